Background: an optimization exercise with open tools, aiming at small area, a short achievable clock period and few clock cycles per item. Do not read the settings as production practice. Only simulation tests tie the RTL to the original design; equivalence was not proved. Order is by start time. A run may have started before the one above it ended, and the first run may already hold edits. The series may have gaps, and a smaller design here may also do less where the tests do not look.

==> design.v <==
module loop_sample (
    input  wire        clk,
    input  wire        rst,
    input  wire        cfg_we,
    input  wire [5:0]  cfg_addr,
    input  wire [31:0] cfg_wdata,
    input  wire        init,
    input  wire [31:0] init_last,
    input  wire        hold,
    input  wire        start,
    input  wire [31:0] sp_in,
    input  wire [31:0] fb_raw,
    input  wire [31:0] ff_raw,
    input  wire        ff_present,
    input  wire        blocked,
    output wire        busy,
    output reg         done,
    output reg  [31:0] out_value,
    output reg         clipped,
    output reg         rate_limited,
    output reg         at_limit,
    output reg         suspended
);
    reg  [2:0]  c_type;
    reg  [2:0]  c_sections;
    reg         c_dmeas;
    reg         c_ff_en;
    reg         c_sp_direct;
    reg  [7:0]  c_out_code;
    reg  signed [31:0] c_in_offset;
    reg  signed [31:0] c_in_mul;
    reg  [5:0]  c_in_shift;
    reg  [5:0]  c_ff_shift;
    reg  [5:0]  c_out_shift;
    reg  signed [31:0] c_ff_mul;
    reg  signed [31:0] c_out_offset;
    reg  signed [31:0] c_out_mul;
    reg  signed [31:0] c_out_low;
    reg  signed [31:0] c_out_high;
    reg  [31:0] c_step_up;
    reg  [31:0] c_step_down;
    reg  signed [15:0] c_i_init;
    reg  signed [15:0] c_mant  [0:19];
    reg  signed [4:0]  c_shift [0:19];
    always @(posedge clk) begin
        if (cfg_we) begin
            case (cfg_addr)
                6'd0: begin
                    c_type      <= cfg_wdata[2:0];
                    c_sections  <= cfg_wdata[6:4];
                    c_dmeas     <= cfg_wdata[8];
                    c_ff_en     <= cfg_wdata[9];
                    c_sp_direct <= cfg_wdata[10];
                    c_out_code  <= cfg_wdata[23:16];
                end
                6'd1:  c_in_offset  <= cfg_wdata;
                6'd2:  c_in_mul     <= cfg_wdata;
                6'd3: begin
                    c_in_shift  <= cfg_wdata[5:0];
                    c_ff_shift  <= cfg_wdata[13:8];
                    c_out_shift <= cfg_wdata[21:16];
                end
                6'd4:  c_ff_mul     <= cfg_wdata;
                6'd5:  c_out_offset <= cfg_wdata;
                6'd6:  c_out_mul    <= cfg_wdata;
                6'd7:  c_out_low    <= cfg_wdata;
                6'd8:  c_out_high   <= cfg_wdata;
                6'd9:  c_step_up    <= cfg_wdata;
                6'd10: c_step_down  <= cfg_wdata;
                6'd11: c_i_init     <= cfg_wdata[15:0];
                default: ;
            endcase
            if (cfg_addr >= 6'd32 && cfg_addr < 6'd52) begin
                c_mant[cfg_addr[4:0]]  <= cfg_wdata[15:0];
                c_shift[cfg_addr[4:0]] <= cfg_wdata[20:16];
            end
        end
    end
    wire outer = (c_out_code == 8'hFF);
    reg signed [31:0] range_lo, range_hi;
    always @(*) begin
        if (c_out_code <= 8'h05) begin
            range_lo = 32'sd0;      range_hi = 32'sd25000;
        end else if (c_out_code >= 8'h10 && c_out_code <= 8'h17) begin
            range_lo = 32'sd0;      range_hi = 32'sd4095;
        end else if (c_out_code == 8'h20 || c_out_code == 8'h21) begin
            range_lo = -32'sd10000; range_hi = 32'sd10000;
        end else begin
            range_lo = -32'sd32768; range_hi = 32'sd32767;
        end
    end
    localparam signed [40:0] MAX40 = 41'sh0_7F_FFFF_FFFF;
    localparam signed [40:0] MIN40 = -41'sh0_80_0000_0000;
    function signed [39:0] sat40;
        input signed [40:0] v;
        begin
            if (v > MAX40)      sat40 = MAX40[39:0];
            else if (v < MIN40) sat40 = MIN40[39:0];
            else                sat40 = v[39:0];
        end
    endfunction
    function signed [15:0] sat16_17;
        input signed [16:0] v;
        begin
            if (v > 17'sd32767)       sat16_17 = 16'sh7FFF;
            else if (v < -17'sd32768) sat16_17 = 16'sh8000;
            else                      sat16_17 = v[15:0];
        end
    endfunction
    function signed [15:0] sat16_32;
        input signed [31:0] v;
        begin
            if (v > 32'sd32767)       sat16_32 = 16'sh7FFF;
            else if (v < -32'sd32768) sat16_32 = 16'sh8000;
            else                      sat16_32 = v[15:0];
        end
    endfunction
    function signed [15:0] out16;
        input signed [39:0] a;
        reg signed [40:0] r;
        reg signed [25:0] q;
        begin
            r = {a[39], a} + 41'sd16384;
            q = r[40:15];
            if (q > 26'sd32767)       out16 = 16'sh7FFF;
            else if (q < -26'sd32768) out16 = 16'sh8000;
            else                      out16 = q[15:0];
        end
    endfunction
    function signed [39:0] term;
        input signed [15:0] m;
        input signed [4:0]  sh;
        input signed [15:0] x;
        reg signed [31:0] p;
        reg signed [40:0] wide;
        reg signed [40:0] rnd;
        reg [4:0] rs;
        begin
            p = m * x;
            if (!sh[4]) begin
                wide = {{9{p[31]}}, p} <<< sh[3:0];
                term = sat40(wide);
            end else begin
                rs   = -sh;
                rnd  = {{9{p[31]}}, p} + (41'sd1 <<< (rs - 5'd1));
                wide = rnd >>> rs;
                term = wide[39:0];
            end
        end
    endfunction
    localparam [4:0] S_IDLE  = 5'd0,
                     S_NSP   = 5'd1,    
                     S_NFB   = 5'd2,    
                     S_NFF   = 5'd3,    
                     S_PI_I  = 5'd4,    
                     S_PI_P  = 5'd5,    
                     S_PID_1 = 5'd6,    
                     S_PID_2 = 5'd7,    
                     S_PID_3 = 5'd8,    
                     S_CEND  = 5'd9,    
                     S_LL0   = 5'd10,   
                     S_LL1   = 5'd11,   
                     S_LL2   = 5'd12,   
                     S_LEND  = 5'd13,
                     S_SEC0  = 5'd14,   
                     S_SEC1  = 5'd15,   
                     S_SEC2  = 5'd16,   
                     S_SEC3  = 5'd17,   
                     S_SEC4  = 5'd18,   
                     S_SEND  = 5'd19,
                     S_FF    = 5'd20,   
                     S_OUT   = 5'd21,   
                     S_LIM   = 5'd22;   
    reg [4:0] state;
    assign busy = (state != S_IDLE);
    reg signed [31:0] r_sp, r_fb, r_ff;
    reg               r_ff_ok;
    reg               r_blocked;
    reg signed [15:0] spq, fbq, ffq, e_r, sig;
    reg signed [39:0] acc, dn;
    reg signed [49:0] raw;
    reg               clip_r;
    reg               susp_r;
    reg [1:0]         j;
    reg signed [39:0] integ, dstate;
    reg signed [16:0] x_prev;
    reg               first;
    reg signed [15:0] ll_e1, ll_y1;
    reg signed [15:0] s_x1 [0:3];
    reg signed [15:0] s_x2 [0:3];
    reg signed [15:0] s_y1 [0:3];
    reg signed [15:0] s_y2 [0:3];
    reg signed [31:0] last;
    reg               hup, hdn;
    reg  signed [32:0] wm_a;
    reg  signed [31:0] wm_b;
    reg  [5:0]         wm_s;
    wire signed [64:0] wm_p = wm_a * wm_b;
    wire signed [65:0] wm_rnd = {wm_p[64], wm_p}
                              + ((wm_s == 6'd0) ? 66'sd0 : (66'sd1 <<< (wm_s - 6'd1)));
    wire signed [65:0] wm_q = wm_rnd >>> wm_s;
    wire signed [15:0] wm_sat = (wm_q > 66'sd32767)  ? 16'sh7FFF :
                                (wm_q < -66'sd32768) ? 16'sh8000 : wm_q[15:0];
    wire               wm_clip = (wm_q > 66'sd32767) || (wm_q < -66'sd32768);
    always @(*) begin
        wm_a = {r_sp[31], r_sp} - {c_in_offset[31], c_in_offset};
        wm_b = c_in_mul;
        wm_s = c_in_shift;
        case (state)
            S_NFB: begin
                wm_a = {r_fb[31], r_fb} - {c_in_offset[31], c_in_offset};
            end
            S_NFF: begin
                wm_a = {r_ff[31], r_ff};
                wm_b = c_ff_mul;
                wm_s = c_ff_shift;
            end
            S_OUT: begin
                wm_a = {{17{sig[15]}}, sig};
                wm_b = c_out_mul;
                wm_s = c_out_shift;
            end
            default: ;
        endcase
    end
    wire signed [15:0] e_w = sat16_17({spq[15], spq} - {fbq[15], fbq});
    wire signed [16:0] x_w = c_dmeas ? -{fbq[15], fbq} : {e_r[15], e_r};
    wire signed [16:0] xp_w = first ? x_w : x_prev;
    wire signed [15:0] dx_w = sat16_17(x_w - xp_w);
    wire [4:0] sec_base = {j, 2'b00} + {3'b000, j};    
    reg  [4:0]         t_slot;
    reg  signed [15:0] t_x;
    always @(*) begin
        t_slot = 5'd1;
        t_x    = e_r;
        case (state)
            S_NFF:   begin t_slot = 5'd1; t_x = e_w;           end
            S_PI_I:  begin t_slot = 5'd1; t_x = e_r;           end
            S_PI_P:  begin t_slot = 5'd0; t_x = e_r;           end
            S_PID_1: begin t_slot = 5'd3; t_x = out16(dstate); end
            S_PID_2: begin t_slot = 5'd2; t_x = dx_w;          end
            S_LL0:   begin t_slot = 5'd0; t_x = e_r;           end
            S_LL1:   begin t_slot = 5'd1; t_x = ll_e1;         end
            S_LL2:   begin t_slot = 5'd2; t_x = ll_y1;         end
            S_SEC0:  begin t_slot = sec_base;        t_x = sig;     end
            S_SEC1:  begin t_slot = sec_base + 5'd1; t_x = s_x1[j]; end
            S_SEC2:  begin t_slot = sec_base + 5'd2; t_x = s_x2[j]; end
            S_SEC3:  begin t_slot = sec_base + 5'd3; t_x = s_y1[j]; end
            S_SEC4:  begin t_slot = sec_base + 5'd4; t_x = s_y2[j]; end
            default: ;
        endcase
    end
    wire signed [39:0] t_val = term(c_mant[t_slot], c_shift[t_slot], t_x);
    wire signed [39:0] acc_add = sat40({acc[39], acc} + {t_val[39], t_val});
    wire signed [39:0] acc_sub = sat40({acc[39], acc} - {t_val[39], t_val});
    wire ws_pos_t = !t_val[39] && (t_val != 40'sd0);
    wire ws_neg_t = t_val[39];
    wire flip     = !outer && c_out_mul[31];
    wire ws_pos   = flip ? ws_neg_t : ws_pos_t;
    wire ws_neg   = flip ? ws_pos_t : ws_neg_t;
    wire susp_w   = r_blocked ||
                    ((c_type <= 3'd1) &&
                     ((ws_pos && (last == c_out_high || hup)) ||
                      (ws_neg && (last == c_out_low  || hdn))));
    wire [2:0] j_last  = (c_type == 3'd3) ? (c_sections - 3'd1) : c_sections;
    wire signed [49:0] out_conv = {{18{c_out_offset[31]}}, c_out_offset}
                                + {{2{wm_q[47]}}, wm_q[47:0]};
    reg signed [49:0] lim_v;
    reg               lim_rl;
    reg signed [31:0] lim_lo, lim_hi;
    wire signed [49:0] last_w = {{18{last[31]}}, last};
    wire signed [49:0] up_w   = {18'd0, c_step_up};
    wire signed [49:0] dn_w   = {18'd0, c_step_down};
    wire signed [49:0] low_w  = {{18{c_out_low[31]}}, c_out_low};
    wire signed [49:0] high_w = {{18{c_out_high[31]}}, c_out_high};
    wire signed [49:0] rlo_w  = {{18{range_lo[31]}}, range_lo};
    wire signed [49:0] rhi_w  = {{18{range_hi[31]}}, range_hi};
    always @(*) begin
        lim_v  = raw;
        lim_rl = 1'b0;
        if (c_step_up != 32'd0 && raw > last_w) begin
            if (raw - last_w > up_w) begin
                lim_v  = last_w + up_w;
                lim_rl = 1'b1;
            end
        end else if (c_step_down != 32'd0 && raw < last_w) begin
            if (last_w - raw > dn_w) begin
                lim_v  = last_w - dn_w;
                lim_rl = 1'b1;
            end
        end
        if (lim_v < low_w)   lim_v = low_w;
        if (lim_v > high_w)  lim_v = high_w;
        if (lim_v < rlo_w)   lim_v = rlo_w;
        if (lim_v > rhi_w)   lim_v = rhi_w;
        lim_lo = (c_out_low  > range_lo) ? c_out_low  : range_lo;
        lim_hi = (c_out_high < range_hi) ? c_out_high : range_hi;
    end
    wire signed [31:0] lim_out = lim_v[31:0];
    wire lim_at = (lim_out <= lim_lo) || (lim_out >= lim_hi);
    integer k;
    always @(posedge clk) begin
        if (rst) begin
            state <= S_IDLE;
            done  <= 1'b0;
        end else begin
            done <= 1'b0;
            case (state)
                S_IDLE: begin
                    if (init) begin
                        integ  <= (c_type <= 3'd1) ? {{9{c_i_init[15]}}, c_i_init, 15'd0} : 40'sd0;
                        dstate <= 40'sd0;
                        x_prev <= 17'sd0;
                        first  <= 1'b1;
                        ll_e1  <= 16'sd0;
                        ll_y1  <= 16'sd0;
                        for (k = 0; k < 4; k = k + 1) begin
                            s_x1[k] <= 16'sd0;
                            s_x2[k] <= 16'sd0;
                            s_y1[k] <= 16'sd0;
                            s_y2[k] <= 16'sd0;
                        end
                        last <= init_last;
                        hup  <= 1'b0;
                        hdn  <= 1'b0;
                    end else if (hold) begin
                        last <= 32'sd0;
                        hup  <= 1'b0;
                        hdn  <= 1'b0;
                    end else if (start) begin
                        r_sp      <= sp_in;
                        r_fb      <= fb_raw;
                        r_ff      <= ff_raw;
                        r_ff_ok   <= c_ff_en && ff_present;
                        r_blocked <= blocked;
                        clip_r    <= 1'b0;
                        state     <= S_NSP;
                    end
                end
                S_NSP: begin
                    if (c_sp_direct) begin
                        spq <= sat16_32(r_sp);
                    end else begin
                        spq    <= wm_sat;
                        clip_r <= wm_clip;
                    end
                    state <= S_NFB;
                end
                S_NFB: begin
                    if (c_type <= 3'd3) begin
                        fbq <= wm_sat;
                        if (wm_clip) clip_r <= 1'b1;
                    end else begin
                        fbq <= 16'sd0;
                    end
                    state <= S_NFF;
                end
                S_NFF: begin
                    if (r_ff_ok) begin
                        ffq <= wm_sat;
                        if (wm_clip) clip_r <= 1'b1;
                    end else begin
                        ffq <= 16'sd0;
                    end
                    e_r    <= e_w;
                    susp_r <= susp_w;
                    acc    <= 40'sd0;
                    case (c_type)
                        3'd0, 3'd1: state <= S_PI_I;
                        3'd2:       state <= S_LL0;
                        3'd3: begin
                            sig   <= e_w;
                            j     <= 2'd0;
                            state <= S_SEC0;
                        end
                        default: begin
                            sig   <= spq;
                            state <= S_FF;
                        end
                    endcase
                end
                S_PI_I: begin
                    if (!susp_r) begin
                        integ <= sat40({integ[39], integ} + {t_val[39], t_val});
                        acc   <= sat40({integ[39], integ} + {t_val[39], t_val});
                    end else begin
                        acc   <= integ;
                    end
                    state <= S_PI_P;
                end
                S_PI_P: begin
                    acc   <= acc_add;
                    state <= (c_type == 3'd1) ? S_PID_1 : S_CEND;
                end
                S_PID_1: begin
                    dn    <= t_val;
                    state <= S_PID_2;
                end
                S_PID_2: begin
                    dstate <= sat40({dn[39], dn} + {t_val[39], t_val});
                    x_prev <= x_w;
                    state  <= S_PID_3;
                end
                S_PID_3: begin
                    acc   <= sat40({acc[39], acc} + {dstate[39], dstate});
                    state <= S_CEND;
                end
                S_CEND: begin
                    sig <= out16(acc);
                    acc <= 40'sd0;
                    j   <= 2'd1;
                    state <= (c_sections == 3'd0) ? S_FF : S_SEC0;
                end
                S_LL0: begin acc <= acc_add; state <= S_LL1; end
                S_LL1: begin acc <= acc_add; state <= S_LL2; end
                S_LL2: begin acc <= acc_sub; state <= S_LEND; end
                S_LEND: begin
                    sig   <= out16(acc);
                    ll_e1 <= e_r;
                    ll_y1 <= out16(acc);
                    acc   <= 40'sd0;
                    j     <= 2'd1;
                    state <= (c_sections == 3'd0) ? S_FF : S_SEC0;
                end
                S_SEC0: begin acc <= acc_add; state <= S_SEC1; end
                S_SEC1: begin acc <= acc_add; state <= S_SEC2; end
                S_SEC2: begin acc <= acc_add; state <= S_SEC3; end
                S_SEC3: begin acc <= acc_sub; state <= S_SEC4; end
                S_SEC4: begin acc <= acc_sub; state <= S_SEND; end
                S_SEND: begin
                    s_x2[j] <= s_x1[j];
                    s_x1[j] <= sig;
                    s_y2[j] <= s_y1[j];
                    s_y1[j] <= out16(acc);
                    sig     <= out16(acc);
                    acc     <= 40'sd0;
                    if ({1'b0, j} == j_last) begin
                        state <= S_FF;
                    end else begin
                        j     <= j + 2'd1;
                        state <= S_SEC0;
                    end
                end
                S_FF: begin
                    if (r_ff_ok)
                        sig <= sat16_17({sig[15], sig} + {ffq[15], ffq});
                    state <= S_OUT;
                end
                S_OUT: begin
                    if (outer)
                        raw <= {{34{sig[15]}}, sig};
                    else
                        raw <= out_conv;
                    state <= S_LIM;
                end
                S_LIM: begin
                    out_value    <= lim_out;
                    rate_limited <= lim_rl;
                    at_limit     <= lim_at;
                    clipped      <= clip_r;
                    suspended    <= susp_r;
                    last         <= lim_out;
                    hup          <= lim_rl && (raw > last_w);
                    hdn          <= lim_rl && (raw < last_w);
                    first        <= 1'b0;
                    done         <= 1'b1;
                    state        <= S_IDLE;
                end
                default: state <= S_IDLE;
            endcase
        end
    end
endmodule
==> run.sh <==
#!/bin/bash
# synth_recipe.tcl (not shown) runs the flow's synth.tcl, then flattens the netlist and writes it again
# the make line also repeats each setting of config.mk as NAME=value (left out here)
make -C /OpenROAD-flow-scripts/flow DESIGN_CONFIG=/design/flow/config.mk WORK_HOME=/design/flow/orfs CLKGATE_MAP_FILE= SYNTH_SCRIPT=/design/flow/synth_recipe.tcl finish
==> config.mk <==
export PLATFORM = sky130hd
export DESIGN_NAME = loop_sample
export DESIGN_NICKNAME = loop_sample
export VERILOG_FILES = /design/flow/design.v
export SDC_FILE = /design/flow/constraint.sdc
export NUM_CORES = 4
export LEC_CHECK = 0
export CAP_MARGIN = 20
export CORE_MARGIN = 2
export CORE_UTILIZATION = 25
export GPL_ROUTABILITY_DRIVEN = 1
export PLACE_DENSITY = 0.35
export SLEW_MARGIN = 20
==> constraint.sdc <==
create_clock -name core_clock -period 24.0 [get_ports {clk}]
set_input_delay 4.8000 -clock core_clock [delete_from_list [all_inputs] [get_ports {clk}]]
set_output_delay 4.8000 -clock core_clock [all_outputs]
set_load 0.01 [all_outputs]
==> flow_metrics.py, run 1 <==
metrics = {
    "run": {
        "maxCapViolations": 0,
    },
    "floorplan": {
        "die_w_microns": 807,
        "design.core.area_sq_mm": 0.644,
        "die_area_sq_mm": 0.652,
        "start_util_pct": 25.0,
        "dieHeight_microns": 807,
        "num_rows": 295,
        "num_io_pins": 212,
    },
    "routing": {
        "met1_length_mm": 339,
        "routed.top_layer": "met5",
        "drtAntennaViolNets": 0,
        "num_vias": 134000,
        "routed_wl_mm": 726,
        "wl_per_cell_microns": 27.2,
        "met3_length_mm": 33.3,
        "drt-vias-per-instance": 5.02,
        "drt_iter0_drc": 11100,
        "drc": 0,
        "wl_met2_mm": 332,
        "first_pass_iters": 6,
    },
    "final_layout": {
        "final_common_cell": "inv_1",
        "syn_to_final_growth_pct": 15.2,
        "layout_common_cells": "inv_1, nor2_1, edfxtp_1",
        "final_nets": 20600,
        "final_util_pct": 28.9,
        "num-fill-cells": 68800,
        "design_area_sq_mm": 0.186,
        "drive_gt1_share_pct": 9.32,
    },
    "logic_synthesis": {
        "ys_seq_elements": 1534,
        "async_reset_ff_share_pct": 0,
        "yosysWarnings": 1,
        "synth_edf_count": 1526,
        "synth_cell_types": 111,
        "syn_inst": 17400,
        "syn_area_sq_mm": 0.161,
        "synth-main-ff-cell": "edfxtp_1",
        "yosysSeqAreaShare_pct": 28.5,
        "avgSynthCellArea_sq_um": 9.26,
    },
    "place": {
        "io_buffers": 211,
        "dp_hpwl_mm": 562,
        "place.gp.congestion": 0.888,
        "place_area_sq_mm": 0.179,
        "pre_cts_ws_ps": -181,
    },
    "setup_path": {
        "critPathLaunch": "last[4]",
        "required_ps": 24710,
        "r2r_start": "last[4]",
        "crit_family": "compound AO/OA/AOI/OAI gates",
        "end_kind": "register",
        "r2r_cells": 100,
        "cp-endpoint": "at_limit",
        "worst-path-buf-inv": 10,
        "crit_type": "reg2reg",
        "cp-start-kind": "register",
        "reg2reg_slack_ps": 1220,
        "reg2reg_to": "at_limit",
        "crit_arrival_ps": 23490,
        "crit_top_cell": "a21oi_1",
        "cp_slowest_cell": "or4_4",
        "crit_path_max_incr_delay_ps": 630,
        "cp_max_fo": 16,
        "path_depth": 100,
    },
    "timing": {
        "period_share_pct": 94.9,
        "setup_violations": 0,
        "final_hold_viol_count": 0,
        "slew_headroom_pct": 18.0,
        "min_period_ps": 22780,
        "fmax_mhz": 43.9,
        "finalClockSkew_ps": 151,
        "rsz0062_at_grt": "false",
        "finalSetupTns_ps": 0,
        "worst_pin_slew_ps": 1230,
        "final_max_slew_viol_count": 0,
        "worst_slack_ps": 1220,
    },
    "grt": {
        "grt_pass1_vias": 135000,
        "grt_usage_pct": 21.7,
        "antenna_found_initial": 53,
        "grt.overflow.total": 0,
        "grt_pass1_wl_mm": 1030,
        "grt_max_degree": 119,
    },
    "cts": {
        "cts_made_buffers": 210,
        "clock-root-buffer": "clkbuf_16",
        "cts_buffer_depth": 4,
        "cts.sinks": 1534,
        "cts_tree": "built",
        "clock_latency_ps": 1030,
        "cts_max_level": 4,
        "clk_pin_slew_ps": 60,
        "hold_buffers": 0,
    },
    "worst_hold_path": {
        "hp-class": "reg2reg",
    },
    "run_status": {
        "status": "complete, no violations",
    },
}
==> worst reg2reg max path, delay by kind of cell (launching register included) <==
| kind | cells | cell delay, ps |
|---|---|---|
| AO/OA/AOI/OAI | 51 | 10880 |
| XOR/XNOR | 2 | 340 |
| adder cells (fa/ha/maj) | 7 | 2460 |
| buffers and inverters | 10 | 1620 |
| flip-flops | 1 | 610 |
| multiplexers | 3 | 1160 |
| AND/OR/NAND/NOR | 27 | 5480 |
==> cell type report <==
type / instances / area [sq um] / share of cell area [%]
tap: 8613 / 10800 / 5.79
clock inverter: 128 / 1390 / 0.745
inverter: 2112 / 7930 / 4.26
sequential: 1534 / 46000 / 24.7
antenna: 70 / 175 / 0.0942
clock buffer: 260 / 5440 / 2.93
timing repair buffer: 1003 / 8160 / 4.39
multi-input combinational: 13000 / 106000 / 57.1
==> synthesized netlist by cell type, types with 375 or more instances <==
master,n,area share (%)
nor2_1,2102,4.9
clkbuf_1,655,1.5
xnor2_1,448,2.4
a21oi_1,1003,3.1
fa_1,1392,17
nand2_1,1316,3.1
o21ai_0,697,2.2
inv_1,2103,4.9
ha_1,1205,9.3
nand3_1,390,1.2
edfxtp_1,1526,28
a21o_1,375,1.7
==> state kept, by name, indices dropped and copies added (netlist names), 49 cells and up, named ones only <==
signal	flops
c_mant	320
c_shift	100
raw	49
s_x1	64
s_x2	64
s_y1	64
s_y2	64
==> per-layer routing <==
layer  vias up  track usage [%]
li1      61500                -
met3       616             2.00
met2      3407             35.4
met4         4             5.09
met1     68600             30.9
met5         -                0
==> kinds of logic after synthesis <==
| logic type | share of synthesized area [%] |
|---|---|
| flops | 28.5 |
| fa+ha+maj | 26.6 |
| xor+xnor | 3.51 |
| compound gates | 15.4 |
| other cells | 0.00232 |
| buf+inv | 6.86 |
| simple gates | 15.9 |
| mux | 3.15 |
==> how the worst min path moves through the flow <==
stage,from,to,slack (ps),depth (start not counted)
2_1_floorplan,susp_r,suspended,420,0
5_1_grt,clip_r,clipped,530,0
3_3_place_gp,clip_r,clipped,490,0
3_5_place_dp,clip_r,clipped,500,0
6_report,clip_r,clipped,510,0
4_1_cts,clip_r,clipped,510,0
==> metrics by stage <==
step	hold WS [ps]	cells
global route	532	26700
CTS	512	26600
finish	514	26700
floorplan	424	17400
global placement	492	26200
detailed placement	499	26200
==> timing repair <==
action                                  4_1_cts  5_1_grt
gates resized for setup                       4       51
hold endpoints to repair                      0        0
gates cloned                                  0        0
pin swaps                                     0        7
endpoints found under the setup margin        1       92
setup buffers                                 1       14
Testbench counts, summed over its fixed seeds: cycles 228,384, samples 12,288.
Power of run 1 is not shown: default switching activity piles up to over one toggle a cycle in this logic, so the estimate is an artifact.
==> run 2, diff against run 1 <==
==> design.v (replaced) <==
module loop_sample (
    input  wire        clk,
    input  wire        rst,
    input  wire        cfg_we,
    input  wire [5:0]  cfg_addr,
    input  wire [31:0] cfg_wdata,
    input  wire        init,
    input  wire [31:0] init_last,
    input  wire        hold,
    input  wire        start,
    input  wire [31:0] sp_in,
    input  wire [31:0] fb_raw,
    input  wire [31:0] ff_raw,
    input  wire        ff_present,
    input  wire        blocked,
    output reg         busy,
    output reg         done,
    output reg  [31:0] out_value,
    output reg         clipped,
    output reg         rate_limited,
    output reg         at_limit,
    output reg         suspended
);
    reg  [2:0]  c_type;
    reg  [2:0]  c_sections;
    reg         c_dmeas;
    reg         c_ff_en;
    reg         c_sp_direct;
    reg         c_outer;           
    reg  [1:0]  c_range;           
    reg  signed [31:0] c_in_offset;
    reg  signed [31:0] c_in_mul;
    reg  [5:0]  c_in_shift;
    reg  [5:0]  c_ff_shift;
    reg  [5:0]  c_out_shift;
    reg  signed [31:0] c_ff_mul;
    reg  signed [31:0] c_out_offset;
    reg  signed [31:0] c_out_mul;
    reg  signed [31:0] c_out_low;
    reg  signed [31:0] c_out_high;
    reg  [31:0] c_step_up;
    reg  [31:0] c_step_down;
    reg  signed [15:0] c_i_init;
    reg  signed [15:0] c_mant [0:19];
    reg  [4:0]  c_rs   [0:19];     
    always @(posedge clk) begin
        if (cfg_we) begin
            case (cfg_addr)
                6'd0: begin
                    c_type      <= cfg_wdata[2:0];
                    c_sections  <= cfg_wdata[6:4];
                    c_dmeas     <= cfg_wdata[8];
                    c_ff_en     <= cfg_wdata[9];
                    c_sp_direct <= cfg_wdata[10];
                    c_outer     <= (cfg_wdata[23:16] == 8'hFF);
                    if (cfg_wdata[23:16] <= 8'h05)
                        c_range <= 2'd0;
                    else if (cfg_wdata[23:16] >= 8'h10 && cfg_wdata[23:16] <= 8'h17)
                        c_range <= 2'd1;
                    else if (cfg_wdata[23:16] == 8'h20 || cfg_wdata[23:16] == 8'h21)
                        c_range <= 2'd2;
                    else
                        c_range <= 2'd3;
                end
                6'd1:  c_in_offset  <= cfg_wdata;
                6'd2:  c_in_mul     <= cfg_wdata;
                6'd3: begin
                    c_in_shift  <= cfg_wdata[5:0];
                    c_ff_shift  <= cfg_wdata[13:8];
                    c_out_shift <= cfg_wdata[21:16];
                end
                6'd4:  c_ff_mul     <= cfg_wdata;
                6'd5:  c_out_offset <= cfg_wdata;
                6'd6:  c_out_mul    <= cfg_wdata;
                6'd7:  c_out_low    <= cfg_wdata;
                6'd8:  c_out_high   <= cfg_wdata;
                6'd9:  c_step_up    <= cfg_wdata;
                6'd10: c_step_down  <= cfg_wdata;
                6'd11: c_i_init     <= cfg_wdata[15:0];
                default: ;
            endcase
            if (cfg_addr >= 6'd32 && cfg_addr < 6'd52) begin
                c_mant[cfg_addr[4:0]] <= cfg_wdata[15:0];
                c_rs[cfg_addr[4:0]]   <= 5'd8 - cfg_wdata[20:16];
            end
        end
    end
    reg signed [31:0] range_lo, range_hi;
    always @(*) begin
        case (c_range)
            2'd0:    begin range_lo = 32'sd0;      range_hi = 32'sd25000; end
            2'd1:    begin range_lo = 32'sd0;      range_hi = 32'sd4095;  end
            2'd2:    begin range_lo = -32'sd10000; range_hi = 32'sd10000; end
            default: begin range_lo = -32'sd32768; range_hi = 32'sd32767; end
        endcase
    end
    localparam signed [40:0] MAX40 = 41'sh0_7F_FFFF_FFFF;
    localparam signed [40:0] MIN40 = -41'sh0_80_0000_0000;
    function signed [39:0] sat40;
        input signed [40:0] v;
        begin
            if (v[40] != v[39]) sat40 = v[40] ? MIN40[39:0] : MAX40[39:0];
            else                sat40 = v[39:0];
        end
    endfunction
    function signed [15:0] sat16_17;
        input signed [16:0] v;
        begin
            if (v[16] != v[15]) sat16_17 = v[16] ? 16'sh8000 : 16'sh7FFF;
            else                sat16_17 = v[15:0];
        end
    endfunction
    function signed [15:0] sat16_32;
        input signed [31:0] v;
        begin
            if (v > 32'sd32767)       sat16_32 = 16'sh7FFF;
            else if (v < -32'sd32768) sat16_32 = 16'sh8000;
            else                      sat16_32 = v[15:0];
        end
    endfunction
    function signed [15:0] out16;
        input signed [39:0] a;
        reg signed [26:0] q;
        begin
            q = {a[39], a[39:14]} + 27'sd1;
            if (q[26:16] == 11'h000 || q[26:16] == 11'h7FF)
                out16 = q[16:1];
            else
                out16 = q[26] ? 16'sh8000 : 16'sh7FFF;
        end
    endfunction
    localparam [2:0] P_IDLE = 3'd0,
                     P_WIN  = 3'd1,    
                     P_TRM  = 3'd2,    
                     P_FFO  = 3'd3,    
                     P_LIM  = 3'd5;    
    reg [2:0] phase;
    reg signed [31:0] d_sp, d_fb;
    reg signed [31:0] d_ff;
    reg               r_ff_ok;
    reg               r_blocked;
    reg               pend_sp, pend_fb, pend_ff;
    reg               dn_pend;
    reg               k_stale;         
    reg  [64:0] c_k;
    reg signed [15:0] spq, fbq, ffq, e_r, sig, xin;
    reg signed [39:0] acc, dn;
    reg signed [34:0] q35;
    reg               clip_r, susp_r;
    reg [1:0]         j;
    reg [1:0]         k;
    reg               in_sec;
    reg               upd;
    reg [1:0]         upd_j;
    reg signed [39:0] integ, dstate;
    reg signed [16:0] x_prev;
    reg               first;
    reg signed [15:0] s_x1 [0:3];
    reg signed [15:0] s_x2 [0:3];
    reg signed [15:0] s_y1 [0:3];
    reg signed [15:0] s_y2 [0:3];
    reg signed [31:0] last;
    reg               hup, hdn;
    wire signed [15:0] y_ffo;
    reg  signed [32:0] wa;
    reg  signed [31:0] wb;
    reg  [5:0]         ws;
    reg                wk;      
    always @(*) begin
        wk = 1'b0;
        if (phase == P_IDLE) begin
            wb = c_in_mul;
            if (k_stale) begin
                wa = {c_in_offset[31], c_in_offset}; ws = 6'd0;
            end else begin
                wa = c_sp_direct ? {fb_raw[31], fb_raw} : {sp_in[31], sp_in};
                ws = c_in_shift; wk = 1'b1;
            end
        end else if (phase == P_FFO) begin
            wa = {{17{y_ffo[15]}}, y_ffo}; wb = c_out_mul; ws = c_out_shift;
        end else if (pend_sp) begin
            wa = {d_sp[31], d_sp}; wb = c_in_mul; ws = c_in_shift; wk = 1'b1;
        end else if (pend_fb) begin
            wa = {d_fb[31], d_fb}; wb = c_in_mul; ws = c_in_shift; wk = 1'b1;
        end else begin
            wa = {d_ff[31], d_ff}; wb = c_ff_mul; ws = c_ff_shift;
        end
    end
    wire [64:0] w_rc = (ws == 6'd0) ? 65'd0 : (65'd1 << (ws - 6'd1));
    wire [64:0] w_p;
    ls_mul #(.NA(33), .NB(32), .W(65)) u_wmul (.a(wa), .b(wb), .c(w_rc), .c2(wk ? ~c_k : 65'd0), .cin(wk), .p(w_p));
    wire signed [64:0] w_ps   = w_p;
    wire signed [64:0] w_sh   = w_ps >>> ws;
    wire [64:0] w_x    = w_p ^ {65{w_p[64]}};
    wire [64:0] w_m16  = {65{1'b1}} << (ws + 7'd15);
    wire [64:0] w_m35  = {65{1'b1}} << (ws + 7'd34);
    wire        w_clip = |(w_x & w_m16);
    wire        w_o35  = |(w_x & w_m35);
    wire signed [15:0] w_sat   = w_clip ? (w_p[64] ? 16'sh8000 : 16'sh7FFF) : w_sh[15:0];
    wire signed [15:0] w_e_n = sat16_17({spq[15], spq} - {w_sh[15], w_sh[15:0]});
    wire signed [15:0] w_e_p = sat16_17({spq[15], spq} - 17'sd32767);
    wire signed [15:0] w_e_m = sat16_17({spq[15], spq} + 17'sd32768);
    wire signed [15:0] w_e   = w_clip ? (w_p[64] ? w_e_m : w_e_p) : w_e_n;
    wire signed [34:0] w_sat35 = w_o35 ? (w_p[64] ? -35'sh4_0000_0000 : 35'sh3_FFFF_FFFF) : w_sh[34:0];
    localparam [1:0] X_REG = 2'd0, X_E = 2'd1, X_ACC = 2'd2;
    reg signed [15:0] ta_m, tb_m, ta_x, tb_x;
    reg [4:0]         ta_rs, tb_rs;
    reg [1:0]         ta_xs;
    reg               tb_xe;
    wire signed [15:0] acc16 = out16(acc);
    wire acc_pbig = !acc[39] && ((acc[38:30] != 9'd0) || (acc[29:15] == 15'h7FFF));
    wire acc_nbig =  acc[39] && (acc[38:30] != 9'h1FF);
    wire signed [15:0] acc_q = acc_pbig ? 16'sh7FFF : acc_nbig ? 16'sh8000 : acc[30:15];
    wire acc_r = acc[14] && !acc_pbig && !acc_nbig;
    wire signed [15:0] xa = (ta_xs == X_E) ? e_r : (ta_xs == X_ACC) ? acc_q : ta_x;
    wire ta_rr = (ta_xs == X_ACC) && acc_r;
    wire signed [15:0] xb = tb_xe ? e_r : tb_x;
    wire [32:0] ta_rc = (ta_rs > 5'd8) ? (33'd1 << (ta_rs - 5'd9)) : 33'd0;
    wire [32:0] tb_rc = (tb_rs > 5'd8) ? (33'd1 << (tb_rs - 5'd9)) : 33'd0;
    wire [32:0] ta_p, tb_p;
    ls_mul #(.NA(16), .NB(16), .W(33)) u_tamul (.a(xa), .b(ta_m), .c(ta_rc), .c2(ta_rr ? {{17{ta_m[15]}}, ta_m} : 33'd0), .cin(1'b0), .p(ta_p));
    ls_mul #(.NA(16), .NB(16), .W(33)) u_tbmul (.a(xb), .b(tb_m), .c(tb_rc), .c2(33'd0), .cin(1'b0), .p(tb_p));
    wire signed [40:0] ta_pw = {ta_p, 8'd0};
    wire signed [40:0] tb_pw = {tb_p, 8'd0};
    wire signed [40:0] ta_w = ta_pw >>> ta_rs;
    wire signed [40:0] tb_w = tb_pw >>> tb_rs;
    wire signed [39:0] ta = ta_w[39:0];
    wire signed [39:0] tb = tb_w[39:0];
    wire is_pid_ctl = !in_sec && (c_type <= 3'd1);
    wire ws_pos_t = !ta[39] && (ta != 40'sd0);
    wire ws_neg_t = ta[39];
    wire flip     = !c_outer && c_out_mul[31];
    wire ws_pos   = flip ? ws_neg_t : ws_pos_t;
    wire ws_neg   = flip ? ws_pos_t : ws_neg_t;
    wire susp_w   = r_blocked ||
                    ((ws_pos && (last == c_out_high || hup)) ||
                     (ws_neg && (last == c_out_low  || hdn)));
    wire op_pi = !in_sec && (c_type <= 3'd1) && (k == 2'd0);
    wire op_kd = !in_sec && (c_type <= 3'd1) && (k != 2'd0);
    wire op_s1 = in_sec ? (k == 2'd0) : ((c_type > 3'd1) && (k == 2'd0));
    wire op_s2 = in_sec && (k == 2'd1);
    wire op_s3 = in_sec ? (k == 2'd2) : ((c_type > 3'd1) && (k != 2'd0));
    wire signed [39:0] u_x = op_pi ? integ : op_kd ? dn : op_s1 ? 40'sd0 : acc;
    wire use_y = op_pi ? !susp_w : !op_s3;
    wire signed [39:0] u_y = use_y ? ta : 40'sd0;
    wire signed [39:0] u_zs = op_kd ? acc : op_s3 ? ta : tb;
    wire               u_zn = op_s2 || op_s3;
    wire signed [40:0] u_z  = u_zn ? ~{u_zs[39], u_zs} : {u_zs[39], u_zs};
    wire signed [41:0] u_s1 = {{2{u_x[39]}}, u_x} + {{2{u_y[39]}}, u_y};
    wire signed [41:0] u_s2 = {{2{u_x[39]}}, u_x} + {{2{u_y[39]}}, u_y} + {u_z[40], u_z} + {41'd0, u_zn};
    wire signed [41:0] u_zp = {2'b00, MAX40[39:0]} + {u_z[40], u_z} + {41'd0, u_zn};
    wire signed [41:0] u_zm = {2'b11, MIN40[39:0]} + {u_z[40], u_z} + {41'd0, u_zn};
    wire u_s1ok = (u_s1[41:39] == 3'b000) || (u_s1[41:39] == 3'b111);
    wire u_s2ok = (u_s2[41:39] == 3'b000) || (u_s2[41:39] == 3'b111);
    wire signed [39:0] u_n = u_s1ok ? u_s1[39:0] : (u_s1[41] ? MIN40[39:0] : MAX40[39:0]);
    wire signed [39:0] u_r = !u_s1ok ? (u_s1[41] ? sat40(u_zm[40:0]) : sat40(u_zp[40:0])) :
                             u_s2ok ? u_s2[39:0] : (u_s2[41] ? MIN40[39:0] : MAX40[39:0]);
    wire signed [16:0] x_w  = c_dmeas ? -{fbq[15], fbq} : {e_r[15], e_r};
    wire signed [16:0] xp_w = first ? x_w : x_prev;
    wire signed [17:0] dxd  = {x_w[16], x_w} - {xp_w[16], xp_w};
    wire signed [15:0] dx_w = (dxd > 18'sd32767) ? 16'sh7FFF :
                              (dxd < -18'sd32768) ? 16'sh8000 : dxd[15:0];
    wire [1:0] j_last   = (c_type == 3'd3) ? (c_sections[1:0] - 2'd1) : c_sections[1:0];
    wire       ctl_last = (c_type == 3'd0) ? 1'b1 : (k == 2'd1);
    wire       sec_last = (k == 2'd2);
    wire       trm_end  = in_sec ? (sec_last && (j == j_last)) : (ctl_last && (c_sections == 3'd0));
    reg        n_sec;
    reg [1:0]  n_j, n_k;
    always @(*) begin
        n_sec = in_sec; n_j = j; n_k = k + 2'd1;
        if (phase != P_TRM) begin
            n_sec = (c_type == 3'd3); n_j = 2'd0; n_k = 2'd0;
        end else if (!in_sec) begin
            if (ctl_last) begin n_sec = 1'b1; n_j = 2'd1; n_k = 2'd0; end
        end else if (sec_last) begin
            n_j = j + 2'd1; n_k = 2'd0;
        end
    end
    wire [4:0] n_base = {n_j, 2'b00} + {3'b000, n_j};    
    reg [4:0]         na_slot, nb_slot;
    reg signed [15:0] na_x, nb_x;
    reg [1:0]         na_xs;
    reg               nb_xe;
    always @(*) begin
        na_slot = n_base; nb_slot = n_base + 5'd1;
        na_x = s_x2[n_j]; nb_x = s_x1[n_j];
        na_xs = X_REG; nb_xe = 1'b0;
        if (!n_sec) begin
            case (c_type)
                3'd0, 3'd1: begin
                    if (n_k == 2'd0) begin
                        na_slot = 5'd1; na_xs = X_E;      
                        nb_slot = 5'd0; nb_xe = 1'b1;     
                    end else begin
                        na_slot = 5'd2; na_x = dx_w;      
                    end
                end
                default: begin
                    if (n_k == 2'd0) begin
                        na_slot = 5'd0; na_xs = X_E;      
                        nb_slot = 5'd1; nb_x = s_x1[0];   
                    end else begin
                        na_slot = 5'd2; na_x = s_y1[0];   
                    end
                end
            endcase
        end else begin
            case (n_k)
                2'd0: begin
                    na_slot = n_base;
                    na_xs   = (c_type == 3'd3 && n_j == 2'd0) ? X_E : X_ACC;
                    nb_slot = n_base + 5'd1; nb_x = s_x1[n_j];
                end
                2'd1: begin
                    na_slot = n_base + 5'd2; na_x = s_x2[n_j];
                    nb_slot = n_base + 5'd3; nb_x = s_y1[n_j];
                end
                default: begin
                    na_slot = n_base + 5'd4; na_x = s_y2[n_j];
                end
            endcase
        end
    end
    reg [20:0] na_c, nb_c;
    reg [20:0] cs0, cs1, cs2, cs3, cs4;
    always @(*) begin
        case (n_j)
            2'd0: begin cs0 = {c_rs[0],  c_mant[0]};  cs1 = {c_rs[1],  c_mant[1]};  cs2 = {c_rs[2],  c_mant[2]};
                        cs3 = {c_rs[3],  c_mant[3]};  cs4 = {c_rs[4],  c_mant[4]};  end
            2'd1: begin cs0 = {c_rs[5],  c_mant[5]};  cs1 = {c_rs[6],  c_mant[6]};  cs2 = {c_rs[7],  c_mant[7]};
                        cs3 = {c_rs[8],  c_mant[8]};  cs4 = {c_rs[9],  c_mant[9]};  end
            2'd2: begin cs0 = {c_rs[10], c_mant[10]}; cs1 = {c_rs[11], c_mant[11]}; cs2 = {c_rs[12], c_mant[12]};
                        cs3 = {c_rs[13], c_mant[13]}; cs4 = {c_rs[14], c_mant[14]}; end
            default: begin cs0 = {c_rs[15], c_mant[15]}; cs1 = {c_rs[16], c_mant[16]}; cs2 = {c_rs[17], c_mant[17]};
                        cs3 = {c_rs[18], c_mant[18]}; cs4 = {c_rs[19], c_mant[19]}; end
        endcase
        if (n_sec) begin
            na_c = (n_k == 2'd0) ? cs0 : (n_k == 2'd1) ? cs2 : cs4;
            nb_c = (n_k == 2'd0) ? cs1 : cs3;
        end else begin
            na_c = (n_k != 2'd0) ? {c_rs[2], c_mant[2]} :
                   (c_type <= 3'd1) ? {c_rs[1], c_mant[1]} : {c_rs[0], c_mant[0]};
            nb_c = (c_type <= 3'd1) ? {c_rs[0], c_mant[0]} : {c_rs[1], c_mant[1]};
        end
    end
    wire signed [15:0] na_m  = na_c[15:0];
    wire        [4:0]  na_rs = na_c[20:16];
    wire signed [15:0] nb_m  = nb_c[15:0];
    wire        [4:0]  nb_rs = nb_c[20:16];
    wire signed [35:0] raw = (phase == P_FFO) ? {{20{y_ffo[15]}}, y_ffo}
                                              : {q35[34], q35} + {{4{c_out_offset[31]}}, c_out_offset};
    wire signed [35:0] last_w = {{4{last[31]}}, last};
    wire signed [35:0] hi_lim = last_w + {4'd0, c_step_up};
    wire signed [35:0] lo_lim = last_w - {4'd0, c_step_down};
    wire rl_up = (c_step_up != 32'd0) && (raw > hi_lim);
    wire rl_dn = (c_step_down != 32'd0) && (raw < lo_lim);
    wire signed [35:0] v0 = rl_up ? hi_lim : rl_dn ? lo_lim : raw;
    wire signed [31:0] c_lo = (c_out_low  < range_lo) ? range_lo : (c_out_low  > range_hi) ? range_hi : c_out_low;
    wire signed [31:0] c_hi = (c_out_high < range_lo) ? range_lo : (c_out_high > range_hi) ? range_hi : c_out_high;
    wire signed [35:0] c_lo36 = c_lo;
    wire signed [35:0] c_hi36 = c_hi;
    wire signed [31:0] v = (v0 < c_lo36) ? c_lo : (v0 > c_hi36) ? c_hi : v0[31:0];
    wire signed [31:0] lim_lo = (c_out_low  > range_lo) ? c_out_low  : range_lo;
    wire signed [31:0] lim_hi = (c_out_high < range_hi) ? c_out_high : range_hi;
    wire lim_at = (v <= lim_lo) || (v >= lim_hi);
    wire signed [15:0] ff_v  = r_ff_ok ? ffq : 16'sd0;
    wire        y_top  = acc_pbig || (acc[30:15] == 16'sh7FFF && acc[14]);
    wire signed [15:0] y_hi  = ff_v[15] ? (16'sh7FFF + ff_v) : 16'sh7FFF;
    wire signed [15:0] y_lo  = ff_v[15] ? 16'sh8000 : (16'sh8000 + ff_v);
    wire signed [17:0] y_sum = {{2{acc[30]}}, acc[30:15]} + {17'd0, acc[14]} + {{2{ff_v[15]}}, ff_v};
    wire signed [15:0] y_acc = y_top ? y_hi : acc_nbig ? y_lo :
                               (y_sum > 18'sd32767) ? 16'sh7FFF :
                               (y_sum < -18'sd32768) ? 16'sh8000 : y_sum[15:0];
    wire signed [15:0] y_sp  = sat16_17({spq[15], spq} + {ff_v[15], ff_v});
    assign y_ffo = (c_type <= 3'd3) ? y_acc : y_sp;
    integer i;
    always @(posedge clk) begin
        if (rst) begin
            phase <= P_IDLE;
            k_stale <= 1'b0;
            busy  <= 1'b0;
            done  <= 1'b0;
        end else begin
            done <= 1'b0;
            ta_m  <= na_m; ta_rs <= na_rs;
            tb_m  <= nb_m; tb_rs <= nb_rs;
            ta_x  <= na_x;  ta_xs <= na_xs;
            tb_x  <= nb_x;  tb_xe <= nb_xe;
            if (phase == P_WIN || phase == P_TRM) begin
                if (pend_sp) begin
                    spq     <= w_sat;
                    pend_sp <= 1'b0;
                    if (w_clip) clip_r <= 1'b1;
                end else if (pend_fb) begin
                    fbq     <= w_sat;
                    e_r     <= w_e;
                    pend_fb <= 1'b0;
                    if (w_clip) clip_r <= 1'b1;
                end else if (pend_ff) begin
                    ffq     <= w_sat;
                    pend_ff <= 1'b0;
                    if (w_clip) clip_r <= 1'b1;
                end
            end
            if (upd) begin
                s_x2[upd_j] <= s_x1[upd_j];
                s_x1[upd_j] <= xin;
                s_y2[upd_j] <= s_y1[upd_j];
                s_y1[upd_j] <= acc16;
                upd <= 1'b0;
            end
            if (phase == P_IDLE) begin
                d_sp      <= sp_in;
                d_fb      <= fb_raw;
                d_ff      <= ff_raw;
                if (k_stale) c_k <= w_p;
                k_stale   <= cfg_we && (cfg_addr == 6'd1 || cfg_addr == 6'd2);
                r_ff_ok   <= c_ff_en && ff_present;
                r_blocked <= blocked;
                tb_m  <= c_mant[3]; tb_rs <= c_rs[3];
                tb_x  <= out16(dstate); tb_xe <= 1'b0;
            end
            case (phase)
                P_IDLE: begin
                    if (init) begin
                        integ  <= (c_type <= 3'd1) ? {{9{c_i_init[15]}}, c_i_init, 15'd0} : 40'sd0;
                        dstate <= 40'sd0;
                        x_prev <= 17'sd0;
                        first  <= 1'b1;
                        for (i = 0; i < 4; i = i + 1) begin
                            s_x1[i] <= 16'sd0;
                            s_x2[i] <= 16'sd0;
                            s_y1[i] <= 16'sd0;
                            s_y2[i] <= 16'sd0;
                        end
                        last <= init_last;
                        hup  <= 1'b0;
                        hdn  <= 1'b0;
                    end else if (hold) begin
                        last <= 32'sd0;
                        hup  <= 1'b0;
                        hdn  <= 1'b0;
                    end else if (start) begin
                        if (c_sp_direct) begin
                            spq    <= sat16_32(sp_in);
                            fbq    <= w_sat;
                            clip_r <= w_clip && (c_type <= 3'd3) && !k_stale;
                        end else begin
                            spq    <= w_sat;
                            fbq    <= 16'sd0;
                            clip_r <= w_clip && !k_stale;
                        end
                        ffq       <= 16'sd0;
                        susp_r    <= blocked;
                        pend_sp   <= !c_sp_direct && k_stale;
                        pend_fb   <= (c_type <= 3'd3) && (!c_sp_direct || k_stale);
                        pend_ff   <= c_ff_en && ff_present;
                        dn_pend   <= 1'b1;
                        busy      <= 1'b1;
                        if (c_type > 3'd3 && !(c_ff_en && ff_present) && !(k_stale && !c_sp_direct))
                            phase <= P_FFO;
                        else
                            phase <= P_WIN;
                    end
                end
                P_WIN: begin
                    if (dn_pend) dn <= tb;
                    dn_pend <= 1'b0;
                    in_sec  <= (c_type == 3'd3);
                    j       <= 2'd0;
                    k       <= 2'd0;
                    if (!pend_sp && !pend_fb) e_r <= sat16_17({spq[15], spq} - {fbq[15], fbq});
                    if (c_type <= 3'd3) begin
                        if (!pend_sp) phase <= P_TRM;
                    end else begin
                        if (!(pend_sp && pend_ff)) phase <= P_FFO;
                    end
                end
                P_TRM: begin
                    in_sec <= n_sec;
                    j      <= n_j;
                    k      <= n_k;
                    if (!in_sec) begin
                        if (c_type <= 3'd1) begin
                            if (k == 2'd0) begin
                                susp_r <= susp_w;
                                integ  <= u_n;
                                acc    <= u_r;
                            end else begin
                                dstate <= u_n;
                                x_prev <= x_w;
                                acc    <= u_r;
                            end
                        end else begin
                            if (k == 2'd0) begin
                                acc <= u_r;
                                xin <= e_r;
                            end else begin
                                acc   <= u_r;
                                upd   <= 1'b1;
                                upd_j <= 2'd0;
                            end
                        end
                    end else begin
                        case (k)
                            2'd0: begin
                                acc <= u_r;
                                xin <= (ta_xs == X_ACC) ? acc16 : xa;
                            end
                            2'd1: acc <= u_r;
                            default: begin
                                acc   <= u_r;
                                upd   <= 1'b1;
                                upd_j <= j;
                            end
                        endcase
                    end
                    if (trm_end) phase <= P_FFO;
                end
                P_FFO: begin
                    q35   <= w_sat35;
                    phase <= P_LIM;
                    if (c_outer) begin
                        out_value    <= v;
                        rate_limited <= rl_up || rl_dn;
                        at_limit     <= lim_at;
                        clipped      <= clip_r;
                        suspended    <= susp_r;
                        last         <= v;
                        hup          <= rl_up;
                        hdn          <= rl_dn;
                        first        <= 1'b0;
                        done         <= 1'b1;
                        busy         <= 1'b0;
                        phase        <= P_IDLE;
                    end
                end
                P_LIM: begin
                    out_value    <= v;
                    rate_limited <= rl_up || rl_dn;
                    at_limit     <= lim_at;
                    clipped      <= clip_r;
                    suspended    <= susp_r;
                    last         <= v;
                    hup          <= rl_up;
                    hdn          <= rl_dn;
                    first        <= 1'b0;
                    done         <= 1'b1;
                    busy         <= 1'b0;
                    phase        <= P_IDLE;
                end
                default: begin
                    phase <= P_IDLE;
                    busy  <= 1'b0;
                end
            endcase
        end
    end
endmodule
module ls_mul #(
    parameter NA = 16,       
    parameter NB = 16,       
    parameter W  = 33        
) (
    input  wire [NA-1:0] a,
    input  wire [NB-1:0] b,
    input  wire [W-1:0]  c,
    input  wire [W-1:0]  c2,
    input  wire          cin,
    output wire [W-1:0]  p
);
    localparam NPP = NB / 2;
    localparam NR0 = NPP + 3;
    function integer nxt;
        input integer r;
        begin
            nxt = 2 * (r / 3) + (r % 3);
        end
    endfunction
    function integer nlev;
        input integer r;
        integer n;
        begin
            n = 0;
            while (r > 2) begin
                r = nxt(r);
                n = n + 1;
            end
            nlev = n;
        end
    endfunction
    function integer loff;
        input integer l;
        integer i, r, o;
        begin
            r = NR0; o = 0;
            for (i = 0; i < l; i = i + 1) begin
                o = o + r;
                r = nxt(r);
            end
            loff = o;
        end
    endfunction
    function integer lcnt;
        input integer l;
        integer i, r;
        begin
            r = NR0;
            for (i = 0; i < l; i = i + 1) r = nxt(r);
            lcnt = r;
        end
    endfunction
    localparam NL   = nlev(NR0);
    localparam NTOT = loff(NL) + 2;
    wire [W-1:0] rows [0:NTOT-1];
    wire [NA:0] ae  = {a[NA-1], a};
    wire [NB:0] be  = {b, 1'b0};
    wire [W-1:0] negrow;
    wire [W-1:0] konst;
    genvar i, k, l;
    generate
        for (i = 0; i < NPP; i = i + 1) begin : pp
            wire b0 = be[2*i];
            wire b1 = be[2*i+1];
            wire b2 = be[2*i+2];
            wire one = b1 ^ b0;
            wire two = (b2 & ~b1 & ~b0) | (~b2 & b1 & b0);
            wire neg = b2;
            wire [NA:0] sel;
            for (k = 0; k <= NA; k = k + 1) begin : bt
                if (k == 0)
                    assign sel[k] = one & ae[0];
                else
                    assign sel[k] = (one & ae[k]) | (two & ae[k-1]);
            end
            wire [NA:0] ppv = sel ^ {(NA+1){neg}};
            wire [NA:0] rowb = {~ppv[NA], ppv[NA-1:0]};
            wire [1:0]  lowb = (i == 0) ? 2'b00 : {1'b0, negrow[(i == 0) ? 0 : 2*i-2]};
            if (i == 0) begin : r0
                assign rows[i] = {{(W-NA-1){1'b0}}, rowb};
            end else if (2*i + NA + 1 <= W) begin : rm
                assign rows[i] = {{(W-2*i-NA-1){1'b0}}, rowb, lowb, {(2*i-2){1'b0}}};
            end else begin : rt
                assign rows[i] = {rowb[W-2*i-1:0], lowb, {(2*i-2){1'b0}}};
            end
            assign negrow[2*i]   = neg;
            assign negrow[2*i+1] = 1'b0;
        end
        if (W > NB) begin : negpad
            assign negrow[W-1:NB] = {(W-NB){1'b0}};
        end
    endgenerate
    function [W-1:0] kval;
        input integer dummy;
        integer q;
        reg [W-1:0] s;
        begin
            s = {W{1'b0}};
            for (q = 0; q < NPP; q = q + 1)
                s = s - ({{(W-1){1'b0}}, 1'b1} << (2*q + NA));
            kval = s;
        end
    endfunction
    assign konst = kval(0) | ({{(W-1){1'b0}}, negrow[2*NPP-2]} << (2*NPP-2)) | {{(W-1){1'b0}}, cin};
    assign rows[NPP]     = konst;
    assign rows[NPP + 1] = c;
    assign rows[NPP + 2] = c2;
    generate
        for (l = 0; l < NL; l = l + 1) begin : lv
            localparam integer IO = loff(l);
            localparam integer IN = lcnt(l);
            localparam integer OO = loff(l + 1);
            localparam integer NG = IN / 3;
            for (k = 0; k < NG; k = k + 1) begin : csa
                wire [W-1:0] x = rows[IO + 3*k];
                wire [W-1:0] y = rows[IO + 3*k + 1];
                wire [W-1:0] z = rows[IO + 3*k + 2];
                wire [W-1:0] cy = (x & y) | (x & z) | (y & z);
                assign rows[OO + 2*k]     = x ^ y ^ z;
                assign rows[OO + 2*k + 1] = {cy[W-2:0], 1'b0};
            end
            for (k = 0; k < IN % 3; k = k + 1) begin : pass
                assign rows[OO + 2*NG + k] = rows[IO + 3*NG + k];
            end
        end
    endgenerate
    assign p = rows[loff(NL)] + rows[loff(NL) + 1];
endmodule
--- a/config.mk
+++ b/config.mk
@@ -7,7 +7,8 @@
 export LEC_CHECK = 0
+export ABC_AREA = 1
 export CAP_MARGIN = 20
 export CORE_MARGIN = 2
-export CORE_UTILIZATION = 25
+export CORE_UTILIZATION = 45
 export GPL_ROUTABILITY_DRIVEN = 1
-export PLACE_DENSITY = 0.35
+export PLACE_DENSITY = 0.55
 export SLEW_MARGIN = 20
==> run 2 against run 1 <==
Net effect:
- critical path depth shrank 45
- clock-buffer cell count fell by 30
- via count up 7.9%
- die area fell by 47%
- cell area shrank 9.3%
- register-to-register slack improved by 5600 ps
- sequential cell count increased by 87
- global-route usage up 15 points
- clock skew decreased by 6.3 ps
- cell count down 10%
- first-iteration DRC count rose by 71%
==> flow_metrics.py, run 2 <==
metrics = {
    "run_status": {
        "status": "complete, no violations",
    },
    "final_layout": {
        "final_common_cell": "nand2_1",
        "drive_gt1_share_pct": 5.19,
        "largest_reg_flops": 320,
        "layout_common_cells": "nand2_1, inv_1, o21ai_0",
        "num-fill-cells": 33800,
        "final_nets": 21300,
        "syn_to_final_growth_pct": 9.30,
    },
    "cts": {
        "cts_tree": "built",
        "clk_pin_slew_ps": 60,
        "clock-root-buffer": "clkbuf_16",
        "cts_resized": 0,
        "cts_max_level": 4,
        "cts_buffer_depth": 4,
        "post_cts.repair.setup_buffers": 0,
        "clock_latency_ps": 950,
        "cts.sinks": 1621,
        "cts_made_buffers": 193,
        "hold_buffers": 0,
    },
    "logic_synthesis": {
        "synth_top_cell_area_share_pct": 26.4,
        "async_reset_ff_share_pct": 0,
        "syn_inst": 19500,
        "synth-main-ff-cell": "edfxtp_1",
        "synth_common_cells": "nand2_1, inv_1, o21ai_0",
        "synth_cell_types": 83,
        "avgSynthCellArea_sq_um": 7.92,
        "ys_seq_elements": 1621,
        "synth_top_cell_by_area": "edfxtp_1",
        "yosysMostFrequentCell": "nand2_1",
        "yosysSeqAreaShare_pct": 29.8,
        "ys_top_cells_by_area": "edfxtp_1, fa_1, nand2_1",
        "yosysWarnings": 3,
        "synth_edf_count": 1357,
        "syn_area_sq_mm": 0.154,
    },
    "setup_path": {
        "end_kind": "register",
        "reg2reg_slack_ps": 6830,
        "cp-endpoint": "e_r[6]",
        "reg2reg_to": "e_r[6]",
        "crit_path_max_incr_delay_ps": 970,
        "crit_top_cell": "nand2_1",
        "r2r_cells": 72,
        "cp-start-kind": "primary input",
        "critPathLaunch": "sp_in[31]",
        "cp_slowest_cell": "clkdlybuf4s50_1",
        "crit_arrival_ps": 18400,
        "required_ps": 24770,
        "r2r_start": "r_ff_ok",
        "crit_type": "in2reg",
        "cp_max_fo": 61,
    },
    "routing": {
        "first_pass_iters": 8,
        "drt_iter0_drc": 19000,
        "wl_per_cell_microns": 27.3,
        "drc": 0,
        "drtAntennaViolNets": 0,
        "num_vias": 145000,
        "routed_wl_mm": 655,
        "drt-vias-per-instance": 6.02,
    },
    "place": {
        "io_buffers": 211,
        "place.gp.congestion": 1.03,
        "dp_hpwl_mm": 491,
    },
    "grt": {
        "antenna_found_initial": 56,
        "grt_usage_pct": 36.6,
        "grt_pass1_vias": 136000,
        "grt_pass1_wl_mm": 944,
        "grt.overflow.total": 0,
        "grt_max_degree": 132,
    },
    "floorplan": {
        "dieHeight_microns": 590,
        "start_util_pct": 45.1,
        "num_rows": 215,
        "die_area_sq_mm": 0.348,
        "design.core.area_sq_mm": 0.342,
        "die_w_microns": 590,
        "num_io_pins": 212,
    },
    "timing": {
        "finalSetupTns_ps": 0,
        "period_share_pct": 73.5,
        "rsz0062_at_grt": "false",
        "fmax_mhz": 56.7,
        "final_hold_viol_count": 0,
        "slew_headroom_pct": 17.0,
        "final_max_slew_viol_count": 0,
        "finalClockSkew_ps": 144,
        "worst_pin_slew_ps": 1230,
        "setup_violations": 0,
        "min_period_ps": 17630,
    },
    "run": {
        "maxCapViolations": 0,
    },
    "worst_hold_path": {
        "hp-class": "reg2reg",
    },
}
run 2: kinds of logic (layout without fill, tap and decap cells):
group,count (synthesis),in the layout,share of synthesized area [%]
simple gates,6651,6651,18.0
flops,1621,1621,29.8
buf+inv,3600,3506,8.85
fa+ha+maj,1843,1843,18.9
mux,13,13,0.0843
compound gates,4457,4457,17.0
xor+xnor,1303,1303,7.40
other cells,2,95,0.00486
run 2: worst min path at each step:
stage                      startpoint     endpoint  slack [ps]  cells after the start
after global routing       s_x1[3][4]   s_x1[3][4]         510                      2
after CTS                  s_x1[1][9]   s_x1[1][9]         480                      2
after floorplan                susp_r    suspended         400                      0
final                     s_x1[1][13]  s_x1[1][13]         480                      2
after global placement     s_x1[3][1]   s_x1[3][1]         460                      2
after detailed placement   s_x1[1][9]   s_x1[1][9]         470                      2
run 2: area by class of cell:
type | count | area (sq um) | area share, %
antenna | 76 | 190 | 0.113
timing repair buffer | 588 | 4930 | 2.92
clock inverter | 119 | 1390 | 0.824
clock buffer | 230 | 5150 | 3.05
sequential | 1621 | 46000 | 27.3
tap | 4557 | 5700 | 3.38
multi-input combinational | 14300 | 95700 | 56.7
inverter | 2569 | 9650 | 5.72
run 2: stage by stage:
stage	setup slack (ps)	util [%]	std cells	cell area [sq um]	hold slack, ps
2_1_floorplan	9970	-	19500	154000	400
3_3_place_gp	5890	47.3	23600	162000	464
3_5_place_dp	5910	47.3	23600	162000	470
4_1_cts	6810	49.2	24000	168000	478
5_1_grt	5490	49.3	24000	169000	505
6_report	6370	49.3	24000	169000	478
run 2: worst max-delay path, delay by kind of cell:
kind                       cells  cell delay, ps
and+or+nand+nor               23            3760
AOI/OAI and AO/OA             14            3320
adders and majority gates      7            3200
buffers and inverters         10            3000
xor gates and xnor gates       1             180
run 2: per-layer routing:
metal | GRT usage (%) | part of all wire (%) | vias up
met5 | 0 | 0.029 | -
met4 | 14.2 | 4.4 | 26
met3 | 8.35 | 11 | 1198
met2 | 54.4 | 43 | 7780
met1 | 51.4 | 42 | 70000
li1 | - | - | 65700
Testbench counts for the RTL of run 2, summed over its fixed seeds: cycles 114,430, samples 12,288.
Power of run 2 is left out for the same reason.
==> run 3, diff against run 2 <==
--- a/design.v
+++ b/design.v
@@ -17,7 +17,7 @@
     output reg         done,
-    output reg  [31:0] out_value,
-    output reg         clipped,
-    output reg         rate_limited,
-    output reg         at_limit,
-    output reg         suspended
+    output wire [31:0] out_value,
+    output wire        clipped,
+    output wire        rate_limited,
+    output wire        at_limit,
+    output wire        suspended
 );
@@ -37,2 +37,3 @@
     reg  signed [31:0] c_out_offset;
+    reg  signed [31:0] c_offs;         
     reg  signed [31:0] c_out_mul;
@@ -55,2 +56,3 @@
                     c_outer     <= (cfg_wdata[23:16] == 8'hFF);
+                    c_offs      <= (cfg_wdata[23:16] == 8'hFF) ? 32'sd0 : c_out_offset;
                     if (cfg_wdata[23:16] <= 8'h05)
@@ -72,3 +74,6 @@
                 6'd4:  c_ff_mul     <= cfg_wdata;
-                6'd5:  c_out_offset <= cfg_wdata;
+                6'd5: begin
+                    c_out_offset <= cfg_wdata;
+                    c_offs       <= c_outer ? 32'sd0 : cfg_wdata;
+                end
                 6'd6:  c_out_mul    <= cfg_wdata;
@@ -134,4 +139,3 @@
                      P_TRM  = 3'd2,    
-                     P_FFO  = 3'd3,    
-                     P_LIM  = 3'd5;    
+                     P_FFO  = 3'd3;    
     reg [2:0] phase;
@@ -142,7 +146,6 @@
     reg               pend_sp, pend_fb, pend_ff;
-    reg               dn_pend;
     reg               k_stale;         
     reg  [64:0] c_k;
-    reg signed [15:0] spq, fbq, ffq, e_r, sig, xin;
-    reg signed [39:0] acc, dn;
+    reg signed [15:0] spq, fbq, ffq, e_r;
+    reg signed [39:0] acc;
     reg signed [34:0] q35;
@@ -164,3 +167,3 @@
     wire signed [15:0] y_ffo;
-    reg  signed [32:0] wa;
+    reg  signed [31:0] wa;
     reg  signed [31:0] wb;
@@ -173,5 +176,5 @@
             if (k_stale) begin
-                wa = {c_in_offset[31], c_in_offset}; ws = 6'd0;
+                wa = c_in_offset; ws = 6'd0;
             end else begin
-                wa = c_sp_direct ? {fb_raw[31], fb_raw} : {sp_in[31], sp_in};
+                wa = c_sp_direct ? fb_raw : sp_in;
                 ws = c_in_shift; wk = 1'b1;
@@ -179,9 +182,9 @@
         end else if (phase == P_FFO) begin
-            wa = {{17{y_ffo[15]}}, y_ffo}; wb = c_out_mul; ws = c_out_shift;
+            wa = {{16{y_ffo[15]}}, y_ffo}; wb = c_out_mul; ws = c_out_shift;
         end else if (pend_sp) begin
-            wa = {d_sp[31], d_sp}; wb = c_in_mul; ws = c_in_shift; wk = 1'b1;
+            wa = d_sp; wb = c_in_mul; ws = c_in_shift; wk = 1'b1;
         end else if (pend_fb) begin
-            wa = {d_fb[31], d_fb}; wb = c_in_mul; ws = c_in_shift; wk = 1'b1;
+            wa = d_fb; wb = c_in_mul; ws = c_in_shift; wk = 1'b1;
         end else begin
-            wa = {d_ff[31], d_ff}; wb = c_ff_mul; ws = c_ff_shift;
+            wa = d_ff; wb = c_ff_mul; ws = c_ff_shift;
         end
@@ -190,3 +193,3 @@
     wire [64:0] w_p;
-    ls_mul #(.NA(33), .NB(32), .W(65)) u_wmul (.a(wa), .b(wb), .c(w_rc), .c2(wk ? ~c_k : 65'd0), .cin(wk), .p(w_p));
+    ls_mul #(.NA(32), .NB(32), .W(65)) u_wmul (.a(wa), .b(wb), .c(w_rc), .c2(wk ? ~c_k : 65'd0), .cin(wk), .p(w_p));
     wire signed [64:0] w_ps   = w_p;
@@ -199,5 +202,6 @@
     wire signed [15:0] w_sat   = w_clip ? (w_p[64] ? 16'sh8000 : 16'sh7FFF) : w_sh[15:0];
-    wire signed [15:0] w_e_n = sat16_17({spq[15], spq} - {w_sh[15], w_sh[15:0]});
-    wire signed [15:0] w_e_p = sat16_17({spq[15], spq} - 17'sd32767);
-    wire signed [15:0] w_e_m = sat16_17({spq[15], spq} + 17'sd32768);
+    wire signed [15:0] sp_c  = (phase == P_IDLE) ? sat16_32(sp_in) : spq;
+    wire signed [15:0] w_e_n = sat16_17({sp_c[15], sp_c} - {w_sh[15], w_sh[15:0]});
+    wire signed [15:0] w_e_p = sat16_17({sp_c[15], sp_c} - 17'sd32767);
+    wire signed [15:0] w_e_m = sat16_17({sp_c[15], sp_c} + 17'sd32768);
     wire signed [15:0] w_e   = w_clip ? (w_p[64] ? w_e_m : w_e_p) : w_e_n;
@@ -205,4 +209,4 @@
     localparam [1:0] X_REG = 2'd0, X_E = 2'd1, X_ACC = 2'd2;
-    reg signed [15:0] ta_m, tb_m, ta_x, tb_x;
-    reg [4:0]         ta_rs, tb_rs;
+    reg signed [15:0] ta_m, tb_m, tc_m, ta_x, tb_x, tc_x;
+    reg [4:0]         ta_rs, tb_rs, tc_rs;
     reg [1:0]         ta_xs;
@@ -219,12 +223,16 @@
     wire [32:0] tb_rc = (tb_rs > 5'd8) ? (33'd1 << (tb_rs - 5'd9)) : 33'd0;
-    wire [32:0] ta_p, tb_p;
+    wire [32:0] tc_rc = (tc_rs > 5'd8) ? (33'd1 << (tc_rs - 5'd9)) : 33'd0;
+    wire [32:0] ta_p, tb_p, tc_p;
     ls_mul #(.NA(16), .NB(16), .W(33)) u_tamul (.a(xa), .b(ta_m), .c(ta_rc), .c2(ta_rr ? {{17{ta_m[15]}}, ta_m} : 33'd0), .cin(1'b0), .p(ta_p));
     ls_mul #(.NA(16), .NB(16), .W(33)) u_tbmul (.a(xb), .b(tb_m), .c(tb_rc), .c2(33'd0), .cin(1'b0), .p(tb_p));
+    ls_mul #(.NA(16), .NB(16), .W(33)) u_tcmul (.a(tc_x), .b(tc_m), .c(tc_rc), .c2(33'd0), .cin(1'b0), .p(tc_p));
     wire signed [40:0] ta_pw = {ta_p, 8'd0};
     wire signed [40:0] tb_pw = {tb_p, 8'd0};
+    wire signed [40:0] tc_pw = {tc_p, 8'd0};
     wire signed [40:0] ta_w = ta_pw >>> ta_rs;
     wire signed [40:0] tb_w = tb_pw >>> tb_rs;
+    wire signed [40:0] tc_w = tc_pw >>> tc_rs;
     wire signed [39:0] ta = ta_w[39:0];
     wire signed [39:0] tb = tb_w[39:0];
-    wire is_pid_ctl = !in_sec && (c_type <= 3'd1);
+    wire signed [39:0] tc = tc_w[39:0];
     wire ws_pos_t = !ta[39] && (ta != 40'sd0);
@@ -239,13 +247,13 @@
     wire op_kd = !in_sec && (c_type <= 3'd1) && (k != 2'd0);
-    wire op_s1 = in_sec ? (k == 2'd0) : ((c_type > 3'd1) && (k == 2'd0));
-    wire op_s2 = in_sec && (k == 2'd1);
-    wire op_s3 = in_sec ? (k == 2'd2) : ((c_type > 3'd1) && (k != 2'd0));
-    wire signed [39:0] u_x = op_pi ? integ : op_kd ? dn : op_s1 ? 40'sd0 : acc;
-    wire use_y = op_pi ? !susp_w : !op_s3;
-    wire signed [39:0] u_y = use_y ? ta : 40'sd0;
-    wire signed [39:0] u_zs = op_kd ? acc : op_s3 ? ta : tb;
-    wire               u_zn = op_s2 || op_s3;
+    wire op_a3 = in_sec ? (k == 2'd0) : (c_type > 3'd1);
+    wire op_s2 = in_sec && (k != 2'd0);
+    wire signed [39:0] u_x  = op_pi ? integ : op_kd ? tb : op_a3 ? ta : acc;
+    wire signed [39:0] u_ys = (op_pi && susp_w) ? 40'sd0 : op_a3 ? tb : ta;
+    wire               u_yn = op_s2;
+    wire signed [40:0] u_y  = u_yn ? ~{u_ys[39], u_ys} : {u_ys[39], u_ys};
+    wire signed [39:0] u_zs = op_kd ? acc : op_pi ? tb : op_a3 ? tc : tb;
+    wire               u_zn = op_s2 || (op_a3 && !in_sec);
     wire signed [40:0] u_z  = u_zn ? ~{u_zs[39], u_zs} : {u_zs[39], u_zs};
-    wire signed [41:0] u_s1 = {{2{u_x[39]}}, u_x} + {{2{u_y[39]}}, u_y};
-    wire signed [41:0] u_s2 = {{2{u_x[39]}}, u_x} + {{2{u_y[39]}}, u_y} + {u_z[40], u_z} + {41'd0, u_zn};
+    wire signed [41:0] u_s1 = {{2{u_x[39]}}, u_x} + {u_y[40], u_y} + {41'd0, u_yn};
+    wire signed [41:0] u_s2 = {{2{u_x[39]}}, u_x} + {u_y[40], u_y} + {u_z[40], u_z} + {41'd0, u_yn} + {41'd0, u_zn};
     wire signed [41:0] u_zp = {2'b00, MAX40[39:0]} + {u_z[40], u_z} + {41'd0, u_zn};
@@ -263,4 +271,4 @@
     wire [1:0] j_last   = (c_type == 3'd3) ? (c_sections[1:0] - 2'd1) : c_sections[1:0];
-    wire       ctl_last = (c_type == 3'd0) ? 1'b1 : (k == 2'd1);
-    wire       sec_last = (k == 2'd2);
+    wire       ctl_last = (c_type == 3'd1) ? (k != 2'd0) : 1'b1;
+    wire       sec_last = (k != 2'd0);
     wire       trm_end  = in_sec ? (sec_last && (j == j_last)) : (ctl_last && (c_sections == 3'd0));
@@ -269,3 +277,3 @@
     always @(*) begin
-        n_sec = in_sec; n_j = j; n_k = k + 2'd1;
+        n_sec = in_sec; n_j = j; n_k = 2'd1;
         if (phase != P_TRM) begin
@@ -278,5 +286,3 @@
     end
-    wire [4:0] n_base = {n_j, 2'b00} + {3'b000, n_j};    
-    reg [4:0]         na_slot, nb_slot;
-    reg signed [15:0] na_x, nb_x;
+    reg signed [15:0] na_x, nb_x, nc_x;
     reg [1:0]         na_xs;
@@ -284,42 +290,25 @@
     always @(*) begin
-        na_slot = n_base; nb_slot = n_base + 5'd1;
-        na_x = s_x2[n_j]; nb_x = s_x1[n_j];
+        na_x = s_y1[n_j]; nb_x = s_y2[n_j]; nc_x = s_x2[n_j];
         na_xs = X_REG; nb_xe = 1'b0;
         if (!n_sec) begin
-            case (c_type)
-                3'd0, 3'd1: begin
-                    if (n_k == 2'd0) begin
-                        na_slot = 5'd1; na_xs = X_E;      
-                        nb_slot = 5'd0; nb_xe = 1'b1;     
-                    end else begin
-                        na_slot = 5'd2; na_x = dx_w;      
-                    end
-                end
-                default: begin
-                    if (n_k == 2'd0) begin
-                        na_slot = 5'd0; na_xs = X_E;      
-                        nb_slot = 5'd1; nb_x = s_x1[0];   
-                    end else begin
-                        na_slot = 5'd2; na_x = s_y1[0];   
-                    end
-                end
-            endcase
-        end else begin
-            case (n_k)
-                2'd0: begin
-                    na_slot = n_base;
-                    na_xs   = (c_type == 3'd3 && n_j == 2'd0) ? X_E : X_ACC;
-                    nb_slot = n_base + 5'd1; nb_x = s_x1[n_j];
-                end
-                2'd1: begin
-                    na_slot = n_base + 5'd2; na_x = s_x2[n_j];
-                    nb_slot = n_base + 5'd3; nb_x = s_y1[n_j];
-                end
-                default: begin
-                    na_slot = n_base + 5'd4; na_x = s_y2[n_j];
+            if (c_type <= 3'd1) begin
+                if (n_k == 2'd0) begin
+                    na_xs = X_E;                      
+                    nb_xe = 1'b1;                     
+                end else begin
+                    na_x = dx_w;                      
+                    nb_x = out16(dstate);             
                 end
-            endcase
+            end else begin
+                na_xs = X_E;                          
+                nb_x  = s_x1[0];                      
+                nc_x  = s_y1[0];                      
+            end
+        end else if (n_k == 2'd0) begin
+            na_xs = (c_type == 3'd3 && n_j == 2'd0) ? X_E : X_ACC;    
+            nb_x  = s_x1[n_j];                                        
+            nc_x  = s_x2[n_j];                                        
         end
     end
-    reg [20:0] na_c, nb_c;
+    reg [20:0] na_c, nb_c, nc_c;
     reg [20:0] cs0, cs1, cs2, cs3, cs4;
@@ -336,5 +325,6 @@
         endcase
+        nc_c = cs2;
         if (n_sec) begin
-            na_c = (n_k == 2'd0) ? cs0 : (n_k == 2'd1) ? cs2 : cs4;
-            nb_c = (n_k == 2'd0) ? cs1 : cs3;
+            na_c = (n_k == 2'd0) ? cs0 : cs3;
+            nb_c = (n_k == 2'd0) ? cs1 : cs4;
         end else begin
@@ -342,3 +332,4 @@
                    (c_type <= 3'd1) ? {c_rs[1], c_mant[1]} : {c_rs[0], c_mant[0]};
-            nb_c = (c_type <= 3'd1) ? {c_rs[0], c_mant[0]} : {c_rs[1], c_mant[1]};
+            nb_c = (n_k != 2'd0) ? {c_rs[3], c_mant[3]} :
+                   (c_type <= 3'd1) ? {c_rs[0], c_mant[0]} : {c_rs[1], c_mant[1]};
         end
@@ -349,4 +340,6 @@
     wire        [4:0]  nb_rs = nb_c[20:16];
-    wire signed [35:0] raw = (phase == P_FFO) ? {{20{y_ffo[15]}}, y_ffo}
-                                              : {q35[34], q35} + {{4{c_out_offset[31]}}, c_out_offset};
+    wire signed [15:0] nc_m  = nc_c[15:0];
+    wire        [4:0]  nc_rs = nc_c[20:16];
+    wire signed [31:0] offs = c_offs;
+    wire signed [35:0] raw  = {q35[34], q35} + {{4{offs[31]}}, offs};
     wire signed [35:0] last_w = {{4{last[31]}}, last};
@@ -362,5 +355,8 @@
     wire signed [31:0] v = (v0 < c_lo36) ? c_lo : (v0 > c_hi36) ? c_hi : v0[31:0];
-    wire signed [31:0] lim_lo = (c_out_low  > range_lo) ? c_out_low  : range_lo;
-    wire signed [31:0] lim_hi = (c_out_high < range_hi) ? c_out_high : range_hi;
-    wire lim_at = (v <= lim_lo) || (v >= lim_hi);
+    wire lim_at = (c_lo >= c_hi) || (v0 <= c_lo36) || (v0 >= c_hi36);
+    assign out_value    = v;
+    assign rate_limited = rl_up || rl_dn;
+    assign at_limit     = lim_at;
+    assign clipped      = clip_r;
+    assign suspended    = susp_r;
     wire signed [15:0] ff_v  = r_ff_ok ? ffq : 16'sd0;
@@ -386,4 +382,6 @@
             tb_m  <= nb_m; tb_rs <= nb_rs;
+            tc_m  <= nc_m; tc_rs <= nc_rs;
             ta_x  <= na_x;  ta_xs <= na_xs;
             tb_x  <= nb_x;  tb_xe <= nb_xe;
+            tc_x  <= nc_x;
             if (phase == P_WIN || phase == P_TRM) begin
@@ -405,4 +403,2 @@
             if (upd) begin
-                s_x2[upd_j] <= s_x1[upd_j];
-                s_x1[upd_j] <= xin;
                 s_y2[upd_j] <= s_y1[upd_j];
@@ -419,4 +415,8 @@
                 r_blocked <= blocked;
-                tb_m  <= c_mant[3]; tb_rs <= c_rs[3];
-                tb_x  <= out16(dstate); tb_xe <= 1'b0;
+            end
+            if (done) begin
+                last  <= v;
+                hup   <= rl_up;
+                hdn   <= rl_dn;
+                first <= 1'b0;
             end
@@ -457,6 +457,11 @@
                         pend_ff   <= c_ff_en && ff_present;
-                        dn_pend   <= 1'b1;
                         busy      <= 1'b1;
+                        in_sec    <= (c_type == 3'd3);
+                        j         <= 2'd0;
+                        k         <= 2'd0;
+                        e_r       <= w_e;
                         if (c_type > 3'd3 && !(c_ff_en && ff_present) && !(k_stale && !c_sp_direct))
                             phase <= P_FFO;
+                        else if (c_type <= 3'd3 && c_sp_direct && !k_stale)
+                            phase <= P_TRM;      
                         else
@@ -466,4 +471,2 @@
                 P_WIN: begin
-                    if (dn_pend) dn <= tb;
-                    dn_pend <= 1'b0;
                     in_sec  <= (c_type == 3'd3);
@@ -482,2 +485,3 @@
                     k      <= n_k;
+                    acc    <= u_r;
                     if (!in_sec) begin
@@ -487,3 +491,2 @@
                                 integ  <= u_n;
-                                acc    <= u_r;
                             end else begin
@@ -491,27 +494,15 @@
                                 x_prev <= x_w;
-                                acc    <= u_r;
                             end
                         end else begin
-                            if (k == 2'd0) begin
-                                acc <= u_r;
-                                xin <= e_r;
-                            end else begin
-                                acc   <= u_r;
-                                upd   <= 1'b1;
-                                upd_j <= 2'd0;
-                            end
+                            s_x2[0] <= s_x1[0];
+                            s_x1[0] <= e_r;
+                            upd   <= 1'b1;
+                            upd_j <= 2'd0;
                         end
+                    end else if (k == 2'd0) begin
+                        s_x2[j] <= s_x1[j];
+                        s_x1[j] <= (ta_xs == X_ACC) ? acc16 : xa;
                     end else begin
-                        case (k)
-                            2'd0: begin
-                                acc <= u_r;
-                                xin <= (ta_xs == X_ACC) ? acc16 : xa;
-                            end
-                            2'd1: acc <= u_r;
-                            default: begin
-                                acc   <= u_r;
-                                upd   <= 1'b1;
-                                upd_j <= j;
-                            end
-                        endcase
+                        upd   <= 1'b1;
+                        upd_j <= j;
                     end
@@ -520,32 +511,6 @@
                 P_FFO: begin
-                    q35   <= w_sat35;
-                    phase <= P_LIM;
-                    if (c_outer) begin
-                        out_value    <= v;
-                        rate_limited <= rl_up || rl_dn;
-                        at_limit     <= lim_at;
-                        clipped      <= clip_r;
-                        suspended    <= susp_r;
-                        last         <= v;
-                        hup          <= rl_up;
-                        hdn          <= rl_dn;
-                        first        <= 1'b0;
-                        done         <= 1'b1;
-                        busy         <= 1'b0;
-                        phase        <= P_IDLE;
-                    end
-                end
-                P_LIM: begin
-                    out_value    <= v;
-                    rate_limited <= rl_up || rl_dn;
-                    at_limit     <= lim_at;
-                    clipped      <= clip_r;
-                    suspended    <= susp_r;
-                    last         <= v;
-                    hup          <= rl_up;
-                    hdn          <= rl_dn;
-                    first        <= 1'b0;
-                    done         <= 1'b1;
-                    busy         <= 1'b0;
-                    phase        <= P_IDLE;
+                    q35   <= c_outer ? {{19{y_ffo[15]}}, y_ffo} : w_sat35;
+                    done  <= 1'b1;
+                    busy  <= 1'b0;
+                    phase <= P_IDLE;
                 end
--- a/config.mk
+++ b/config.mk
@@ -10,5 +10,6 @@
 export CORE_MARGIN = 2
-export CORE_UTILIZATION = 45
+export CORE_UTILIZATION = 40
 export GPL_ROUTABILITY_DRIVEN = 1
-export PLACE_DENSITY = 0.55
+export PLACE_DENSITY = 0.5
+export SETUP_SLACK_MARGIN = 5
 export SLEW_MARGIN = 20
==> run 3 against run 2 <==
Net effect:
- wire length up 23%
- via count is 16% higher
- worst hold slack improved by 48 ps
- worst setup slack worse by 380 ps
- cell area rose by 11%
- first-iteration DRC count up 10%
- critical path depth grew 11
- clock skew decreased by 80 ps
- register-to-register slack worse by 800 ps
- sequential share of layout area fell by 2.5 points
- area after synthesis is 11% higher
- sequential cell count shrank 24
- critical path type unchanged
- critical endpoint is now e_r[12]
==> flow_metrics.py, run 3 <==
metrics = {
    "logic_synthesis": {
        "ys_seq_elements": 1597,
        "synth_top_cell_area_share_pct": 25.5,
        "syn_inst": 23100,
        "async_reset_ff_share_pct": 0,
        "synth_top_cell_by_area": "edfxtp_1",
        "synth_common_cells": "nand2_1, inv_1, nand3_1",
        "synth_cell_types": 84,
        "avgSynthCellArea_sq_um": 7.44,
        "syn_area_sq_mm": 0.172,
        "synth-main-ff-cell": "edfxtp_1",
        "synth_edf_count": 1460,
        "yosysWarnings": 3,
        "yosysMostFrequentCell": "nand2_1",
        "ys_top_cells_by_area": "edfxtp_1, nand2_1, fa_1",
        "yosysSeqAreaShare_pct": 27.1,
    },
    "place": {
        "dp_hpwl_mm": 617,
        "io_buffers": 211,
        "pre_cts_ws_ps": 5330,
        "place.gp.congestion": 1.05,
    },
    "floorplan": {
        "num_rows": 240,
        "start_util_pct": 40.2,
        "dieHeight_microns": 660,
        "design.core.area_sq_mm": 0.428,
        "die_area_sq_mm": 0.436,
        "die_w_microns": 660,
        "num_io_pins": 212,
    },
    "setup_path": {
        "crit_arrival_ps": 18660,
        "required_ps": 24640,
        "crit_path_max_incr_delay_ps": 900,
        "crit_type": "in2reg",
        "r2r_cells": 74,
        "cp-start-kind": "primary input",
        "end_kind": "register",
        "crit_top_cell": "nand2_1",
        "cp_max_fo": 31,
        "cp_slowest_cell": "o21ai_0",
    },
    "routing": {
        "drt_iter0_drc": 20900,
        "drc": 0,
        "first_pass_iters": 7,
        "num_vias": 167000,
        "drt-vias-per-instance": 5.79,
        "drtAntennaViolNets": 0,
        "routed_wl_mm": 809,
        "wl_per_cell_microns": 28.0,
    },
    "grt": {
        "antenna_found_initial": 83,
        "use_met1_pct": 48.9,
        "grt_pass1_vias": 156000,
        "grt_use_met3_pct": 7.07,
        "grt-busiest-layer": "met2",
        "globalRouteMet2Util_pct": 54.4,
        "grt_max_degree": 105,
        "grt.overflow.total": 0,
        "grt_pass1_wl_mm": 1140,
        "grt_usage_pct": 35.9,
    },
    "cts": {
        "cts.sinks": 1597,
        "cts_buffer_depth": 4,
        "cts_max_level": 4,
        "clock_latency_ps": 940,
        "cts_made_buffers": 193,
        "cts_tree": "built",
        "clk_pin_slew_ps": 60,
        "clock-root-buffer": "clkbuf_16",
        "hold_buffers": 0,
    },
    "final_layout": {
        "largest_reg_flops": 320,
        "final_util_pct": 43.9,
        "final_nets": 25100,
        "layout_common_cells": "nand2_1, inv_1, nand3_1",
        "drive_gt1_share_pct": 5.31,
        "syn_to_final_growth_pct": 9.09,
        "final_common_cell": "nand2_1",
    },
    "timing": {
        "min_period_ps": 18020,
        "period_share_pct": 75.1,
        "finalClockSkew_ps": 63.7,
        "finalSetupTns_ps": 0,
        "worst_slack_ps": 5980,
        "final_max_slew_viol_count": 0,
        "final_hold_viol_count": 0,
        "worst_pin_slew_ps": 1270,
        "setup_violations": 0,
        "fmax_mhz": 55.5,
        "slew_headroom_pct": 15.0,
        "rsz0062_at_grt": "true",
    },
    "run": {
        "maxCapViolations": 0,
    },
    "worst_hold_path": {
        "hp-class": "reg2reg",
        "whs_path_depth": 2,
    },
    "run_status": {
        "status": "complete, no violations",
    },
}
run 3: cell types whose count changed after synthesis, sizes merged, moves of 94 or more:
cell,change
fa,+97
nand3,+847
edfxtp,+103
ha,+128
a21oi,-142
o21ai,+140
or2,+94
inv,+650
nand2,+1837
dfxtp,-127
o22ai,-161
nor2,+189
buf,+101
run 3: stage by stage:
stage / hold WS [ps] / instance area [sq um] / instances
2_1_floorplan: 494 / 172000 / 23200
3_3_place_gp: 512 / 181000 / 28400
3_5_place_dp: 520 / 181000 / 28400
4_1_cts: 525 / 187000 / 28700
5_1_grt: 550 / 188000 / 28800
6_report: 527 / 188000 / 28900
run 3: cells by family after synthesis:
kind of cell / count (synthesis) / share of synthesized area [%]
compound gates: 4139 / 13.8
xor+xnor: 1350 / 6.90
fa+ha+maj: 2068 / 19.0
buf+inv: 4366 / 9.72
flops: 1597 / 27.1
mux: 19 / 0.111
other cells: 2 / 0.00436
simple gates: 9599 / 23.4
run 3: area by class of cell:
class / instances / area [sq um]
Antenna cell: 121 / 303
Clock buffer: 239 / 5110
Clock inverter: 114 / 1200
Fill cell: 44300 / 240000
Inverter: 3233 / 12200
Multi-Input combinational cell: 17200 / 110000
Sequential cell: 1597 / 46600
Tap cell: 5687 / 7120
Timing Repair Buffer: 666 / 5520
run 3: worst paths after layout:
kind / start / endpoint / slack (ps)
hold / removal: c_i_init[9] / integ[24] / 530
setup / recovery: fb_raw[6] / e_r[12] / 5980
setup reg to reg: pend_sp / e_r[12] / 6030
hold reg to reg: c_i_init[9] / integ[24] / 530
run 3: timing repair:
action,4_1_cts,5_1_grt
resized for setup,0,7
endpoints found under the setup margin,0,54
setup buffers,0,4
run 3: routing by layer:
metal | vias up | wire length, microns
met1 | 81300 | 339000
li1 | 76200 | -
met3 | 1497 | 76200
met5 | - | 224
met2 | 8132 | 348000
met4 | 32 | 46100
run 3: critical path: cells and delay by family:
family          cells  cell delay (ps)
fa+ha+maj           8             3530
compound gates     16             4220
buf+inv            11             1970
xor+xnor            3             1040
simple gates       28             3040
Testbench counts for the RTL of run 3, summed over its fixed seeds: cycles 83,038, samples 12,288.
Power of run 3 is left out for the same reason.

## what the ideal ports hide
No port has a modelled driver above. Below, the same layouts with a new extraction and two added sets of constraints.
Step 1: set_driving_cell puts a clkbuf_16 on clk and a buf_2 on each other input, an assumption about the parent block.
Step 2 also shifts input and output timing later by t, the mid clock arrival at the registers, as if the neighbouring blocks saw the same clock.
a / b / c = ideal / step 1 / step 2; a / b = the first two.
run	t, ns	setup slack, ns	latest minus earliest clock arrival (ns)
run 1	1.070	1.224 / 1.224 / 1.224	0.151 / 0.151
run 2	0.986	6.365 / 6.449 / 5.462	0.149 / 0.149
run 3	1.024	5.982 / 5.935 / 4.973	0.071 / 0.072
After both steps every run listed still meets setup and hold. For run 3, which loses most, drivers alone change the setup slack by -0.047 ns; drivers and shift together by -1.009 ns.
